Background: an optimization exercise with open tools, aiming at small area, a short achievable clock period and few clock cycles per item. Do not read the settings as production practice. RTL that was checked went through simulation tests only; none was proved equivalent to the original. Runs are listed by start time; runs that overlapped did not see each other's results, and the first one shown may already differ from the original design. Some runs may be left out. An edit can pass the tests and still lose a function that they never use. The RTL of run 1 was laid out without a check of its function. Power and IR drop assume default switching activity.

==> flow/design.v <==
module cl_exit_check (
    input  wire        clk,
    input  wire        rst,           
    input  wire        in_valid,
    output wire        in_ready,
    input  wire [63:0] in_data,
    input  wire [7:0]  in_lane,
    input  wire        in_last,
    input  wire [2:0]  in_nbytes,     
    input  wire [31:0] in_crc,        
    input  wire [25:0] in_handle,     
    output reg         res_valid,
    input  wire        res_ready,
    output reg  [1:0]  res_status,    
    output reg  [2:0]  res_kind,
    output reg  [15:0] res_word,
    output reg  [7:0]  res_expected,
    output reg  [7:0]  res_found,
    output reg  [25:0] res_handle,
    input  wire [1:0]  stat_clr,      
    output reg         rec_valid,
    output reg         rec_lost,
    output reg  [2:0]  rec_kind,
    output reg  [25:0] rec_desc,
    output reg  [15:0] rec_word,
    output reg  [7:0]  rec_expected,
    output reg  [7:0]  rec_found,
    output reg  [15:0] cnt_residue,
    output reg  [15:0] cnt_crc,
    output reg  [15:0] cnt_poison
);
    localparam [1:0] ST_CLEAN = 2'd0, ST_FAIL = 2'd1, ST_POISON = 2'd2;
    localparam [2:0] KIND_EXIT_RESIDUE = 3'd5, KIND_EXIT_CRC = 3'd6;
    localparam [31:0] CRC_POLY = 32'h82F63B78;   
    function [7:0] residue;
        input [63:0] d;
        reg [10:0] s;
        integer i;
        begin
            s = 11'd0;
            for (i = 0; i < 8; i = i + 1)
                s = s + {3'b000, d[8*i +: 8]};
            residue = s % 11'd255;
        end
    endfunction
    function [31:0] crc_bytes;
        input [31:0] c;
        input [63:0] d;
        input [3:0]  n;
        integer i, k;
        begin
            for (i = 0; i < 8; i = i + 1) begin
                if (i < n) begin
                    c = c ^ {24'd0, d[8*i +: 8]};
                    for (k = 0; k < 8; k = k + 1)
                        c = c[0] ? ((c >> 1) ^ CRC_POLY) : (c >> 1);
                end
            end
            crc_bytes = c;
        end
    endfunction
    reg [31:0] crc_q;         
    reg [15:0] word_idx;      
    reg        poison_seen;
    reg        stopped;       
    reg        fail_seen;
    reg [2:0]  f_kind;        
    reg [15:0] f_word;
    reg [7:0]  f_expected;
    reg [7:0]  f_found;
    wire accept = in_valid && in_ready;
    assign in_ready = !res_valid || res_ready;
    wire [7:0]  found     = residue(in_data);
    wire        is_poison = (in_lane == 8'hFF);
    wire        active    = !stopped;
    wire        w_poison  = active && is_poison;
    wire        w_mism    = active && !is_poison && (in_lane != found);
    wire [3:0]  nb        = in_last ? ((in_nbytes == 3'd0) ? 4'd8 : {1'b0, in_nbytes}) : 4'd8;
    wire [31:0] crc_next  = crc_bytes(crc_q, in_data, nb);
    wire [31:0] crc_final = ~crc_next;
    wire fail_before  = fail_seen || w_mism;
    wire poison_after = poison_seen || w_poison;
    wire c_mism = in_last && (poison_after || !fail_before) && (crc_final != in_crc);
    wire res_mism = accept && w_mism;
    wire crc_mism = accept && c_mism;
    always @(posedge clk) begin
        if (rst) begin
            crc_q        <= 32'hFFFFFFFF;
            word_idx     <= 16'd0;
            poison_seen  <= 1'b0;
            stopped      <= 1'b0;
            fail_seen    <= 1'b0;
            f_kind       <= 3'd0;
            f_word       <= 16'd0;
            f_expected   <= 8'd0;
            f_found      <= 8'd0;
            res_valid    <= 1'b0;
            res_status   <= ST_CLEAN;
            res_kind     <= 3'd0;
            res_word     <= 16'd0;
            res_expected <= 8'd0;
            res_found    <= 8'd0;
            res_handle   <= 26'd0;
        end else begin
            if (res_valid && res_ready)
                res_valid <= 1'b0;
            if (accept) begin
                if (in_last) begin
                    res_valid  <= 1'b1;
                    res_handle <= in_handle;
                    if (fail_seen) begin
                        res_status   <= ST_FAIL;
                        res_kind     <= f_kind;
                        res_word     <= f_word;
                        res_expected <= f_expected;
                        res_found    <= f_found;
                    end else if (w_mism) begin
                        res_status   <= ST_FAIL;
                        res_kind     <= KIND_EXIT_RESIDUE;
                        res_word     <= word_idx;
                        res_expected <= in_lane;
                        res_found    <= found;
                    end else if (c_mism) begin
                        res_status   <= ST_FAIL;
                        res_kind     <= KIND_EXIT_CRC;
                        res_word     <= 16'hFFFF;
                        res_expected <= 8'd0;
                        res_found    <= 8'd0;
                    end else if (poison_seen) begin
                        res_status   <= ST_POISON;
                        res_kind     <= f_kind;
                        res_word     <= f_word;
                        res_expected <= f_expected;
                        res_found    <= f_found;
                    end else if (w_poison) begin
                        res_status   <= ST_POISON;
                        res_kind     <= KIND_EXIT_RESIDUE;
                        res_word     <= word_idx;
                        res_expected <= in_lane;
                        res_found    <= found;
                    end else begin
                        res_status   <= ST_CLEAN;
                        res_kind     <= 3'd0;
                        res_word     <= 16'd0;
                        res_expected <= 8'd0;
                        res_found    <= 8'd0;
                    end
                    crc_q       <= 32'hFFFFFFFF;
                    word_idx    <= 16'd0;
                    poison_seen <= 1'b0;
                    stopped     <= 1'b0;
                    fail_seen   <= 1'b0;
                end else begin
                    crc_q    <= crc_next;
                    word_idx <= word_idx + 16'd1;
                    if (w_mism && !poison_seen)
                        stopped <= 1'b1;
                    if (w_poison)
                        poison_seen <= 1'b1;
                    if (w_mism)
                        fail_seen <= 1'b1;
                    if (w_mism && !fail_seen) begin
                        f_kind     <= KIND_EXIT_RESIDUE;
                        f_word     <= word_idx;
                        f_expected <= in_lane;
                        f_found    <= found;
                    end else if (w_poison && !poison_seen && !fail_seen) begin
                        f_kind     <= KIND_EXIT_RESIDUE;
                        f_word     <= word_idx;
                        f_expected <= in_lane;
                        f_found    <= found;
                    end
                end
            end
        end
    end
    always @(posedge clk) begin
        if (rst) begin
            rec_valid    <= 1'b0;
            rec_lost     <= 1'b0;
            rec_kind     <= 3'd0;
            rec_desc     <= 26'd0;
            rec_word     <= 16'd0;
            rec_expected <= 8'd0;
            rec_found    <= 8'd0;
        end else begin
            if (stat_clr[0])
                rec_valid <= 1'b0;
            if (stat_clr[1])
                rec_lost <= 1'b0;
            if (res_mism) begin
                if (!rec_valid || stat_clr[0]) begin
                    rec_valid    <= 1'b1;
                    rec_kind     <= KIND_EXIT_RESIDUE;
                    rec_desc     <= in_handle;
                    rec_word     <= word_idx;
                    rec_expected <= in_lane;
                    rec_found    <= found;
                    if (crc_mism)
                        rec_lost <= 1'b1;
                end else begin
                    rec_lost <= 1'b1;
                end
            end else if (crc_mism) begin
                if (!rec_valid || stat_clr[0]) begin
                    rec_valid    <= 1'b1;
                    rec_kind     <= KIND_EXIT_CRC;
                    rec_desc     <= in_handle;
                    rec_word     <= 16'hFFFF;
                    rec_expected <= 8'd0;
                    rec_found    <= 8'd0;
                end else begin
                    rec_lost <= 1'b1;
                end
            end
        end
    end
    wire poisoned_exit = accept && in_last && !fail_before && !c_mism && poison_after;
    always @(posedge clk) begin
        if (rst) begin
            cnt_residue <= 16'd0;
            cnt_crc     <= 16'd0;
            cnt_poison  <= 16'd0;
        end else begin
            if (res_mism && cnt_residue != 16'hFFFF)
                cnt_residue <= cnt_residue + 16'd1;
            if (crc_mism && cnt_crc != 16'hFFFF)
                cnt_crc <= cnt_crc + 16'd1;
            if (poisoned_exit && cnt_poison != 16'hFFFF)
                cnt_poison <= cnt_poison + 16'd1;
        end
    end
endmodule
==> flow/run.sh <==
#!/bin/bash
# synth_recipe.tcl (not shown) runs the flow's synth.tcl, then flattens the netlist and writes it again
# the make line also repeats each setting of config.mk as NAME=value (left out here)
make -C /OpenROAD-flow-scripts/flow DESIGN_CONFIG=/design/flow/config.mk WORK_HOME=/design/flow/orfs CLKGATE_MAP_FILE= SYNTH_SCRIPT=/design/flow/synth_recipe.tcl finish
==> flow/config.mk <==
export PLATFORM = sky130hd
export DESIGN_NAME = cl_exit_check
export DESIGN_NICKNAME = cl_exit_check
export VERILOG_FILES = /design/flow/design.v
export SDC_FILE = /design/flow/constraint.sdc
export NUM_CORES = 4
export LEC_CHECK = 0
export CAP_MARGIN = 30
export CORE_MARGIN = 2
export CORE_UTILIZATION = 40
export SLEW_MARGIN = 30
==> flow/constraint.sdc <==
create_clock -name core_clock -period 17.0 [get_ports {clk}]
set_input_delay 3.4000 -clock core_clock [delete_from_list [all_inputs] [get_ports {clk}]]
set_output_delay 3.4000 -clock core_clock [all_outputs]
set_load 0.01 [all_outputs]
==> reports/results.tsv, run 1 <==
metric	value	unit
Period minus WS final	16400	ps
CP Max Fanout	10	
post-synthesis instance total	2824	
maximum number of pins on one net before global-route repair	76	
average wire per cell in the routed design	23.12	um
stage delay of the slowest cell on the critical path	660	ps
final-report setup violation count	0	
startpoint class of the critical path	primary input	
worst-case clock buffer depth	3	
1st-pass router iterations	6	
layout net count	3433	
Data required, critical path	17410	ps
final HPWL from detailed placement	76180	um
global-route wire length before repair	139700	um
sinks on the clock net	259	
vertical die dimension	255.1	um
DRC errors left	0	
type of the tightest min-delay check	reg2reg	
Max transition margin	33.32	%
summed instance area of the synthesized netlist	0.02523	mm^2
Worst-Skew Late Latency	560	ps
count of buffering cells on the critical path with inverters included	6	
number of vias per cell after detailed routing	5.440	
ratio of cells with drive above 1 in the final layout	12.46	%
Area contributors post-synth	dfxtp_1, xnor2_1, xnor3_1	
Hold Path Cell Cnt	2	
width of the chip	255.1	um
clk_skew	16.81	ps
sum of overflow across all layers after global routing	0	
count of endpoints failing hold in the final timing report	0	
Inserted Diodes	0	
Top Ports	316	
Most common cell on crit path	xnor3_1	
number of antenna violations at the first check in global routing	2	
area share of the largest cell type after synthesis	20.55	%
total wirelength of the detailed-routed design	94710	um
cell at the root of the clock tree	clkbuf_16	
std cell rows	92	
CTS Hold Bufs	0	
IO buf count	315	
number of global-route vias before repair	22054	
Crit path max-delay family	XOR/XNOR gates	
clock tree from TritonCTS	built	
cell types with the highest counts after synthesis	xnor2_1, nand2_1, nor2_1, dfxtp_1, a21oi_1	
Syn Area/Cell	8.933	um^2
largest area contributor in the synthesized netlist	dfxtp_1	
number of filler instances in the final layout	5868	
class of the most critical setup path	in2reg	
pin slew with the least headroom to its limit	989.7	ps
synthesis-to-layout area growth	25.43	%
Die Area	0.06509	mm^2
most common cell in the synthesized netlist	xnor2_1	
share of flip-flops with an asynchronous set or reset after synthesis	0	%
maximum level of the CTS H-tree	1	
FMAX	60.98	MHz
cell with the largest stage delay on the worst path	xnor3_1	
total area of multi-input combinational cells	0.01940	mm^2
routability cong.	0.9811	
max cap viols	0	
CP Capture Type	register	
total CTS buffers	30	
count of yosys warnings during synthesis	1	
starting density of the core	40.21	%
number of distinct library cells after synthesis	85	
ANT nets after route	0	
top flip-flop cell by instance count after synthesis	dfxtp_1	
net count after synthesis	3028	
overall fraction of global-route tracks in use	28.60	%
Sequential Area	0.005185	mm^2
count of flip-flops with a built-in enable after synthesis	0	
#FFs+latches synth	259	
result of the run	timing/DRC/antenna clean	
final count of pins violating max slew	0	
Reg2Reg Depth	43	
CP Depth	44	
placeable core area	0.06274	mm^2
via count	22287	
clock-pin slew on the worst setup and hold paths	60	ps
sequential area share after synthesis	20.55	%
CP arrival	16810	ps
Iteration-0 DRC Markers	1930	
Post-Route Hold Slack	457.7	ps
period utilisation layout	96.47	%
per-stage QoR:
| stage | TNS, ps | instance area [um^2] | utilization [%] | cells | setup slack, ps |
|---|---|---|---|---|---|
| 5_1_grt | -19.81 | 31640 | 50.43 | 4097 | -19.81 |
| 3_5_place_dp | -5662 | 30420 | 48.48 | 4035 | -273.0 |
| 4_1_cts | 0 | 31420 | 50.09 | 4089 | 229.8 |
| 3_3_place_gp | -564.6 | 30400 | 48.46 | 4035 | -126.5 |
| 6_report | 0 | 31640 | 50.43 | 4097 | 600.6 |
| 2_1_floorplan | 0 | 25230 | - | 2824 | 1074 |
sequential cells by signal, indices dropped and copies added (netlist names), 2 cells and up:
signal,flops
cnt_crc,16
cnt_poison,16
cnt_residue,16
crc_q,32
f_expected,8
f_found,8
f_word,16
rec_desc,26
rec_expected,8
rec_found,8
rec_kind,3
rec_word,16
res_expected,8
res_found,8
res_handle,26
res_kind,3
res_status,2
res_word,16
word_idx,16
layout by cell type (no fill, tap or decap), drive strengths merged, types with 6 or more instances in the layout:
cell type and count:
a211oi 29, a21o 11, a21oi 219, a221oi 16
a22oi 17, a31oi 7, and2 11, and3 15
buf 195, clkbuf 44, clkdlybuf4s50 308, clkinv 6
dfxtp 259, dlymetal6s2s 6, fa 47, ha 17
inv 81, mux2i 85, nand2 311, nand2b 21
nand3 51, nand4 27, nor2 263, nor2b 9
nor3 32, nor4 22, o211ai 15, o21ai 136
o221a 16, o22ai 6, o31a 6, o31ai 10
or2 6, or3 12, or4 7, xnor2 521
xnor3 114, xor2 205, xor3 21
layout make-up:
type	instances	area share (%)
multi-input cells	2350	61.32
clock inverters	10	0.3599
clock buffers	44	2.828
well taps	846	3.346
repair buffers	509	14.82
flip-flops and latches	259	16.39
inverters	79	0.9372
final timing paths:
check	endpoint	slack [ps]	startpoint
min reg2reg	res_handle[10]	460	res_handle[10]
min	res_handle[10]	460	res_handle[10]
max	cnt_poison[10]	600	in_data[7]
max reg2reg	cnt_poison[10]	3360	crc_q[1]
repair_timing:
action	4_1_cts	5_1_grt
setup endpoints to repair	0	126
gates resized for setup	0	22
setup buffers	0	7
routing by layer:
| layer | track usage [%] | up-vias | routed length, um |
|---|---|---|---|
| met4 | 8.104 | 4 | 2927 |
| met5 | 0 | - | 23 |
| li1 | - | 10417 | - |
| met2 | 45.23 | 880 | 42750 |
| met1 | 39.61 | 10840 | 41340 |
| met3 | 5.604 | 146 | 7664 |
cell families after synthesis:
logic type                 count (synthesis)  synth area share (%)
AOI/OAI and AO/OA                        532                 13.29
buffers and inverters                    216                 3.308
muxes                                     89                 3.958
xor gates and xnor gates                 861                 40.20
adders and majority gates                 64                 4.573
and+or+nand+nor                          803                 14.12
DFF                                      259                 20.55
tightest hold or removal path, stage by stage (launching register included):
cell,delay (ps)
dfxtp_1,310
nand2_1,50
a21oi_1,50
Power of run 1 is not shown: default switching activity piles up to over one toggle a cycle in this logic, so the estimate is an artifact.
==> run 2, diff against run 1 <==
==> flow/design.v (replaced) <==
module cl_exit_check (
    input  wire        clk,
    input  wire        rst,           
    input  wire        in_valid,
    output wire        in_ready,
    input  wire [63:0] in_data,
    input  wire [7:0]  in_lane,
    input  wire        in_last,
    input  wire [2:0]  in_nbytes,     
    input  wire [31:0] in_crc,        
    input  wire [25:0] in_handle,     
    output reg         res_valid,
    input  wire        res_ready,
    output reg  [1:0]  res_status,    
    output wire [2:0]  res_kind,
    output reg  [15:0] res_word,
    output reg  [7:0]  res_expected,
    output reg  [7:0]  res_found,
    output reg  [25:0] res_handle,
    input  wire [1:0]  stat_clr,      
    output reg         rec_valid,
    output reg         rec_lost,
    output wire [2:0]  rec_kind,
    output reg  [25:0] rec_desc,
    output reg  [15:0] rec_word,
    output reg  [7:0]  rec_expected,
    output reg  [7:0]  rec_found,
    output reg  [15:0] cnt_residue,
    output reg  [15:0] cnt_crc,
    output reg  [15:0] cnt_poison
);
    localparam [1:0] ST_CLEAN = 2'd0, ST_FAIL = 2'd1, ST_POISON = 2'd2;
    function [31:0] crc64;
        input [63:0] u;
        begin
            crc64[0]  = ^(u & 64'h1f91caf6386f2c25);
            crc64[1]  = ^(u & 64'h3f2395ec70de584b);
            crc64[2]  = ^(u & 64'h7e472bd8e1bcb097);
            crc64[3]  = ^(u & 64'hfc8e57b1c379612e);
            crc64[4]  = ^(u & 64'he68d6595be9dee78);
            crc64[5]  = ^(u & 64'hd28b01dd4554f0d5);
            crc64[6]  = ^(u & 64'hba87c94cb2c6cd8e);
            crc64[7]  = ^(u & 64'h6a9e586f5de2b738);
            crc64[8]  = ^(u & 64'hd53cb0debbc56e71);
            crc64[9]  = ^(u & 64'hb5e8ab4b4fe5f0c6);
            crc64[10] = ^(u & 64'h74409c60a7a4cda9);
            crc64[11] = ^(u & 64'he88138c14f499b53);
            crc64[12] = ^(u & 64'hce93bb74a6fc1a83);
            crc64[13] = ^(u & 64'h82b6bc1f75971923);
            crc64[14] = ^(u & 64'h1afcb2c8d3411e63);
            crc64[15] = ^(u & 64'h35f96591a6823cc6);
            crc64[16] = ^(u & 64'h6bf2cb234d04798c);
            crc64[17] = ^(u & 64'hd7e596469a08f318);
            crc64[18] = ^(u & 64'hb05ae67b0c7eca15);
            crc64[19] = ^(u & 64'h7f2406002092b80f);
            crc64[20] = ^(u & 64'hfe480c004125701f);
            crc64[21] = ^(u & 64'he301d2f6ba25cc1b);
            crc64[22] = ^(u & 64'hd9926f1b4c24b412);
            crc64[23] = ^(u & 64'hacb514c0a0264400);
            crc64[24] = ^(u & 64'h46fbe3777823a425);
            crc64[25] = ^(u & 64'h8df7c6eef047484a);
            crc64[26] = ^(u & 64'h047e472bd8e1bcb0);
            crc64[27] = ^(u & 64'h08fc8e57b1c37961);
            crc64[28] = ^(u & 64'h11f91caf6386f2c2);
            crc64[29] = ^(u & 64'h23f2395ec70de584);
            crc64[30] = ^(u & 64'h47e472bd8e1bcb09);
            crc64[31] = ^(u & 64'h8fc8e57b1c379612);
        end
    endfunction
    function [7:0] residue;
        input [63:0] d;
        reg [10:0] s;
        reg [8:0]  t;
        reg [7:0]  r;
        integer i;
        begin
            s = 11'd0;
            for (i = 0; i < 8; i = i + 1)
                s = s + {3'b000, d[8*i +: 8]};
            t = {1'b0, s[7:0]} + {6'd0, s[10:8]};
            r = t[7:0] + {7'd0, t[8]};
            residue = (r == 8'hFF) ? 8'h00 : r;
        end
    endfunction
    reg        s1_v;
    reg [63:0] s1_d;
    reg [7:0]  s1_lane;
    reg        s1_last;
    reg [2:0]  s1_nb;
    reg [31:0] s1_crc;
    reg [25:0] s1_h;
    reg        rdy_q;
    wire blocked = res_valid && !res_ready;
    wire commit  = s1_v && !blocked;
    wire take    = in_valid && rdy_q;
    assign in_ready = rdy_q;
    wire s1_v_next  = take || (s1_v && !commit);
    wire res_v_next = (commit && s1_last) || (res_valid && !res_ready);
    always @(posedge clk) begin
        if (rst) begin
            s1_v      <= 1'b0;
            rdy_q     <= 1'b0;
            res_valid <= 1'b0;
        end else begin
            s1_v      <= s1_v_next;
            res_valid <= res_v_next;
            rdy_q     <= !s1_v_next || !res_v_next;
        end
        if (take) begin
            s1_d    <= in_data;
            s1_lane <= in_lane;
            s1_last <= in_last;
            s1_nb   <= in_nbytes;
            s1_crc  <= in_crc;
            s1_h    <= in_handle;
        end
    end
    reg [31:0] crc_q;         
    reg [15:0] word_idx;      
    reg        poison_seen;
    reg        stopped;       
    reg        fail_seen;
    reg        multi;         
    reg        res_crc;       
    reg [1:0]  rec_k;         
    assign res_kind = (res_status == ST_CLEAN) ? 3'd0 : (res_crc ? 3'd6 : 3'd5);
    assign rec_kind = {rec_k[1] | rec_k[0], rec_k[1], rec_k[0]};
    wire [7:0] found     = residue(s1_d);
    wire       is_poison = (s1_lane == 8'hFF);
    wire       w_poison  = !stopped && is_poison;
    wire       w_mism    = !stopped && !is_poison && (s1_lane != found);
    wire [63:0] u   = s1_d ^ {32'd0, crc_q};
    wire [2:0]  sh  = s1_last ? (3'd0 - s1_nb) : 3'd0;
    wire [63:0] v   = u << {sh, 3'b000};
    wire [31:0] crc_next = crc64(v);
    reg  [31:0] hi;
    always @(*) begin
        case (s1_nb)
            3'd1:    hi = {8'd0,  crc_q[31:8]};
            3'd2:    hi = {16'd0, crc_q[31:16]};
            3'd3:    hi = {24'd0, crc_q[31:24]};
            default: hi = 32'd0;
        endcase
    end
    wire crc_bad = (crc_next ^ hi) != ~s1_crc;
    wire fail_before  = fail_seen || w_mism;
    wire poison_after = poison_seen || w_poison;
    wire c_mism = s1_last && (poison_after || !fail_before) && crc_bad;
    wire crc_only = !fail_before && c_mism;
    wire load_cur = !fail_seen && (w_mism || (w_poison && !poison_seen));
    wire any_m  = fail_before || c_mism;
    wire more_m = multi || (fail_seen && w_mism) || (fail_before && c_mism);
    reg [15:0] nx_word;
    reg [7:0]  nx_exp, nx_found;
    always @(*) begin
        if (crc_only) begin
            nx_word = 16'hFFFF; nx_exp = 8'd0; nx_found = 8'd0;
        end else if (load_cur) begin
            nx_word = word_idx; nx_exp = s1_lane; nx_found = found;
        end else begin
            nx_word = res_word; nx_exp = res_expected; nx_found = res_found;
        end
    end
    always @(posedge clk) begin
        if (rst) begin
            crc_q       <= 32'hFFFFFFFF;
            word_idx    <= 16'd0;
            poison_seen <= 1'b0;
            stopped     <= 1'b0;
            fail_seen   <= 1'b0;
            multi       <= 1'b0;
        end else if (commit) begin
            if (s1_last) begin
                crc_q       <= 32'hFFFFFFFF;
                word_idx    <= 16'd0;
                poison_seen <= 1'b0;
                stopped     <= 1'b0;
                fail_seen   <= 1'b0;
                multi       <= 1'b0;
            end else begin
                crc_q    <= crc_next;
                word_idx <= word_idx + 16'd1;
                if (w_mism && !poison_seen)
                    stopped <= 1'b1;
                if (w_poison)
                    poison_seen <= 1'b1;
                if (w_mism)
                    fail_seen <= 1'b1;
                if (w_mism && fail_seen)
                    multi <= 1'b1;
            end
        end
    end
    always @(posedge clk) begin
        if (commit) begin
            if (s1_last) begin
                res_handle <= s1_h;
                res_crc    <= crc_only;
                if (fail_before || c_mism)
                    res_status <= ST_FAIL;
                else if (poison_after)
                    res_status <= ST_POISON;
                else
                    res_status <= ST_CLEAN;
            end
            if (s1_last && !fail_before && !poison_after && !c_mism) begin
                res_word     <= 16'd0;
                res_expected <= 8'd0;
                res_found    <= 8'd0;
            end else begin
                res_word     <= nx_word;
                res_expected <= nx_exp;
                res_found    <= nx_found;
            end
        end
    end
    always @(posedge clk) begin
        if (rst) begin
            rec_valid    <= 1'b0;
            rec_lost     <= 1'b0;
            rec_k        <= 2'd0;
            rec_desc     <= 26'd0;
            rec_word     <= 16'd0;
            rec_expected <= 8'd0;
            rec_found    <= 8'd0;
            cnt_residue  <= 16'd0;
            cnt_crc      <= 16'd0;
            cnt_poison   <= 16'd0;
        end else begin
            if (stat_clr[0])
                rec_valid <= 1'b0;
            if (stat_clr[1])
                rec_lost <= 1'b0;
            if (commit && s1_last && any_m) begin
                if (!rec_valid || stat_clr[0]) begin
                    rec_valid    <= 1'b1;
                    rec_k        <= crc_only ? 2'b10 : 2'b01;
                    rec_desc     <= s1_h;
                    rec_word     <= nx_word;
                    rec_expected <= nx_exp;
                    rec_found    <= nx_found;
                    if (more_m)
                        rec_lost <= 1'b1;
                end else begin
                    rec_lost <= 1'b1;
                end
            end
            if (commit && w_mism && cnt_residue != 16'hFFFF)
                cnt_residue <= cnt_residue + 16'd1;
            if (commit && c_mism && cnt_crc != 16'hFFFF)
                cnt_crc <= cnt_crc + 16'd1;
            if (commit && s1_last && !fail_before && !c_mism && poison_after &&
                cnt_poison != 16'hFFFF)
                cnt_poison <= cnt_poison + 16'd1;
        end
    end
endmodule
==> run 2 against run 1 <==
Net effect:
- count of clock-buffer cells in the layout grew 4
- via count decreased by 10%
- register-to-register slack improved by 3400 ps
- wire length grew 0.57%
- maximum frequency rose by 61%
- global-route usage is 0.19 points lower
- critical endpoint is now cnt_crc[15]
==> reports/results.tsv, run 2 <==
metric	value	unit
Most common cell on crit path	fa_1	
max cap viols	0	
sum of overflow across all layers after global routing	0	
count of endpoints failing hold in the final timing report	0	
cell with the largest stage delay on the worst path	a311oi_2	
final-report setup violation count	0	
number of distinct library cells after synthesis	115	
#FFs+latches synth	360	
startpoint class of the critical path	register	
power per cell area	202.8	mW/mm^2
period utilisation layout	59.95	%
clock-pin slew on the worst setup and hold paths	70	ps
maximum number of pins on one net before global-route repair	62	
share of flip-flops with an asynchronous set or reset after synthesis	0	%
final HPWL from detailed placement	73630	um
CP Capture Type	register	
pre-CTS WS	6888	ps
net count after synthesis	2624	
largest area contributor in the synthesized netlist	edfxtp_1	
pin slew with the least headroom to its limit	1051	ps
1st-pass router iterations	5	
layout net count	2898	
top register by number of flip-flops	s1_d	
post-cts sizing count	0	
clk_skew	38.34	ps
maximum level of the CTS H-tree	2	
cell at the root of the clock tree	clkbuf_16	
width of the chip	256.8	um
global-route wire length before repair	138100	um
clock tree from TritonCTS	built	
number of global-route vias before repair	19977	
setup repair after global routing missed its margin	false	
Top Ports	316	
end-of-flow core utilization	49.16	%
Area contributors post-synth	edfxtp_1, dfxtp_1, xnor2_1	
count of yosys warnings during synthesis	1	
Top Registers	s1_d x64, crc_q x32, s1_crc x32	
FMAX	98.13	MHz
Worst-Skew Late Latency	580	ps
post-synthesis instance total	2412	
routability cong.	0.9743	
worst-case clock buffer depth	3	
class of the most critical setup path	reg2reg	
sequential area share after synthesis	35.82	%
cell types with the highest counts after synthesis	xnor2_1, nor2_1, edfxtp_1, dfxtp_1, nand2_1	
CTS Hold Bufs	0	
number of vias per cell after detailed routing	5.591	
placeable core area	0.06308	mm^2
total CTS buffers	39	
final count of pins violating max slew	0	
CP arrival	10690	ps
number of antenna violations at the first check in global routing	24	
Max transition margin	29.36	%
IO buf count	315	
Iteration-0 DRC Markers	1701	
Period minus WS final	10190	ps
stage delay of the slowest cell on the critical path	700	ps
Syn Area/Cell	10.60	um^2
ratio of cells with drive above 1 in the final layout	7.987	%
total wirelength of the detailed-routed design	95250	um
area share of the largest cell type after synthesis	22.90	%
LEAKAGE	12.18	nW
top flip-flop cell by instance count after synthesis	edfxtp_1	
vertical die dimension	256.8	um
summed instance area of the synthesized netlist	0.02557	mm^2
Post-Route Hold Slack	441.9	ps
cell count after placement	3491	
CP Max Fanout	11	
synthesis-to-layout area growth	21.28	%
DRC errors left	0	
Sum Neg Setup Slack	0	ps
Die Area	0.06596	mm^2
type of the tightest min-delay check	reg2reg	
Data required, critical path	17500	ps
most frequent standard cell in the layout excluding fill and tap cells	xnor2_1	
post-route non-filler standard cell count	3568	
count of flip-flops with a built-in enable after synthesis	195	
most common cell in the synthesized netlist	xnor2_1	
most frequent cells in the layout	xnor2_1, clkdlybuf4s50_1, nor2_1, edfxtp_1, dfxtp_1	
Largest register FFs	64	
ANT nets after route	0	
starting density of the core	40.53	%
overall fraction of global-route tracks in use	28.41	%
via count	19948	
worst IR drop on VDD	0.1485	mV
result of the run	timing/DRC/antenna clean	
average wire per cell in the routed design	26.69	um
worst setup slack after layout	6809	ps
sinks on the clock net	360	
std cell rows	92	
post-CTS setup buffer count	0	
[run 2: cell count changes after synthesis, sizes merged, moves of 73 or more]
| cell | delta |
|---|---|
| dfxtp | -94 |
| edfxtp | +195 |
| inv | +73 |
| xnor2 | -184 |
| o21ai | -85 |
| a21oi | -114 |
| nand2 | -150 |
[run 2: stage by stage]
step	power, W	area [um^2]
after floorplan	0.004067	25570
after global placement	0.005241	29560
after detailed placement	0.005254	29570
after CTS	0.006229	30990
after global routing	0.006554	30990
final	0.006288	31010
[run 2: area by class of cell]
type	count	area [um^2]
fill	5801	32070
multi-input combinational	1776	15320
sequential	360	9159
timing repair buffer	357	3466
tap	846	1059
clock buffer	48	1030
inverter	152	570.5
clock inverter	24	389.1
antenna	5	12.51
[run 2: kinds of logic after synthesis]
logic type / Yosys count / share of synthesized area, %
compound gates: 393 / 11.21
xor+xnor: 609 / 27.26
fa+ha+maj: 73 / 4.972
buf+inv: 276 / 4.561
flops: 360 / 35.82
mux: 108 / 5.006
simple gates: 593 / 11.17
[run 2: path summary, 6_finish.rpt]
path                 start  depth (start not counted)  slack, ps              to
hold reg to reg   s1_h[15]                          0        440  res_handle[15]
setup / recovery  s1_d[34]                         36       6810     cnt_crc[15]
hold / removal    s1_h[15]                          0        440  res_handle[15]
setup reg to reg  s1_d[34]                         36       6810     cnt_crc[15]
[run 2: critical path: cells and delay by family, from the launching register on]
kind / cells / cell delay (ps)
simple gates: 12 / 3420
xor+xnor: 2 / 370
fa+ha+maj: 9 / 3510
flops: 1 / 430
compound gates: 8 / 2040
buf+inv: 5 / 350
[run 2: layer usage]
metal / share of wire [%] / vias to the layer above / GRT usage (%)
met1: 40 / 9864 / 36.04
met3: 8.4 / 214 / 7.404
met4: 5.0 / 38 / 12.45
li1: - / 8993 / -
met5: 0.26 / - / 0
met2: 46 / 839 / 45.64
[run 2: power by group]
| part | internal (W) | total (W) | switching [W] | leakage [nW] |
|---|---|---|---|---|
| clock | 0.000573 | 0.000944 | 0.000371 | 0.694 |
| sequential | 0.000991 | 0.00104 | 0.0000504 | 3.15 |
| combinational | 0.00196 | 0.00430 | 0.00235 | 8.33 |
| total | 0.00352 | 0.00629 | 0.00277 | 12.2 |
Testbench counts for the RTL of run 2, summed over its fixed seeds: cycles 90,839, words 88,462.
==> run 3, diff against run 2 <==
--- a/flow/design.v
+++ b/flow/design.v
@@ -83,36 +83,18 @@
         end
     endfunction
-    reg        s1_v;
-    reg [63:0] s1_d;
-    reg [7:0]  s1_lane;
-    reg        s1_last;
-    reg [2:0]  s1_nb;
-    reg [31:0] s1_crc;
-    reg [25:0] s1_h;
-    reg        rdy_q;
-    wire blocked = res_valid && !res_ready;
-    wire commit  = s1_v && !blocked;
-    wire take    = in_valid && rdy_q;
-    assign in_ready = rdy_q;
-    wire s1_v_next  = take || (s1_v && !commit);
-    wire res_v_next = (commit && s1_last) || (res_valid && !res_ready);
-    always @(posedge clk) begin
-        if (rst) begin
-            s1_v      <= 1'b0;
-            rdy_q     <= 1'b0;
+    wire        s1_v    = in_valid;
+    wire [63:0] s1_d    = in_data;
+    wire [7:0]  s1_lane = in_lane;
+    wire        s1_last = in_last;
+    wire [2:0]  s1_nb   = in_nbytes;
+    wire [31:0] s1_crc  = in_crc;
+    wire [25:0] s1_h    = in_handle;
+    assign in_ready = !res_valid || res_ready;
+    wire commit = in_valid && in_ready;
+    always @(posedge clk) begin
+        if (rst)
             res_valid <= 1'b0;
-        end else begin
-            s1_v      <= s1_v_next;
-            res_valid <= res_v_next;
-            rdy_q     <= !s1_v_next || !res_v_next;
-        end
-        if (take) begin
-            s1_d    <= in_data;
-            s1_lane <= in_lane;
-            s1_last <= in_last;
-            s1_nb   <= in_nbytes;
-            s1_crc  <= in_crc;
-            s1_h    <= in_handle;
-        end
+        else
+            res_valid <= (commit && in_last) || (res_valid && !res_ready);
     end
     reg [31:0] crc_q;         
==> run 3 against run 2 <==
Net effect:
- still clean on timing, DRC and antenna
- register-to-register slack better by 2000 ps
- clock skew down 25 ps
- worst setup slack worse by 3500 ps
- global-route usage up 4.7 points
- synthesized cell count down 4.1%
- cell area down 16%
- count of clock-buffer cells in the layout down 8
- via count down 4.5%
- sequential share of layout area down 10 points
- critical endpoint is now rec_desc[14]
==> reports/results.tsv, run 3 <==
metric	value	unit
final-report setup violation count	0	
net count after synthesis	2525	
top flip-flop cell by instance count after synthesis	dfxtp_1	
Worst R2R Setup Slack	8780	ps
#FFs+latches synth	224	
maximum level of the CTS H-tree	1	
IO buf count	315	
most frequent cells in the layout	xnor2_1, clkdlybuf4s50_1, nor2_1, xor2_1, nand2_1	
end-of-flow core utilization	49.72	%
final count of pins violating max slew	0	
stage delay of the slowest cell on the critical path	690	ps
layout net count	2802	
Worst-Skew Late Latency	560	ps
FMAX	73.20	MHz
ANT nets after route	0	
Iteration-0 DRC Markers	2024	
number of antenna violations at the first check in global routing	8	
max cap viols	0	
std cell rows	84	
Syn Area/Cell	9.239	um^2
maximum number of pins on one net before global-route repair	66	
setup repair after global routing missed its margin	false	
Top Ports	316	
type of the tightest min-delay check	reg2reg	
summed instance area of the synthesized netlist	0.02137	mm^2
post-CTS setup buffer count	0	
via count	19043	
share of flip-flops with an asynchronous set or reset after synthesis	0	%
overall fraction of global-route tracks in use	33.10	%
count of flip-flops with a built-in enable after synthesis	61	
placeable core area	0.05266	mm^2
pin slew with the least headroom to its limit	1140	ps
Top Registers	crc_q x32, rec_desc x26, res_handle x26	
number of distinct library cells after synthesis	106	
count of endpoints failing hold in the final timing report	0	
Sum Neg Setup Slack	0	ps
clock-pin slew on the worst setup and hold paths	60	ps
Largest register FFs	32	
largest area contributor in the synthesized netlist	dfxtp_1	
top register by number of flip-flops	crc_q	
CTS Hold Bufs	0	
number of vias per cell after detailed routing	5.774	
period utilisation layout	80.37	%
Data required, critical path	17410	ps
result of the run	timing/DRC/antenna clean	
most frequent standard cell in the layout excluding fill and tap cells	xnor2_1	
CP arrival	14070	ps
ratio of cells with drive above 1 in the final layout	7.318	%
CP Capture Type	register	
worst-case clock buffer depth	3	
cell at the root of the clock tree	clkbuf_16	
Area contributors post-synth	dfxtp_1, xnor2_1, xnor3_1	
Die Area	0.05529	mm^2
DRC errors left	0	
vertical die dimension	235.1	um
synthesis-to-layout area growth	22.51	%
global-route wire length before repair	135900	um
final HPWL from detailed placement	74450	um
CP Max Fanout	37	
routability cong.	1.014	
Period minus WS final	13660	ps
width of the chip	235.1	um
Max transition margin	24.02	%
total CTS buffers	27	
class of the most critical setup path	in2reg	
startpoint class of the critical path	primary input	
sequential area share after synthesis	23.84	%
cell types with the highest counts after synthesis	xnor2_1, nor2_1, nand2_1, xor2_1, dfxtp_1	
post-synthesis instance total	2313	
count of yosys warnings during synthesis	1	
total wirelength of the detailed-routed design	93720	um
cell with the largest stage delay on the worst path	nand4_1	
number of global-route vias before repair	19099	
clock tree from TritonCTS	built	
sinks on the clock net	224	
sum of overflow across all layers after global routing	0	
average wire per cell in the routed design	28.42	um
clk_skew	13.26	ps
Most common cell on crit path	fa_1	
1st-pass router iterations	5	
area share of the largest cell type after synthesis	15.27	%
starting density of the core	40.59	%
Inserted Diodes	0	
most common cell in the synthesized netlist	xnor2_1	
post-cts sizing count	0	
run 3: worst paths after layout:
| path | start | to | cells past startpoint |
|---|---|---|---|
| worst max-delay path | in_data[34] | rec_desc[14] | 39 |
| worst min-delay path | rec_expected[3] | rec_expected[3] | 2 |
| worst max register to register | crc_q[0] | rec_desc[14] | 17 |
| worst min register to register | rec_expected[3] | rec_expected[3] | 2 |
run 3: metrics by stage:
stage                     cells  cell area, um^2  setup slack [ps]  hold WS (ps)
final                      3298            26180              3338         503.8
after global routing       3298            26180              2664         527.1
after CTS                  3298            26180              3424         501.4
after global placement     3248            25250              3316         467.7
after floorplan            2313            21370              5352         438.2
after detailed placement   3249            25300              2839         482.3
run 3: metal layers:
layer / vias up / routed length [um] / share of wire (%) / GRT usage, %
li1: 8579 / - / - / -
met4: 16 / 3100 / 3.3 / 9.628
met5: - / 105 / 0.11 / 0
met2: 876 / 41910 / 45 / 52.01
met1: 9402 / 39930 / 43 / 45.07
met3: 170 / 8673 / 9.3 / 8.173
run 3: cells by family (layout without fill, tap and decap cells):
kind of cell               count (synthesis)  after routing  synth area share (%)
AOI/OAI and AO/OA                        414            414                 13.81
xor gates and xnor gates                 612            612                 32.55
adders and majority gates                 73             73                 5.948
buffers and inverters                    251            548                 4.860
DFF                                      224            224                 23.84
muxes                                     97             97                 5.006
and+or+nand+nor                          642            642                 13.99
run 3: cell type report:
type	count	area [um^2]
clock inverter	9	96.34
clock buffer	40	784.5
fill	4926	26470
multi-input combinational	1838	15300
timing repair buffer	370	3556
sequential	224	5095
tap	688	860.8
inverter	129	484.2
run 3: critical path, delay by kind of cell:
family | cells | cell delay, ps
compound gates | 8 | 1590
xor+xnor | 2 | 300
buf+inv | 9 | 2170
simple gates | 9 | 2600
fa+ha+maj | 10 | 3700
mux | 1 | 270
Testbench counts for the RTL of run 3, summed over its fixed seeds: cycles 88,470, words 88,462.
Power of run 3 is not shown: the default activity estimate is doubtful for this run.
==> run 4, diff against run 3 <==
==> flow/design.v (replaced) <==
module cl_exit_check (
    input  wire        clk,
    input  wire        rst,           
    input  wire        in_valid,
    output wire        in_ready,
    input  wire [63:0] in_data,
    input  wire [7:0]  in_lane,
    input  wire        in_last,
    input  wire [2:0]  in_nbytes,     
    input  wire [31:0] in_crc,        
    input  wire [25:0] in_handle,     
    output reg         res_valid,
    input  wire        res_ready,
    output reg  [1:0]  res_status,    
    output reg  [2:0]  res_kind,
    output reg  [15:0] res_word,
    output reg  [7:0]  res_expected,
    output reg  [7:0]  res_found,
    output reg  [25:0] res_handle,
    input  wire [1:0]  stat_clr,      
    output reg         rec_valid,
    output reg         rec_lost,
    output reg  [2:0]  rec_kind,
    output reg  [25:0] rec_desc,
    output reg  [15:0] rec_word,
    output reg  [7:0]  rec_expected,
    output reg  [7:0]  rec_found,
    output reg  [15:0] cnt_residue,
    output reg  [15:0] cnt_crc,
    output reg  [15:0] cnt_poison
);
    localparam [1:0] ST_CLEAN = 2'd0, ST_FAIL = 2'd1, ST_POISON = 2'd2;
    function [31:0] crc64;
        input [63:0] u;
        begin
            crc64[0]  = ^(u & 64'h1f91caf6386f2c25);
            crc64[1]  = ^(u & 64'h3f2395ec70de584b);
            crc64[2]  = ^(u & 64'h7e472bd8e1bcb097);
            crc64[3]  = ^(u & 64'hfc8e57b1c379612e);
            crc64[4]  = ^(u & 64'he68d6595be9dee78);
            crc64[5]  = ^(u & 64'hd28b01dd4554f0d5);
            crc64[6]  = ^(u & 64'hba87c94cb2c6cd8e);
            crc64[7]  = ^(u & 64'h6a9e586f5de2b738);
            crc64[8]  = ^(u & 64'hd53cb0debbc56e71);
            crc64[9]  = ^(u & 64'hb5e8ab4b4fe5f0c6);
            crc64[10] = ^(u & 64'h74409c60a7a4cda9);
            crc64[11] = ^(u & 64'he88138c14f499b53);
            crc64[12] = ^(u & 64'hce93bb74a6fc1a83);
            crc64[13] = ^(u & 64'h82b6bc1f75971923);
            crc64[14] = ^(u & 64'h1afcb2c8d3411e63);
            crc64[15] = ^(u & 64'h35f96591a6823cc6);
            crc64[16] = ^(u & 64'h6bf2cb234d04798c);
            crc64[17] = ^(u & 64'hd7e596469a08f318);
            crc64[18] = ^(u & 64'hb05ae67b0c7eca15);
            crc64[19] = ^(u & 64'h7f2406002092b80f);
            crc64[20] = ^(u & 64'hfe480c004125701f);
            crc64[21] = ^(u & 64'he301d2f6ba25cc1b);
            crc64[22] = ^(u & 64'hd9926f1b4c24b412);
            crc64[23] = ^(u & 64'hacb514c0a0264400);
            crc64[24] = ^(u & 64'h46fbe3777823a425);
            crc64[25] = ^(u & 64'h8df7c6eef047484a);
            crc64[26] = ^(u & 64'h047e472bd8e1bcb0);
            crc64[27] = ^(u & 64'h08fc8e57b1c37961);
            crc64[28] = ^(u & 64'h11f91caf6386f2c2);
            crc64[29] = ^(u & 64'h23f2395ec70de584);
            crc64[30] = ^(u & 64'h47e472bd8e1bcb09);
            crc64[31] = ^(u & 64'h8fc8e57b1c379612);
        end
    endfunction
    function [15:0] csa;    
        input [7:0] a, b, c;
        reg [7:0] m;
        begin
            m   = (a & b) | (a & c) | (b & c);
            csa = {m[6:0], m[7], a ^ b ^ c};
        end
    endfunction
    function [15:0] bytesum;
        input [63:0] d;
        reg [15:0] x1, x2, x3, x4, x5, x6;
        begin
            x1 = csa(d[7:0],   d[15:8],  d[23:16]);
            x2 = csa(d[31:24], d[39:32], d[47:40]);
            x3 = csa(x1[7:0],  x1[15:8], x2[7:0]);
            x4 = csa(x2[15:8], d[55:48], d[63:56]);
            x5 = csa(x3[7:0],  x3[15:8], x4[7:0]);
            x6 = csa(x5[7:0],  x5[15:8], x4[15:8]);
            bytesum = x6;
        end
    endfunction
    function [7:0] mod255;
        input [7:0] a, b;
        reg [8:0] t;
        reg [7:0] r;
        begin
            t = {1'b0, a} + {1'b0, b};
            r = t[7:0] + {7'd0, t[8]};
            mod255 = (r == 8'hFF) ? 8'h00 : r;
        end
    endfunction
    reg        s1_v, s2_v, rdy_q;
    reg        rdy_n;         
    reg        s1_last, s2_last;
    wire d_go   = s2_v && !res_valid;
    wire s2_free = !s2_v || d_go;
    wire c_go   = s1_v && s2_free && !(s1_last && ((s2_v && s2_last) || res_valid));
    wire take   = in_valid && rdy_q;    
    assign in_ready = rdy_q;
    wire s1_v_n    = take || (s1_v && !c_go);
    wire s1_last_n = !rdy_n ? in_last : s1_last;
    wire s2_v_n    = c_go || (s2_v && !d_go);
    wire s2_last_n = c_go ? s1_last : s2_last;
    wire res_v_n   = (d_go && s2_last) || (res_valid && !res_ready);
    wire c_go_n    = s1_v_n && (!s2_v_n || !res_v_n) &&
                     !(s1_last_n && ((s2_v_n && s2_last_n) || res_v_n));
    always @(posedge clk) begin
        if (rst) begin
            s1_v      <= 1'b0;
            s2_v      <= 1'b0;
            res_valid <= 1'b0;
            rdy_q     <= 1'b0;
            rdy_n     <= 1'b1;
        end else begin
            s1_v      <= s1_v_n;
            s2_v      <= s2_v_n;
            res_valid <= res_v_n;
            rdy_q     <= !s1_v_n || c_go_n;
            rdy_n     <= s1_v_n && !c_go_n;
        end
    end
    reg [63:0] s1_d;
    reg [7:0]  s1_lane;
    reg [7:0]  s1_oh;         
    reg [31:0] s1_crc;        
    reg [25:0] s1_h;
    always @(posedge clk) begin
        if (!rdy_n) begin
            s1_d    <= in_data;
            s1_lane <= in_lane;
            s1_last <= in_last;
            s1_oh   <= in_last ? (8'd1 << (3'd0 - in_nbytes)) : 8'd1;
            s1_crc  <= ~in_crc;
            s1_h    <= in_handle;
        end
    end
    reg [31:0] crc_q;         
    wire [15:0] bs        = bytesum(s1_d);
    wire [15:0] chk       = csa(bs[7:0], bs[15:8], ~s1_lane);
    wire        lane_ok   = ((chk[7:0] ^ chk[15:8]) == 8'hFF) ||
                            ((chk[7:0] | chk[15:8]) == 8'h00) ||
                            ((chk[7:0] & chk[15:8]) == 8'hFF);
    wire        is_poison = (s1_lane == 8'hFF);
    wire [63:0] u = s1_d ^ {32'd0, crc_q};
    reg  [63:0] v;
    integer j, k;
    always @(*) begin
        v = 64'd0;
        for (j = 0; j < 8; j = j + 1)
            for (k = 0; k <= j; k = k + 1)
                v[8*j +: 8] = v[8*j +: 8] | ({8{s1_oh[k]}} & u[8*(j-k) +: 8]);
    end
    wire [31:0] crc_next = crc64(v);
    wire [31:0] hi = ({32{s1_oh[7]}} & {8'd0,  crc_q[31:8]})  |
                     ({32{s1_oh[6]}} & {16'd0, crc_q[31:16]}) |
                     ({32{s1_oh[5]}} & {24'd0, crc_q[31:24]});
    wire crc_bad = |(crc_next ^ hi ^ s1_crc);
    reg [15:0] s2_bs;         
    reg [7:0]  s2_lane;
    reg       s2_poison, s2_mism, s2_crcbad;
    always @(posedge clk) begin
        if (rst)
            crc_q <= 32'hFFFFFFFF;
        else if (c_go)
            crc_q <= s1_last ? 32'hFFFFFFFF : crc_next;
        if (c_go) begin
            s2_bs     <= bs;
            s2_lane   <= s1_lane;
            s2_last   <= s1_last;
            s2_poison <= is_poison;
            s2_mism   <= !is_poison && !lane_ok;
            s2_crcbad <= crc_bad;
        end
        if (c_go && s1_last)
            res_handle <= s1_h;
    end
    reg [15:0] word_idx;      
    reg        poison_seen;
    reg        stopped;       
    reg        fail_seen;
    reg        multi;         
    wire [7:0] found      = mod255(s2_bs[7:0], s2_bs[15:8]);
    wire w_poison     = !stopped && s2_poison;
    wire w_mism       = !stopped && s2_mism;
    wire fail_before  = fail_seen || w_mism;
    wire poison_after = poison_seen || w_poison;
    wire c_mism   = s2_last && (poison_after || !fail_before) && s2_crcbad;
    wire crc_only = !fail_before && c_mism;
    wire clean    = !fail_before && !poison_after && !c_mism;
    wire load_cur = !fail_seen && (w_mism || (w_poison && !poison_seen));
    wire any_m  = fail_before || c_mism;
    wire more_m = multi || (fail_seen && w_mism) || (fail_before && c_mism);
    always @(posedge clk) begin
        if (rst) begin
            word_idx    <= 16'd0;
            poison_seen <= 1'b0;
            stopped     <= 1'b0;
            fail_seen   <= 1'b0;
            multi       <= 1'b0;
        end else if (d_go) begin
            if (s2_last) begin
                word_idx    <= 16'd0;
                poison_seen <= 1'b0;
                stopped     <= 1'b0;
                fail_seen   <= 1'b0;
                multi       <= 1'b0;
            end else begin
                word_idx <= word_idx + 16'd1;
                if (w_mism && !poison_seen)
                    stopped <= 1'b1;
                if (w_poison)
                    poison_seen <= 1'b1;
                if (w_mism)
                    fail_seen <= 1'b1;
                if (w_mism && fail_seen)
                    multi <= 1'b1;
            end
        end
    end
    always @(posedge clk) begin
        if (d_go) begin
            if (s2_last && (crc_only || clean)) begin
                res_word     <= crc_only ? 16'hFFFF : 16'd0;
                res_expected <= 8'd0;
                res_found    <= 8'd0;
            end else if (load_cur) begin
                res_word     <= word_idx;
                res_expected <= s2_lane;
                res_found    <= found;
            end
        end
        if (d_go && s2_last) begin
            if (fail_before || c_mism) begin
                res_status <= ST_FAIL;
                res_kind   <= crc_only ? 3'd6 : 3'd5;
            end else if (poison_after) begin
                res_status <= ST_POISON;
                res_kind   <= 3'd5;
            end else begin
                res_status <= ST_CLEAN;
                res_kind   <= 3'd0;
            end
        end
    end
    always @(posedge clk) begin
        if (rst) begin
            rec_valid    <= 1'b0;
            rec_lost     <= 1'b0;
            rec_kind     <= 3'd0;
            rec_desc     <= 26'd0;
            rec_word     <= 16'd0;
            rec_expected <= 8'd0;
            rec_found    <= 8'd0;
            cnt_residue  <= 16'd0;
            cnt_crc      <= 16'd0;
            cnt_poison   <= 16'd0;
        end else begin
            if (stat_clr[0])
                rec_valid <= 1'b0;
            if (stat_clr[1])
                rec_lost <= 1'b0;
            if (d_go && s2_last && any_m) begin
                if (!rec_valid) begin
                    rec_valid <= 1'b1;
                    rec_desc  <= res_handle;
                    if (crc_only) begin
                        rec_kind     <= 3'd6;
                        rec_word     <= 16'hFFFF;
                        rec_expected <= 8'd0;
                        rec_found    <= 8'd0;
                    end else begin
                        rec_kind     <= 3'd5;
                        rec_word     <= load_cur ? word_idx : res_word;
                        rec_expected <= load_cur ? s2_lane : res_expected;
                        rec_found    <= load_cur ? found : res_found;
                    end
                    if (more_m)
                        rec_lost <= 1'b1;
                end else begin
                    rec_lost <= 1'b1;
                end
            end
            if (d_go && w_mism && cnt_residue != 16'hFFFF)
                cnt_residue <= cnt_residue + 16'd1;
            if (d_go && c_mism && cnt_crc != 16'hFFFF)
                cnt_crc <= cnt_crc + 16'd1;
            if (d_go && s2_last && !fail_before && !c_mism && poison_after &&
                cnt_poison != 16'hFFFF)
                cnt_poison <= cnt_poison + 16'd1;
        end
    end
endmodule
==> flow/flow/run.sh (new file) <==
#!/bin/bash
# The standard layout, with plain buf_1 cells as the port buffers.
set -euo pipefail
export BUFFER_PORTS_ARGS="-buffer_cell sky130_fd_sc_hd__buf_1"
bash standard.sh > standard.log 2>&1
==> flow/standard.sh (new file) <==
#!/bin/bash
# synth_recipe.tcl (not shown) runs the flow's synth.tcl, then flattens the netlist and writes it again
# the make line also repeats each setting of config.mk as NAME=value (left out here)
make -C /OpenROAD-flow-scripts/flow DESIGN_CONFIG=/design/flow/config.mk WORK_HOME=/design/flow/orfs CLKGATE_MAP_FILE= SYNTH_SCRIPT=/design/flow/synth_recipe.tcl "${@:-finish}"
removed: flow/run.sh
==> run 4 against run 3 <==
Net effect:
- hold slack lost 83 ps
- maximum frequency grew to 2.7 times the previous value
- flip-flop and latch count grew 174
- register-to-register slack gained 3200 ps
- utilization fell by 3.0 points
- critical path depth fell by 27
- sequential share of layout area up 18 points
- global-route usage decreased by 8.0 points
- via count decreased by 5.5%
- critical endpoint is now s2_crcbad
- highest routed layer unchanged
==> reports/results.tsv, run 4 <==
metric	value	unit
result of the run	timing/DRC/antenna clean	
share of flip-flops with an asynchronous set or reset after synthesis	0	%
Data required, critical path	17330	ps
number of distinct library cells after synthesis	67	
overall fraction of global-route tracks in use	25.06	%
CP Capture Type	register	
Die Area	0.06197	mm^2
via count	17996	
post-cts sizing count	0	
ANT nets after route	0	
WL met3	6191	um
post-synthesis instance total	2127	
most frequent cells in the layout	buf_1, xnor2_1, edfxtp_1, nand2_1, xor2_1	
Top Registers	s1_d x64, crc_q x32, s1_crc x32	
top register by number of flip-flops	s1_d	
area share of the largest cell type after synthesis	28.53	%
summed instance area of the synthesized netlist	0.02400	mm^2
pin slew with the least headroom to its limit	1134	ps
vertical die dimension	248.9	um
setup repair after global routing missed its margin	false	
Sum Neg Setup Slack	0	ps
layout net count	2649	
number of vias per cell after detailed routing	5.570	
total CTS buffers	45	
final count of pins violating max slew	0	
cell at the root of the clock tree	clkbuf_16	
placeable core area	0.05913	mm^2
Inserted Diodes	0	
global-route wire length before repair	116100	um
Max transition margin	24.42	%
1st-pass router iterations	10	
clk_skew	18.85	ps
std cell rows	89	
net count after synthesis	2355	
most frequent standard cell in the layout excluding fill and tap cells	buf_1	
starting density of the core	40.59	%
maximum level of the CTS H-tree	2	
total wirelength of the detailed-routed design	79580	um
worst-case clock buffer depth	3	
maximum number of pins on one net before global-route repair	75	
highest signal layer in the routed design	met5	
post-CTS setup buffer count	0	
IO buf count	315	
placed standard-cell area	0.02603	mm^2
clock tree from TritonCTS	built	
wire length the detailed router placed on met1	32530	um
top flip-flop cell by instance count after synthesis	edfxtp_1	
Period minus WS final	5002	ps
count of yosys warnings during synthesis	1	
count of flip-flops with a built-in enable after synthesis	228	
Syn Area/Cell	11.28	um^2
count of endpoints failing hold in the final timing report	0	
Finished Cell Area	0.02760	mm^2
Largest register FFs	64	
Top Ports	316	
cell types with the highest counts after synthesis	xnor2_1, edfxtp_1, nand2_1, xor2_1, dfxtp_1	
clock-pin slew on the worst setup and hold paths	60	ps
sum of overflow across all layers after global routing	0	
final HPWL from detailed placement	61360	um
final-report setup violation count	0	
Iteration-0 DRC Markers	2001	
synthesis-to-layout area growth	15.00	%
width of the chip	248.9	um
Crit path max-delay family	XOR/XNOR gates	
DR WL met2	36670	um
sinks on the clock net	398	
cell with the largest stage delay on the worst path	buf_4	
sequential area share after synthesis	42.71	%
number of filler instances in the final layout	5490	
class of the most critical setup path	reg2reg	
DRC errors left	0	
number of global-route vias before repair	17473	
cells along the critical path	buf_4, buf_4, a22oi_1, xnor2_1, xnor3_1, xnor2_1, xnor3_1, xnor3_1, xnor2_1, a2111oi_4, o2111a_1, nand4_1	
largest area contributor in the synthesized netlist	edfxtp_1	
routability cong.	1.016	
count of buffering cells on the critical path with inverters included	2	
number of antenna violations at the first check in global routing	4	
type of the tightest min-delay check	reg2reg	
most common cell in the synthesized netlist	xnor2_1	
stage delay of the slowest cell on the critical path	590	ps
Area contributors post-synth	edfxtp_1, dfxtp_1, xnor2_1	
ratio of cells with drive above 1 in the final layout	6.103	%
average wire per cell in the routed design	24.63	um
startpoint class of the critical path	register	
Worst-Skew Late Latency	600	ps
max cap viols	0	
CTS Hold Bufs	0	
#FFs+latches synth	398	
period utilisation layout	29.43	%
end-of-flow core utilization	46.68	%
CP arrival	5330	ps
FMAX	199.9	MHz
CP Max Fanout	62	
[run 4: changes by cell type after synthesis, sizes merged, moves of 49 or more]
cell,previous run,this run
a222oi,14,63
a21oi,124,65
mux2i,88,29
nor2,234,150
edfxtp,61,228
xnor2,328,239
[run 4: path summary, 6_finish.rpt]
check | startpoint | endpoint | slack, ps | cells past startpoint
worst max-delay path | s1_oh[0] | s2_crcbad | 12000 | 12
worst min-delay path | s1_h[20] | res_handle[20] | 420 | 0
worst max register to register | s1_oh[0] | s2_crcbad | 12000 | 12
worst min register to register | s1_h[20] | res_handle[20] | 420 | 0
[run 4: kinds of logic after synthesis]
group	count (synthesis)	share of synthesized area [%]
XOR/XNOR	548	26.39
AND/OR/NAND/NOR	513	9.468
flip-flops	398	42.71
AO/OA/AOI/OAI	315	9.906
buffers and inverters	234	3.858
adder cells (fa/ha/maj)	89	6.413
multiplexers	30	1.256
[run 4: area by class of cell]
type	count	area (um^2)	share of cell area, %
well taps	773	967.2	3.504
multi-input cells	1495	12880	46.66
repair buffers	350	1449	5.250
inverters	131	496.7	1.800
flip-flops and latches	398	10250	37.14
clock inverters	22	289.0	1.047
clock buffers	62	1270	4.601
[run 4: through the flow]
| step | hold slack [ps] | instances | setup slack, ps |
|---|---|---|---|
| 4_1_cts | 420.7 | 3231 | 12140 |
| 5_1_grt | 426.5 | 3231 | 11860 |
| 2_1_floorplan | 400.3 | 2127 | 12620 |
| 6_report | 420.5 | 3231 | 12000 |
| 3_3_place_gp | 400.4 | 3147 | 12050 |
| 3_5_place_dp | 404.5 | 3147 | 12000 |
[run 4: per-layer routing]
metal	up-vias	GRT usage, %
li1	8024	-
met1	8830	32.86
met2	933	40.44
met3	201	4.211
met4	8	11.90
met5	-	0
[run 4: worst register-to-register path, cell delays in order (launching register included)]
cell and delay (ps):
edfxtp_1 320, buf_4 270, buf_4 600, a22oi_1 550
xnor2_1 590, xnor3_1 390, xnor2_1 290, xnor3_1 470
xnor3_1 460, xnor2_1 220, a2111oi_4 280, o2111a_1 220
nand4_1 80
Testbench counts for the RTL of run 4, summed over its fixed seeds: cycles 90,909, words 88,462.
Power of run 4 is not shown: the default activity estimate is doubtful for this run.
==> run 5, diff against run 4 <==
==> flow/flow/run.sh (replaced) <==
#!/bin/bash
set -euo pipefail
export BUFFER_PORTS_ARGS="-buffer_cell sky130_fd_sc_hd__buf_1"
export SETUP_SLACK_MARGIN=12.2
bash standard.sh > standard.log 2>&1
==> run 5 against run 4 <==
Net effect:
- still clean
- clock skew is 0.86 ps higher
- non-clock buffer count stayed put
- global-route usage stayed put
- critical path type is now reg2out
- critical endpoint is now res_valid
- largest cell class unchanged
==> reports/results.tsv, run 5 <==
metric	value	unit
setup repair after global routing missed its margin	false	
cells along the critical path	buf_1	
Crit path max-delay family	flip-flops	
post-synthesis share of cell area spent on full adders, half adders and majority gates	6.413	%
most common cell in the synthesized netlist	xnor2_1	
Period minus WS final	4731	ps
top register by number of flip-flops	s1_d	
final HPWL from detailed placement	61360	um
largest area contributor in the synthesized netlist	edfxtp_1	
Iteration-0 DRC Markers	2017	
end-of-flow core utilization	46.92	%
Top Ports	316	
count of buffering cells on the critical path with inverters included	1	
CTS Hold Bufs	0	
Worst-Skew Late Latency	600	ps
maximum number of pins on one net before global-route repair	75	
Largest register FFs	64	
cell at the root of the clock tree	clkbuf_16	
type of the tightest min-delay check	reg2reg	
cell with the largest stage delay on the worst path	dfxtp_1	
simple-gate share of the synthesized area	9.468	%
layout net count	2649	
count of yosys warnings during synthesis	1	
clk_skew	19.71	ps
multiplexer share of the synthesized area	1.256	%
synthesis-to-layout area growth	15.59	%
Max transition margin	41.49	%
share of flip-flops with an asynchronous set or reset after synthesis	0	%
Sum Neg Setup Slack	0	ps
global-route wire length before repair	116100	um
Top Registers	s1_d x64, crc_q x32, s1_crc x32	
sinks on the clock net	398	
period utilisation layout	27.83	%
ANT nets after route	0	
Die Area	0.06197	mm^2
xor/xnor cell area share of the yosys netlist	26.39	%
clock tree from TritonCTS	built	
CP arrival	1330	ps
final count of pins violating max slew	0	
final-report setup violation count	0	
Syn Area/Cell	11.28	um^2
CP Capture Type	primary output	
Hold Path Cell Cnt	0	
number of vias per cell after detailed routing	5.555	
via count	17947	
Data required, critical path	13600	ps
Area contributors post-synth	edfxtp_1, dfxtp_1, xnor2_1	
most frequent standard cell in the layout excluding fill and tap cells	buf_1	
summed instance area of the synthesized netlist	0.02400	mm^2
class of the most critical setup path	reg2out	
count of endpoints failing hold in the final timing report	0	
combinational family with the most area after synthesis	XOR/XNOR gates	
vertical die dimension	248.9	um
number of distinct library cells after synthesis	67	
worst-case clock buffer depth	3	
startpoint class of the critical path	register	
starting density of the core	40.59	%
number of antenna violations at the first check in global routing	4	
post-synthesis instance total	2127	
#FFs+latches synth	398	
1st-pass router iterations	13	
total wirelength of the detailed-routed design	79560	um
Inserted Diodes	0	
sum of overflow across all layers after global routing	0	
DRC errors left	0	
ratio of cells with drive above 1 in the final layout	6.631	%
IO buf count	315	
Reg2Reg Depth	13	
overall fraction of global-route tracks in use	25.06	%
area share of the largest cell type after synthesis	28.53	%
sequential area share after synthesis	42.71	%
result of the run	timing/DRC/antenna clean	
compound-cell area share of the yosys netlist	9.906	%
top flip-flop cell by instance count after synthesis	edfxtp_1	
cell types with the highest counts after synthesis	xnor2_1, edfxtp_1, nand2_1, xor2_1, dfxtp_1	
count of flip-flops with a built-in enable after synthesis	228	
pin slew with the least headroom to its limit	874.6	ps
clock-pin slew on the worst setup and hold paths	60	ps
max cap viols	0	
routability cong.	1.016	
net count after synthesis	2355	
total CTS buffers	45	
stage delay of the slowest cell on the critical path	490	ps
maximum level of the CTS H-tree	2	
CP Depth	1	
number of global-route vias before repair	17473	
CP Max Fanout	7	
average wire per cell in the routed design	24.62	um
std cell rows	89	
FMAX	211.4	MHz
placeable core area	0.05913	mm^2
most frequent cells in the layout	buf_1, xnor2_1, edfxtp_1, nand2_1, xor2_1	
width of the chip	248.9	um
-- run 5: cell counts after synthesis --
Identical to the previous run, type by type.
-- run 5: repair_timing --
item                       4_1_cts  5_1_grt
pin swaps                        0        1
setup endpoints to repair        2        1
setup buffers                    0        0
resized for setup                2       17
-- run 5: logic make-up after synthesis --
group	Yosys count
AO/OA/AOI/OAI	315
XOR/XNOR	548
adder cells (fa/ha/maj)	89
buffers and inverters	234
flip-flops	398
multiplexers	30
AND/OR/NAND/NOR	513
-- run 5: path summary, 6_finish.rpt --
kind,end,slack [ps],startpoint
min,res_handle[20],420,s1_h[20]
max reg2reg,s2_crcbad,12300,s1_oh[0]
min reg2reg,res_handle[20],420,s1_h[20]
max,res_valid,12270,res_valid
-- run 5: layout make-up --
class	instances	area [um^2]
clock buffer	62	1270
multi-input combinational	1495	13020
clock inverter	22	289.0
fill	5482	31390
sequential	398	10250
timing repair buffer	350	1453
inverter	131	496.7
tap	773	967.2
-- run 5: worst reg2reg max path, stage by stage (launching register included) --
cell      delay (ps)
edfxtp_1         320
buf_4            270
buf_6            440
a22oi_2          180
buf_4            250
xnor2_4          380
xnor2_1          160
xnor2_1          660
xor2_1           210
xnor3_1          420
xor2_1           620
o21ai_0          180
nor3_1           240
nand4_1          110
-- run 5: per-stage QoR --
step / instances / hold WS [ps] / instance area, um^2 / worst slack [ps]
2_1_floorplan: 2127 / 400.3 / 24000 / 12620
3_3_place_gp: 3147 / 400.4 / 26020 / 12050
3_5_place_dp: 3147 / 404.5 / 26030 / 12000
4_1_cts: 3231 / 420.7 / 27600 / 12220
5_1_grt: 3231 / 426.5 / 27740 / 12200
6_report: 3231 / 420.4 / 27740 / 12270
-- run 5: layer usage --
layer,GRT usage (%),part of all wire (%)
met2,40.44,47
met5,0,0.068
met1,32.86,41
met3,4.211,7.6
met4,11.90,4.9
Power of run 5 is not shown: the default activity estimate is doubtful for this run.
==> run 6, diff against run 5 <==
--- a/flow/design.v
+++ b/flow/design.v
@@ -31,41 +31,4 @@
 );
     localparam [1:0] ST_CLEAN = 2'd0, ST_FAIL = 2'd1, ST_POISON = 2'd2;
-    function [31:0] crc64;
-        input [63:0] u;
-        begin
-            crc64[0]  = ^(u & 64'h1f91caf6386f2c25);
-            crc64[1]  = ^(u & 64'h3f2395ec70de584b);
-            crc64[2]  = ^(u & 64'h7e472bd8e1bcb097);
-            crc64[3]  = ^(u & 64'hfc8e57b1c379612e);
-            crc64[4]  = ^(u & 64'he68d6595be9dee78);
-            crc64[5]  = ^(u & 64'hd28b01dd4554f0d5);
-            crc64[6]  = ^(u & 64'hba87c94cb2c6cd8e);
-            crc64[7]  = ^(u & 64'h6a9e586f5de2b738);
-            crc64[8]  = ^(u & 64'hd53cb0debbc56e71);
-            crc64[9]  = ^(u & 64'hb5e8ab4b4fe5f0c6);
-            crc64[10] = ^(u & 64'h74409c60a7a4cda9);
-            crc64[11] = ^(u & 64'he88138c14f499b53);
-            crc64[12] = ^(u & 64'hce93bb74a6fc1a83);
-            crc64[13] = ^(u & 64'h82b6bc1f75971923);
-            crc64[14] = ^(u & 64'h1afcb2c8d3411e63);
-            crc64[15] = ^(u & 64'h35f96591a6823cc6);
-            crc64[16] = ^(u & 64'h6bf2cb234d04798c);
-            crc64[17] = ^(u & 64'hd7e596469a08f318);
-            crc64[18] = ^(u & 64'hb05ae67b0c7eca15);
-            crc64[19] = ^(u & 64'h7f2406002092b80f);
-            crc64[20] = ^(u & 64'hfe480c004125701f);
-            crc64[21] = ^(u & 64'he301d2f6ba25cc1b);
-            crc64[22] = ^(u & 64'hd9926f1b4c24b412);
-            crc64[23] = ^(u & 64'hacb514c0a0264400);
-            crc64[24] = ^(u & 64'h46fbe3777823a425);
-            crc64[25] = ^(u & 64'h8df7c6eef047484a);
-            crc64[26] = ^(u & 64'h047e472bd8e1bcb0);
-            crc64[27] = ^(u & 64'h08fc8e57b1c37961);
-            crc64[28] = ^(u & 64'h11f91caf6386f2c2);
-            crc64[29] = ^(u & 64'h23f2395ec70de584);
-            crc64[30] = ^(u & 64'h47e472bd8e1bcb09);
-            crc64[31] = ^(u & 64'h8fc8e57b1c379612);
-        end
-    endfunction
     function [15:0] csa;    
         input [7:0] a, b, c;
@@ -91,10 +54,12 @@
     function [7:0] mod255;
         input [7:0] a, b;
-        reg [8:0] t;
-        reg [7:0] r;
+        reg [8:0] t0, t1;
         begin
-            t = {1'b0, a} + {1'b0, b};
-            r = t[7:0] + {7'd0, t[8]};
-            mod255 = (r == 8'hFF) ? 8'h00 : r;
+            t0 = {1'b0, a} + {1'b0, b};
+            t1 = {1'b0, a} + {1'b0, b} + 9'd1;
+            if (((a ^ b) == 8'hFF) || ((a & b) == 8'hFF))
+                mod255 = 8'h00;
+            else
+                mod255 = t0[8] ? t1[7:0] : t0[7:0];
         end
     endfunction
@@ -102,5 +67,7 @@
     reg        rdy_n;         
     reg        s1_last, s2_last;
-    wire d_go   = s2_v && !res_valid;
+    reg        s2_quiet;      
+    wire       quiet;         
+    wire d_go   = s2_v && (!res_valid || s2_quiet);
     wire s2_free = !s2_v || d_go;
     wire c_go   = s1_v && s2_free && !(s1_last && ((s2_v && s2_last) || res_valid));
@@ -111,6 +78,7 @@
     wire s2_v_n    = c_go || (s2_v && !d_go);
     wire s2_last_n = c_go ? s1_last : s2_last;
+    wire s2_quiet_n = c_go ? quiet : s2_quiet;
     wire res_v_n   = (d_go && s2_last) || (res_valid && !res_ready);
-    wire c_go_n    = s1_v_n && (!s2_v_n || !res_v_n) &&
+    wire c_go_n    = s1_v_n && (!s2_v_n || !res_v_n || s2_quiet_n) &&
                      !(s1_last_n && ((s2_v_n && s2_last_n) || res_v_n));
     always @(posedge clk) begin
@@ -150,5 +118,5 @@
                             ((chk[7:0] | chk[15:8]) == 8'h00) ||
                             ((chk[7:0] & chk[15:8]) == 8'hFF);
-    wire        is_poison = (s1_lane == 8'hFF);
+    assign quiet = !s1_last && (s1_lane != 8'hFF) && lane_ok;
     wire [63:0] u = s1_d ^ {32'd0, crc_q};
     reg  [63:0] v;
@@ -160,5 +128,6 @@
                 v[8*j +: 8] = v[8*j +: 8] | ({8{s1_oh[k]}} & u[8*(j-k) +: 8]);
     end
-    wire [31:0] crc_next = crc64(v);
+    wire [31:0] crc_next;
+    cl_exit_check_crc64 u_crc (.u(v), .o(crc_next));
     wire [31:0] hi = ({32{s1_oh[7]}} & {8'd0,  crc_q[31:8]})  |
                      ({32{s1_oh[6]}} & {16'd0, crc_q[31:16]}) |
@@ -167,5 +136,5 @@
     reg [15:0] s2_bs;         
     reg [7:0]  s2_lane;
-    reg       s2_poison, s2_mism, s2_crcbad;
+    reg       s2_crcbad;
     always @(posedge clk) begin
         if (rst)
@@ -177,7 +146,6 @@
             s2_lane   <= s1_lane;
             s2_last   <= s1_last;
-            s2_poison <= is_poison;
-            s2_mism   <= !is_poison && !lane_ok;
             s2_crcbad <= crc_bad;
+            s2_quiet  <= quiet;
         end
         if (c_go && s1_last)
@@ -190,6 +158,7 @@
     reg        multi;         
     wire [7:0] found      = mod255(s2_bs[7:0], s2_bs[15:8]);
-    wire w_poison     = !stopped && s2_poison;
-    wire w_mism       = !stopped && s2_mism;
+    wire is_poison    = (s2_lane == 8'hFF);
+    wire w_poison     = !stopped && is_poison;
+    wire w_mism       = !stopped && !is_poison && (s2_lane != found);
     wire fail_before  = fail_seen || w_mism;
     wire poison_after = poison_seen || w_poison;
@@ -300,2 +269,196 @@
     end
 endmodule
+module cl_exit_check_crc64 (
+    input  wire [63:0] u,
+    output wire [31:0] o
+);
+    wire p64 = u[18] ^ u[38];
+    wire p65 = u[32] ^ u[55];
+    wire p66 = u[0] ^ u[11];
+    wire p67 = u[33] ^ u[52];
+    wire p68 = u[34] ^ u[57];
+    wire p69 = u[1] ^ u[12];
+    wire p70 = u[13] ^ u[58];
+    wire p71 = u[28] ^ u[47];
+    wire p72 = u[29] ^ u[48];
+    wire p73 = u[14] ^ u[61];
+    wire p74 = u[30] ^ u[35];
+    wire p75 = u[15] ^ u[62];
+    wire p76 = u[31] ^ u[50];
+    wire p77 = u[36] ^ u[45];
+    wire p78 = u[53] ^ u[54];
+    wire p79 = u[27] ^ u[46];
+    wire p80 = u[40] ^ u[49];
+    wire p81 = u[24] ^ u[43];
+    wire p82 = u[25] ^ u[44];
+    wire p83 = u[26] ^ p65;
+    wire p84 = u[2] ^ u[60];
+    wire p85 = u[16] ^ u[41];
+    wire p86 = u[21] ^ u[37];
+    wire p87 = u[22] ^ u[59];
+    wire p88 = u[17] ^ u[42];
+    wire p89 = u[4] ^ u[63];
+    wire p90 = u[39] ^ p72;
+    wire p91 = u[5] ^ u[10];
+    wire p92 = u[56] ^ p64;
+    wire p93 = u[3] ^ p73;
+    wire p94 = u[23] ^ p69;
+    wire p95 = u[51] ^ p70;
+    wire p96 = u[19] ^ p68;
+    wire p97 = p66 ^ p71;
+    wire p98 = p67 ^ p79;
+    wire p99 = u[7] ^ p80;
+    wire p100 = u[20] ^ p77;
+    wire p101 = u[8] ^ p81;
+    wire p102 = u[9] ^ p82;
+    wire p103 = p78 ^ p85;
+    wire p104 = u[6] ^ p74;
+    wire p105 = p75 ^ p83;
+    wire p106 = u[55] ^ p87;
+    wire p107 = p86 ^ p91;
+    wire p108 = p88 ^ p90;
+    wire p109 = u[57] ^ u[59];
+    wire p110 = u[16] ^ p89;
+    wire p111 = u[23] ^ p76;
+    wire p112 = p92 ^ p97;
+    wire p113 = p98 ^ p107;
+    wire p114 = p64 ^ p84;
+    wire p115 = u[24] ^ u[39];
+    wire p116 = u[42] ^ p93;
+    wire p117 = p84 ^ p95;
+    wire p118 = u[12] ^ u[13];
+    wire p119 = u[14] ^ u[34];
+    wire p120 = u[60] ^ p102;
+    wire p121 = p67 ^ p119;
+    wire p122 = u[56] ^ p78;
+    wire p123 = u[17] ^ p113;
+    wire p124 = u[36] ^ p85;
+    wire p125 = u[43] ^ p106;
+    wire p126 = u[37] ^ u[58];
+    wire p127 = u[44] ^ u[53];
+    wire p128 = p94 ^ p104;
+    wire p129 = u[4] ^ p74;
+    wire p130 = u[21] ^ p81;
+    wire p131 = u[41] ^ p70;
+    wire p132 = u[54] ^ p100;
+    wire p133 = u[61] ^ p94;
+    wire p134 = p75 ^ p131;
+    wire p135 = p99 ^ p114;
+    wire p136 = u[1] ^ u[46];
+    wire p137 = u[8] ^ p76;
+    wire p138 = u[30] ^ u[62];
+    wire p139 = u[63] ^ p136;
+    wire p140 = u[6] ^ p110;
+    wire p141 = u[11] ^ u[25];
+    wire p142 = p95 ^ p111;
+    wire p143 = p96 ^ p100;
+    wire p144 = u[51] ^ p118;
+    wire p145 = u[10] ^ u[15];
+    wire p146 = u[38] ^ p87;
+    wire p147 = p101 ^ p146;
+    wire p148 = u[15] ^ u[22];
+    wire p149 = u[40] ^ p83;
+    wire p150 = u[26] ^ u[31];
+    wire p151 = u[47] ^ p66;
+    wire p152 = u[58] ^ p64;
+    wire p153 = u[29] ^ p88;
+    wire p154 = u[41] ^ p98;
+    wire p155 = p90 ^ p112;
+    wire p156 = p124 ^ p155;
+    wire p157 = u[20] ^ p80;
+    wire p158 = p87 ^ p157;
+    wire p159 = p108 ^ p126;
+    wire p160 = u[0] ^ p109;
+    wire p161 = u[19] ^ p132;
+    wire p162 = p130 ^ p160;
+    wire p163 = p133 ^ p134;
+    wire p164 = u[5] ^ p65;
+    wire p165 = p82 ^ p86;
+    wire p166 = p116 ^ p117;
+    wire p167 = p138 ^ p166;
+    wire p168 = u[9] ^ u[28];
+    wire p169 = u[18] ^ p105;
+    wire p170 = p79 ^ p143;
+    wire p171 = p91 ^ p140;
+    wire p172 = p142 ^ p171;
+    wire p173 = u[0] ^ p68;
+    wire p174 = u[14] ^ u[48];
+    wire p175 = u[22] ^ p115;
+    wire p176 = u[36] ^ p144;
+    wire p177 = p89 ^ p174;
+    wire p178 = u[17] ^ u[35];
+    wire p179 = p68 ^ p93;
+    wire p180 = p71 ^ p72;
+    wire p181 = u[3] ^ u[49];
+    wire p182 = u[50] ^ p68;
+    wire p183 = u[61] ^ p105;
+    wire p184 = p147 ^ p183;
+    wire p185 = u[27] ^ p120;
+    wire p186 = u[7] ^ p117;
+    wire p187 = u[27] ^ u[45];
+    wire p188 = u[33] ^ p92;
+    wire p189 = u[63] ^ p73;
+    wire p190 = p103 ^ p148;
+    wire p191 = p149 ^ p186;
+    wire p192 = p82 ^ p101;
+    wire p193 = p150 ^ p151;
+    wire p194 = p152 ^ p193;
+    wire p195 = u[39] ^ p66;
+    wire p196 = p102 ^ p195;
+    wire p197 = u[63] ^ p94;
+    wire p198 = u[16] ^ p67;
+    wire p199 = u[18] ^ p83;
+    wire p200 = p74 ^ p198;
+    wire p201 = p97 ^ p153;
+    wire p202 = p101 ^ p199;
+    wire p203 = u[38] ^ p103;
+    wire p204 = u[51] ^ p69;
+    wire p205 = u[52] ^ p76;
+    wire p206 = p104 ^ p106;
+    wire p207 = u[10] ^ u[31];
+    wire p208 = p108 ^ p122;
+    wire p209 = u[2] ^ p99;
+    wire p210 = u[3] ^ p137;
+    wire p211 = u[12] ^ u[42];
+    wire p212 = u[55] ^ p96;
+    wire p213 = u[9] ^ u[35];
+    wire p214 = p86 ^ p88;
+    wire p215 = p89 ^ p154;
+    wire p216 = p213 ^ p214;
+    wire p217 = u[10] ^ u[21];
+    wire p218 = u[13] ^ p77;
+    wire p219 = u[59] ^ p217;
+    wire p220 = p103 ^ p121;
+    assign o[0] = p70 ^ p84 ^ p96 ^ p123 ^ p125 ^ p156;
+    assign o[1] = u[60] ^ p93 ^ p96 ^ p112 ^ p127 ^ p128 ^ p158 ^ p159;
+    assign o[2] = p76 ^ p90 ^ p129 ^ p135 ^ p161 ^ p162 ^ p163;
+    assign o[3] = u[19] ^ p115 ^ p124 ^ p137 ^ p139 ^ p158 ^ p164 ^ p165 ^ p167;
+    assign o[4] = u[40] ^ p90 ^ p116 ^ p141 ^ p168 ^ p169 ^ p170 ^ p172;
+    assign o[5] = u[20] ^ p104 ^ p105 ^ p135 ^ p173 ^ p175 ^ p176 ^ p177;
+    assign o[6] = u[8] ^ p111 ^ p125 ^ p135 ^ p139 ^ p141 ^ p145 ^ p178 ^ p179 ^ p180;
+    assign o[7] = u[23] ^ u[44] ^ p123 ^ p129 ^ p144 ^ p168 ^ p181 ^ p182 ^ p184;
+    assign o[8] = u[29] ^ u[35] ^ u[53] ^ u[62] ^ p77 ^ p112 ^ p121 ^ p172 ^ p175 ^ p185;
+    assign o[9] = u[25] ^ u[47] ^ p128 ^ p130 ^ p187 ^ p188 ^ p189 ^ p190 ^ p191;
+    assign o[10] = u[7] ^ u[23] ^ u[29] ^ u[54] ^ u[60] ^ p75 ^ p107 ^ p116 ^ p192 ^ p194;
+    assign o[11] = u[19] ^ u[30] ^ u[48] ^ p69 ^ p140 ^ p184 ^ p187 ^ p196;
+    assign o[12] = u[41] ^ u[52] ^ u[62] ^ p72 ^ p86 ^ p99 ^ p102 ^ p125 ^ p143 ^ p194 ^ p197;
+    assign o[13] = u[5] ^ u[49] ^ p100 ^ p127 ^ p182 ^ p197 ^ p200 ^ p201 ^ p202;
+    assign o[14] = u[45] ^ u[57] ^ p91 ^ p97 ^ p115 ^ p120 ^ p203 ^ p204 ^ p205 ^ p206;
+    assign o[15] = u[6] ^ u[46] ^ u[52] ^ p77 ^ p133 ^ p141 ^ p191 ^ p207 ^ p208;
+    assign o[16] = u[11] ^ u[37] ^ u[47] ^ p93 ^ p109 ^ p118 ^ p122 ^ p138 ^ p154 ^ p202 ^ p209;
+    assign o[17] = u[33] ^ u[38] ^ p71 ^ p122 ^ p134 ^ p177 ^ p185 ^ p210 ^ p211 ^ p212;
+    assign o[18] = u[26] ^ u[32] ^ u[49] ^ u[51] ^ p73 ^ p114 ^ p148 ^ p151 ^ p161 ^ p215 ^ p216;
+    assign o[19] = u[3] ^ u[20] ^ u[50] ^ u[53] ^ u[56] ^ p66 ^ p84 ^ p109 ^ p153 ^ p163;
+    assign o[20] = u[18] ^ u[54] ^ p69 ^ p110 ^ p162 ^ p167;
+    assign o[21] = u[1] ^ u[33] ^ p75 ^ p79 ^ p89 ^ p156 ^ p165 ^ p179 ^ p207;
+    assign o[22] = u[42] ^ u[43] ^ u[56] ^ u[60] ^ p69 ^ p74 ^ p80 ^ p169 ^ p215 ^ p218 ^ p219;
+    assign o[23] = u[55] ^ p108 ^ p127 ^ p152 ^ p189 ^ p205 ^ p219;
+    assign o[24] = u[2] ^ u[30] ^ p65 ^ p75 ^ p77 ^ p80 ^ p95 ^ p123 ^ p173 ^ p180 ^ p203;
+    assign o[25] = u[11] ^ p71 ^ p76 ^ p92 ^ p139 ^ p159 ^ p181 ^ p206 ^ p220;
+    assign o[26] = u[11] ^ u[28] ^ u[32] ^ p99 ^ p113 ^ p129 ^ p142 ^ p190 ^ p211;
+    assign o[27] = u[6] ^ p111 ^ p147 ^ p164 ^ p176 ^ p201 ^ p220;
+    assign o[28] = u[7] ^ u[13] ^ u[15] ^ u[18] ^ u[37] ^ u[51] ^ p65 ^ p81 ^ p120 ^ p121 ^ p128 ^ p208;
+    assign o[29] = p73 ^ p78 ^ p92 ^ p145 ^ p150 ^ p192 ^ p200 ^ p209 ^ p212 ^ p218;
+    assign o[30] = u[14] ^ u[56] ^ p103 ^ p105 ^ p126 ^ p170 ^ p178 ^ p196 ^ p210;
+    assign o[31] = u[58] ^ p71 ^ p79 ^ p109 ^ p110 ^ p132 ^ p145 ^ p149 ^ p188 ^ p204 ^ p216;
+endmodule
==> flow/flow/run.sh (replaced) <==
#!/bin/bash
# The standard layout (standard.sh, unchanged), with three changes to
# how it is made: plain buf_1 cells as the port buffers; no three-input XOR
# cells (flow/dont_use.mk: the standard flow's config.mk plus these on DONT_USE_CELLS);
# and timing repair asked to keep a setup margin, so that it works on the
# paths that set the achieved period. All of make's output goes to
# standard.log; ORFS keeps each step's log under orfs/logs.
set -euo pipefail
export FLOW_CONFIG="${FLOW_CONFIG:-$PWD/config.mk}"
export BUFFER_PORTS_ARGS="-buffer_cell sky130_fd_sc_hd__buf_1"
export SETUP_SLACK_MARGIN=12.4
bash standard.sh DESIGN_CONFIG="$PWD/flow/dont_use.mk" finish > standard.log 2>&1
==> flow/flow/dont_use.mk (new file) <==
# The standard flow's settings (its config.mk, unchanged), plus cells that synthesis and
# timing repair may not use: the three-input XORs, whose area is more than
# that of two two-input XORs. The platform's own list is added after these.
include $(FLOW_CONFIG)
export DONT_USE_CELLS = sky130_fd_sc_hd__xnor3_1 sky130_fd_sc_hd__xnor3_2 sky130_fd_sc_hd__xnor3_4 sky130_fd_sc_hd__xor3_1 sky130_fd_sc_hd__xor3_2 sky130_fd_sc_hd__xor3_4
--- a/flow/config.mk
+++ b/flow/config.mk
@@ -8,4 +8,7 @@
 export CAP_MARGIN = 30
 export CORE_MARGIN = 2
-export CORE_UTILIZATION = 40
+export CORE_UTILIZATION = 55
+export CTS_CLUSTER_DIAMETER = 100
+export CTS_CLUSTER_SIZE = 20
+export PLACE_DENSITY = 0.65
 export SLEW_MARGIN = 30
==> run 6 against run 5 <==
Net effect:
- still clean
- register-to-register slack better by 20 ps
- sequential share of layout area is 2.4 points higher
- via count is 1.2% higher
- utilization grew 17 points
- wire length down 8.9%
- synthesized cell count rose by 4.4%
- clock skew rose by 3.9 ps
- flip-flop and latch count down 1
- cell area is 6.2% lower
- count of clock-buffer cells in the layout decreased by 22
- die area down 30%
==> reports/results.tsv, run 6 <==
metric	value	unit
CP Capture Type	register	
clk_skew	23.64	ps
Crit path max-delay family	XOR/XNOR gates	
average wire per cell in the routed design	23.54	um
class of the most critical setup path	reg2reg	
synthesis-to-layout area growth	13.62	%
layout net count	2750	
final HPWL from detailed placement	55680	um
post-synthesis instance total	2220	
cell at the root of the clock tree	clkbuf_16	
result of the run	timing/DRC/antenna clean	
summed instance area of the synthesized netlist	0.02291	mm^2
pin slew with the least headroom to its limit	1430	ps
maximum level of the CTS H-tree	1	
total CTS buffers	25	
period utilisation layout	27.51	%
Iteration-0 DRC Markers	2594	
worst-case clock buffer depth	3	
cell with the largest stage delay on the worst path	xor2_1	
max cap viols	0	
cell types with the highest counts after synthesis	xnor2_1, nand2_1, edfxtp_1, xor2_1, dfxtp_1	
Die Area	0.04330	mm^2
overall fraction of global-route tracks in use	32.55	%
number of distinct library cells after synthesis	65	
total wirelength of the detailed-routed design	72470	um
width of the chip	208.1	um
Sequential Area	0.01025	mm^2
type of the tightest min-delay check	reg2reg	
most frequent cells in the layout	xnor2_1, buf_1, nand2_1, edfxtp_1, xor2_1	
cells along the critical path	xor2_1, a22oi_1, nand2_1, o21ai_0, o221ai_1, xnor2_1, xor2_1, xor2_2, xnor2_2, xnor2_1, nand4_1, nor3_1, nand4_1	
number of global-route vias before repair	17367	
maximum number of pins on one net before global-route repair	95	
top register by number of flip-flops	s1_d	
clock-pin slew on the worst setup and hold paths	90	ps
most frequent standard cell in the layout excluding fill and tap cells	xnor2_1	
Area contributors post-synth	edfxtp_1, dfxtp_1, xnor2_1	
starting density of the core	55.85	%
global-route wire length before repair	106900	um
sequential area share after synthesis	44.57	%
#FFs+latches synth	397	
sinks on the clock net	397	
Data required, critical path	17330	ps
startpoint class of the critical path	register	
ratio of cells with drive above 1 in the final layout	9.166	%
count of endpoints failing hold in the final timing report	0	
Max transition margin	3.626	%
Period minus WS final	4678	ps
CP arrival	5010	ps
Sum Neg Setup Slack	0	ps
std cell rows	74	
Largest register FFs	64	
stage delay of the slowest cell on the critical path	730	ps
vertical die dimension	208.1	um
count of flip-flops with a built-in enable after synthesis	226	
sum of overflow across all layers after global routing	0	
setup repair after global routing missed its margin	true	
largest area contributor in the synthesized netlist	edfxtp_1	
count of buffering cells on the critical path with inverters included	0	
placeable core area	0.04102	mm^2
routability cong.	1.025	
net count after synthesis	2447	
final-report setup violation count	0	
DRC errors left	0	
via count	18156	
number of vias per cell after detailed routing	5.899	
most common cell in the synthesized netlist	xnor2_1	
number of antenna violations at the first check in global routing	4	
Top Ports	316	
FMAX	213.8	MHz
CTS Hold Bufs	0	
Syn Area/Cell	10.32	um^2
count of yosys warnings during synthesis	1	
total area of multi-input combinational cells	0.01205	mm^2
clock tree from TritonCTS	built	
top flip-flop cell by instance count after synthesis	edfxtp_1	
share of flip-flops with an asynchronous set or reset after synthesis	0	%
number of filler instances in the final layout	3504	
Worst-Skew Late Latency	590	ps
IO buf count	315	
Top Registers	s1_d x64, crc_q x32, s1_crc x32	
area share of the largest cell type after synthesis	29.62	%
1st-pass router iterations	13	
ANT nets after route	0	
CP Max Fanout	8	
final count of pins violating max slew	0	
## run 6: kinds of logic after synthesis
family	count (synthesis)	share of synthesized area, %
xor gates and xnor gates	550	21.29
and+or+nand+nor	537	10.67
DFF	397	44.57
AOI/OAI and AO/OA	378	11.65
buffers and inverters	247	4.134
adders and majority gates	88	6.663
muxes	23	1.027
## run 6: worst paths after layout
check / endpoint / start / slack, ps / cells past startpoint
setup / recovery: s2_crcbad / s1_d[5] / 12320 / 13
hold / removal: res_handle[13] / s1_h[13] / 420 / 0
setup reg to reg: s2_crcbad / s1_d[5] / 12320 / 13
hold reg to reg: res_handle[13] / s1_h[13] / 420 / 0
## run 6: layer usage
metal	track usage, %	up-vias	part of all wire (%)
met2	54.06	875	48
met1	41.89	8749	39
met3	4.906	207	7.5
met5	0	-	0
met4	15.78	0	5.4
li1	-	8325	-
## run 6: worst reg2reg max path: cells and delay by family, from the launching register on
kind	cells	cell delay [ps]
flops	1	430
compound gates	3	1030
xor+xnor	6	2330
simple gates	4	620
## run 6: area by class of cell
cell class,count,area share (%)
Multi-Input combinational cell,1579,46.28
Sequential cell,397,39.37
Timing Repair Buffer,369,6.662
Clock buffer,40,2.620
Tap cell,532,2.557
Inverter,151,2.197
Clock inverter,6,0.2740
Antenna cell,4,0.03845
## run 6: per-stage QoR
| step | hold slack (ps) | cell area (um^2) | instances | worst slack (ps) | utilization (%) |
|---|---|---|---|---|---|
| final | 422.3 | 26030 | 3078 | 12320 | 63.46 |
| after CTS | 423.6 | 25600 | 3051 | 12380 | 62.42 |
| after global routing | 431.0 | 26030 | 3077 | 12210 | 63.46 |
| after detailed placement | 404.5 | 24600 | 2993 | 11690 | 59.97 |
| after floorplan | 400.3 | 22910 | 2220 | 12590 | - |
| after global placement | 400.3 | 24570 | 2991 | 11830 | 59.91 |
## run 6: repair_timing
item / in CTS / in global routing
setup endpoints to repair: 70 / 175
hold endpoints to repair: 0 / 0
resized for setup: 53 / 81
setup buffers: 12 / 19
pin swaps: 4 / 11
cloned: 0 / 4
Testbench counts for the RTL of run 6, summed over its fixed seeds: cycles 88,600, words 88,462.
Power of run 6 is left out: the tool's default activity adds up to more than one toggle a clock period on the data nets, which glitch-free logic cannot reach.
==> run 7, diff against run 6 <==
--- a/flow/config.mk
+++ b/flow/config.mk
@@ -8,7 +8,6 @@
 export CAP_MARGIN = 30
 export CORE_MARGIN = 2
-export CORE_UTILIZATION = 55
+export CORE_UTILIZATION = 45
 export CTS_CLUSTER_DIAMETER = 100
 export CTS_CLUSTER_SIZE = 20
-export PLACE_DENSITY = 0.65
 export SLEW_MARGIN = 30
==> run 7 against run 6 <==
Net effect:
- critical path depth down 12
- sequential share of layout area down 0.70 points
- critical path type is now reg2out
- synthesized cell count unchanged
- worst setup slack better by 29 ps
- flip-flop and latch count unchanged
- largest cell class unchanged
- non-clock buffer count up 23
- cell area up 2.0%
==> reports/results.tsv, run 7 <==
metric	value	unit
CP arrival	1250	ps
capturing point of the worst reg2reg path	s2_crcbad	
maximum level of the CTS H-tree	1	
top flip-flop cell by instance count after synthesis	edfxtp_1	
Worst R2R Setup Slack	12470	ps
placeable core area	0.05017	mm^2
final HPWL from detailed placement	59250	um
Period minus WS final	4649	ps
summed instance area of the synthesized netlist	0.02291	mm^2
Finished Cell Area	0.02655	mm^2
count of flip-flops with a built-in enable after synthesis	226	
worst-case clock buffer depth	3	
top register by number of flip-flops	s1_d	
Hold Path Cell Cnt	0	
global-route wire length before repair	111400	um
Crit path max-delay family	flip-flops	
multiplexer share of the synthesized area	1.027	%
width of the chip	229.6	um
worst setup slack after layout	12350	ps
startpoint class of the critical path	register	
cell with the largest stage delay on the worst path	edfxtp_1	
maximum number of pins on one net before global-route repair	82	
net count after synthesis	2447	
std cell rows	82	
ratio of cells with drive above 1 in the final layout	11.97	%
placed standard-cell area	0.02480	mm^2
IO buf count	315	
Sum Neg Setup Slack	0	ps
cell types with the highest counts after synthesis	xnor2_1, nand2_1, edfxtp_1, xor2_1, dfxtp_1	
overall fraction of global-route tracks in use	27.94	%
average wire per cell in the routed design	23.64	um
max cap viols	0	
vertical die dimension	229.6	um
sequential area share after synthesis	44.57	%
via count	18281	
FMAX	215.1	MHz
largest area contributor in the synthesized netlist	edfxtp_1	
hold path start	s1_h[14]	
1st-pass router iterations	13	
Top Ports	316	
most common cell in the synthesized netlist	xnor2_1	
number of global-route vias before repair	17595	
CTS Hold Bufs	0	
post-synthesis share of cell area spent on full adders, half adders and majority gates	6.663	%
ANT nets after route	0	
count of buffering cells on the critical path with inverters included	1	
most frequent standard cell in the layout excluding fill and tap cells	xnor2_1	
Area contributors post-synth	edfxtp_1, dfxtp_1, xnor2_1	
Max transition margin	8.743	%
cells along the critical path	clkbuf_2	
total wirelength of the detailed-routed design	76510	um
CP Max Fanout	2	
#FFs+latches synth	397	
Worst-Skew Late Latency	600	ps
pre-CTS WS	11850	ps
clk_skew	21.78	ps
result of the run	timing/DRC/antenna clean	
number of antenna violations at the first check in global routing	2	
post-synthesis instance total	2220	
clock tree from TritonCTS	built	
stage delay of the slowest cell on the critical path	470	ps
share of flip-flops with an asynchronous set or reset after synthesis	0	%
cell at the root of the clock tree	clkbuf_16	
pin slew with the least headroom to its limit	1355	ps
number of distinct library cells after synthesis	65	
sinks on the clock net	397	
simple-gate share of the synthesized area	10.67	%
final-report setup violation count	0	
number of vias per cell after detailed routing	5.649	
Post-Route Hold Slack	423.8	ps
count of yosys warnings during synthesis	1	
period utilisation layout	27.34	%
Largest register FFs	64	
sum of overflow across all layers after global routing	0	
routability cong.	1.051	
area share of the largest cell type after synthesis	29.62	%
compound-cell area share of the yosys netlist	11.65	%
Iteration-0 DRC Markers	2201	
xor/xnor cell area share of the yosys netlist	21.29	%
Data required, critical path	13600	ps
count of endpoints failing hold in the final timing report	0	
Top Registers	s1_d x64, crc_q x32, s1_crc x32	
final count of pins violating max slew	0	
layout net count	2772	
setup repair after global routing missed its margin	true	
combinational family with the most area after synthesis	XOR/XNOR gates	
Die Area	0.05273	mm^2
starting density of the core	45.66	%
most frequent cells in the layout	xnor2_1, buf_1, nand2_1, edfxtp_1, xor2_1	
clock-pin slew on the worst setup and hold paths	90	ps
Syn Area/Cell	10.32	um^2
total CTS buffers	25	
type of the tightest min-delay check	reg2reg	
class of the most critical setup path	reg2out	
CP Capture Type	primary output	
origin of the critical flop-to-flop path	s1_oh[0]	
Inserted Diodes	0	
hold endpoint	res_handle[14]	
Reg2Reg Depth	13	
synthesis-to-layout area growth	15.90	%
DRC errors left	0	
==> run 7: cell count changes in the layout (fill, tap and decap cells not counted), sizes merged <==
| cell | change |
|---|---|
| and3 | -1 |
| clkbuf | +7 |
| clkdlybuf4s18 | +1 |
| diode | -4 |
| buf | +15 |
==> run 7: layout make-up <==
type | count | area [um^2]
clock buffer | 40 | 681.9
timing repair buffer | 392 | 2008
multi-input combinational | 1578 | 12110
clock inverter | 6 | 70.07
sequential | 397 | 10270
tap | 672 | 840.8
inverter | 151 | 571.8
fill | 4581 | 23620
==> run 7: cell families (layout without fill, tap and decap cells) <==
logic type | after synthesis | in the layout
xor+xnor | 550 | 550
fa+ha+maj | 88 | 88
compound gates | 378 | 378
mux | 23 | 23
buf+inv | 247 | 589
simple gates | 537 | 539
flops | 397 | 397
==> run 7: metrics by stage <==
stage	utilization (%)	cells
after global routing	52.92	3236
after floorplan	-	2220
after global placement	49.33	3132
after CTS	51.59	3198
final	52.92	3236
after detailed placement	49.44	3136
==> run 7: worst max path at each step <==
stage / from / to / slack [ps] / cells past startpoint
final: res_handle[5] / res_handle[5] / 12350 / 1
after global routing: s1_d[39] / rdy_n / 12250 / 17
after floorplan: rst / rec_kind[2] / 12590 / 4
after detailed placement: s2_bs[0] / rec_word[6] / 11850 / 18
after global placement: s2_bs[0] / rec_word[4] / 11750 / 18
after CTS: res_handle[5] / res_handle[5] / 12330 / 1
==> run 7: what timing repair did <==
item,in CTS,in global routing
setup buffers,16,35
endpoints found under the setup margin,151,180
pin swaps,4,22
gates resized for setup,91,108
gates cloned,0,2
==> run 7: metal layers <==
layer / track usage [%] / wire (um) / up-vias / part of all wire [%]
met5: 0 / 13 / - / 0.017
met4: 10.21 / 3172 / 2 / 4.1
met3: 3.635 / 5118 / 164 / 6.7
met2: 46.26 / 36400 / 824 / 48
met1: 37.48 / 31810 / 8946 / 42
li1: - / - / 8345 / -
Power of run 7 is not shown: the default activity estimate is doubtful for this run.
==> run 8, diff against run 7 <==
==> flow/flow/run.sh (replaced) <==
#!/bin/bash
# The standard layout (standard.sh, unchanged), with two changes to
# how it is made: plain buf_1 cells as the port buffers, and timing repair
# asked to keep a setup margin, so that it works on the paths that set the
# achieved period. All of make's output goes to standard.log; ORFS keeps each
# step's log under orfs/logs.
set -euo pipefail
export BUFFER_PORTS_ARGS="-buffer_cell sky130_fd_sc_hd__buf_1"
export SETUP_SLACK_MARGIN=12.4
bash standard.sh > standard.log 2>&1
--- a/flow/config.mk
+++ b/flow/config.mk
@@ -8,6 +8,4 @@
 export CAP_MARGIN = 30
 export CORE_MARGIN = 2
-export CORE_UTILIZATION = 45
-export CTS_CLUSTER_DIAMETER = 100
-export CTS_CLUSTER_SIZE = 20
+export CORE_UTILIZATION = 40
 export SLEW_MARGIN = 30
removed: flow/flow/dont_use.mk
==> run 8 against run 7 <==
Net effect:
- register-to-register slack lost 120 ps
- cell area grew 11%
- critical path depth grew 11
- wire length grew 10%
- clock skew grew 4.4 ps
- flip-flop and latch count is the same
- via count grew 10%
- non-clock buffer count grew 42
- worst setup slack gained 3.4 ps
- die area grew 19%
- highest routed layer unchanged
==> reports/results.tsv, run 8 <==
metric	value	unit
result of the run	timing/DRC/antenna clean	
max cap viols	0	
Top Registers	s1_d x64, crc_q x32, s1_crc x32	
ANT nets after route	0	
count of buffering cells on the critical path with inverters included	0	
clk_skew	26.20	ps
cells along the critical path	xor2_2, a222oi_1, nand2_2, xor2_4, xnor3_1, xor2_1, xnor3_1, xor2_1, xnor2_1, nor4_1, nand3_1, or4_1	
Data required, critical path	17340	ps
total CTS buffers	45	
Crit path max-delay family	XOR/XNOR gates	
top flip-flop cell by instance count after synthesis	edfxtp_1	
maximum level of the CTS H-tree	2	
DRC errors left	0	
placeable core area	0.06013	mm^2
Max transition margin	31.46	%
starting density of the core	40.25	%
#FFs+latches synth	397	
Crit. Startpoint	s1_d[9]	
most common cell in the synthesized netlist	xnor2_1	
class of the most critical setup path	reg2reg	
CP Max Fanout	7	
most frequent cells in the layout	xnor2_1, buf_1, edfxtp_1, nand2_1, inv_1	
CP Depth	12	
post-synthesis instance total	2331	
via count	20128	
count of flip-flops with a built-in enable after synthesis	226	
summed instance area of the synthesized netlist	0.02421	mm^2
Top Ports	316	
top register by number of flip-flops	s1_d	
routability cong.	1.041	
stage delay of the slowest cell on the critical path	540	ps
total wirelength of the detailed-routed design	84300	um
Die Area	0.06250	mm^2
clock tree from TritonCTS	built	
overall fraction of global-route tracks in use	26.11	%
period utilisation layout	27.32	%
cell types with the highest counts after synthesis	xnor2_1, edfxtp_1, nand2_1, dfxtp_1, inv_1	
std cell rows	90	
CP arrival	4980	ps
Area contributors post-synth	edfxtp_1, dfxtp_1, xnor2_1	
setup repair after global routing missed its margin	true	
final HPWL from detailed placement	62420	um
capturing point of the worst reg2reg path	s2_crcbad	
origin of the critical flop-to-flop path	s1_d[9]	
Syn Area/Cell	10.38	um^2
sum of overflow across all layers after global routing	0	
type of the tightest min-delay check	reg2reg	
global-route wire length before repair	123700	um
number of filler instances in the final layout	5514	
layout net count	2913	
average wire per cell in the routed design	24.04	um
share of flip-flops with an asynchronous set or reset after synthesis	0	%
number of vias per cell after detailed routing	5.739	
Worst R2R Setup Slack	12350	ps
most frequent standard cell in the layout excluding fill and tap cells	xnor2_1	
FMAX	215.3	MHz
worst-case clock buffer depth	3	
cell with the largest stage delay on the worst path	edfxtp_1	
Worst-Skew Late Latency	600	ps
cell at the root of the clock tree	clkbuf_16	
ratio of cells with drive above 1 in the final layout	15.31	%
Iteration-0 DRC Markers	2241	
pin slew with the least headroom to its limit	1028	ps
IO buf count	315	
clock-pin slew on the worst setup and hold paths	60	ps
CTS Hold Bufs	0	
sinks on the clock net	397	
largest area contributor in the synthesized netlist	edfxtp_1	
startpoint class of the critical path	register	
number of global-route vias before repair	19432	
Period minus WS final	4645	ps
sequential area share after synthesis	42.18	%
Sum Neg Setup Slack	0	ps
net count after synthesis	2558	
vertical die dimension	250.0	um
final count of pins violating max slew	0	
maximum number of pins on one net before global-route repair	95	
Reg2Reg Depth	12	
1st-pass router iterations	10	
width of the chip	250.0	um
number of distinct library cells after synthesis	72	
area share of the largest cell type after synthesis	28.04	%
Largest register FFs	64	
synthesis-to-layout area growth	21.88	%
CP Capture Type	register	
count of yosys warnings during synthesis	1	
number of antenna violations at the first check in global routing	3	
Setup crit end	s2_crcbad	
count of endpoints failing hold in the final timing report	0	
final-report setup violation count	0	
run 8: cell types whose count changed after synthesis, moves of 33 or more:
| cell | previous run | this run |
|---|---|---|
| xnor2_1 | 343 | 290 |
| xnor3_1 | 0 | 43 |
| xor2_1 | 199 | 156 |
| nand3_1 | 44 | 109 |
| a21oi_1 | 96 | 143 |
| o21ai_0 | 57 | 110 |
| nor2_1 | 122 | 74 |
| nand2_1 | 229 | 184 |
| clkbuf_1 | 70 | 103 |
run 8: how the worst min path moves through the flow:
| stage | slack [ps] | end | startpoint | depth (start not counted) |
|---|---|---|---|---|
| finish | 420 | res_handle[19] | s1_h[19] | 0 |
| global route | 430 | res_handle[24] | s1_h[24] | 0 |
| CTS | 420 | res_handle[3] | s1_h[3] | 0 |
| detailed placement | 410 | res_handle[3] | s1_h[3] | 0 |
| global placement | 400 | res_handle[21] | s1_h[21] | 0 |
| floorplan | 400 | res_handle[0] | s1_h[0] | 0 |
run 8: logic make-up (layout without fill, tap and decap cells):
| group | Yosys count | count (layout) | synth area share [%] |
|---|---|---|---|
| AOI/OAI and AO/OA | 532 | 534 | 15.02 |
| and+or+nand+nor | 509 | 509 | 10.05 |
| xor gates and xnor gates | 505 | 505 | 21.52 |
| DFF | 397 | 397 | 42.18 |
| buffers and inverters | 295 | 685 | 4.704 |
| adders and majority gates | 87 | 87 | 6.265 |
| muxes | 6 | 6 | 0.2636 |
| other | 0 | 2 | 0 |
run 8: per-stage QoR:
stage               util (%)  hold WS, ps  worst slack [ps]  area [um^2]  std cells
global route           49.06        425.4             12230        29500       3507
global placement       43.40        402.2             11520        26100       3325
finish                 49.06        419.2             12350        29500       3507
floorplan                  -        400.3             12450        24210       2331
detailed placement     43.51        405.6             11400        26160       3326
CTS                    48.11        419.8             12380        28930       3471
run 8: cell type report:
class,count,area (um^2),share of cell area [%]
Clock buffer,65,1291,4.377
Sequential cell,397,10250,34.73
Clock inverter,19,226.5,0.7677
Timing Repair Buffer,434,2230,7.558
Antenna cell,2,5.005,0.01696
Inverter,167,636.9,2.159
Tap cell,782,978.4,3.317
Multi-Input combinational cell,1641,13890,47.07
run 8: timing repair:
item,4_1_cts,5_1_grt
endpoints found under the hold margin,0,0
setup buffers,58,33
gates cloned,3,0
setup endpoints to repair,216,130
pin swaps,25,34
gates resized for setup,150,87
run 8: per-layer routing:
metal  routed length, um  GRT usage, %  vias to the layer above
met5                  17             0                        -
met2               40120         43.68                     1024
met3                6322         3.494                      222
li1                    -             -                     9078
met4                4703         12.46                        2
met1               33140         33.49                     9802
Power of run 8 is not shown: the default activity estimate is doubtful for this run.
==> run 9, diff against run 8 <==
==> flow/flow/run.sh (replaced) <==
#!/bin/bash
# The standard layout (standard.sh, unchanged), with three changes to
# how it is made: plain buf_1 cells as the port buffers; no three-input XOR
# cells (flow/dont_use.mk: the standard flow's config.mk plus these on DONT_USE_CELLS);
# and timing repair asked to keep a setup margin, so that it works on the
# paths that set the achieved period. All of make's output goes to
# standard.log; ORFS keeps each step's log under orfs/logs.
set -euo pipefail
export FLOW_CONFIG="${FLOW_CONFIG:-$PWD/config.mk}"
export BUFFER_PORTS_ARGS="-buffer_cell sky130_fd_sc_hd__buf_1"
export SETUP_SLACK_MARGIN=12.5
bash standard.sh DESIGN_CONFIG="$PWD/flow/dont_use.mk" finish > standard.log 2>&1
==> flow/flow/dont_use.mk (new file) <==
# The standard flow's settings (its config.mk, unchanged), plus cells that synthesis and
# timing repair may not use: the three-input XORs, whose area is more than
# that of two two-input XORs. The platform's own list is added after these.
include $(FLOW_CONFIG)
export DONT_USE_CELLS = sky130_fd_sc_hd__xnor3_1 sky130_fd_sc_hd__xnor3_2 sky130_fd_sc_hd__xnor3_4 sky130_fd_sc_hd__xor3_1 sky130_fd_sc_hd__xor3_2 sky130_fd_sc_hd__xor3_4
--- a/flow/config.mk
+++ b/flow/config.mk
@@ -8,4 +8,6 @@
 export CAP_MARGIN = 30
 export CORE_MARGIN = 2
-export CORE_UTILIZATION = 40
+export CORE_UTILIZATION = 45
+export CTS_CLUSTER_DIAMETER = 100
+export CTS_CLUSTER_SIZE = 20
 export SLEW_MARGIN = 30
==> run 9 against run 8 <==
Net effect:
- the layout now fails its checks (capacitance limit, slew limit)
- count of clock-buffer cells in the layout shrank 25
- non-clock buffer count grew 37
- register-to-register slack gained 110 ps
- via count shrank 7.6%
- flip-flop and latch count is the same
- clock skew shrank 2.7 ps
- global-route usage grew 2.2 points
- wire length shrank 7.6%
- first-iteration DRC count shrank 1.3%
- critical path type is now reg2out
- critical endpoint is now res_handle[5]
==> reports/results.tsv, run 9 <==
metric	value	unit
count of buffering cells on the critical path with inverters included	1	
maximum number of pins on one net before global-route repair	82	
summed instance area of the synthesized netlist	0.02291	mm^2
worst setup slack after layout	12350	ps
worst-case clock buffer depth	3	
global routing usage on met1	37.47	%
Failing Checks	capacitance limit, slew limit	
DRC errors left	0	
layout net count	2853	
placeable core area	0.05017	mm^2
met3 demand-to-capacity share in global routing	3.934	%
top register by number of flip-flops	s1_d	
ANT nets after route	0	
synthesis-to-layout area growth	22.43	%
via count	18589	
ratio of cells with drive above 1 in the final layout	21.89	%
number of vias per cell after detailed routing	5.604	
width of the chip	229.6	um
clock-pin slew on the worst setup and hold paths	90	ps
pre-CTS WS	11850	ps
Top Registers	s1_d x64, crc_q x32, s1_crc x32	
placed standard-cell area	0.02480	mm^2
final-report setup violation count	0	
cell types with the highest counts after synthesis	xnor2_1, nand2_1, edfxtp_1, xor2_1, dfxtp_1	
Sum Neg Setup Slack	0	ps
starting density of the core	45.66	%
Crit path max-delay family	flip-flops	
Max transition margin	-13.74	%
Data required, critical path	13600	ps
CTS Hold Bufs	0	
maximum level of the CTS H-tree	1	
average wire per cell in the routed design	23.47	um
FMAX	214.8	MHz
most frequent standard cell in the layout excluding fill and tap cells	xnor2_1	
Post-Route Hold Slack	423.7	ps
CP arrival	1250	ps
net count after synthesis	2447	
top flip-flop cell by instance count after synthesis	edfxtp_1	
most common cell in the synthesized netlist	xnor2_1	
type of the tightest min-delay check	reg2reg	
count of flip-flops with a built-in enable after synthesis	226	
stage delay of the slowest cell on the critical path	480	ps
Inserted Diodes	0	
Top Ports	316	
cells along the critical path	clkbuf_2	
global route hottest layer	met2	
max cap viols	1	
IO buf count	315	
overall fraction of global-route tracks in use	28.29	%
Syn Area/Cell	10.32	um^2
count of yosys warnings during synthesis	1	
hold path start	s1_h[14]	
startpoint class of the critical path	register	
CP Max Fanout	2	
area share of the largest cell type after synthesis	29.62	%
number of antenna violations at the first check in global routing	1	
sequential area share after synthesis	44.57	%
global-route wire length before repair	112800	um
setup repair after global routing missed its margin	true	
Die Area	0.05273	mm^2
class of the most critical setup path	reg2out	
clk_skew	23.47	ps
CP Capture Type	primary output	
result of the run	finished with violations	
largest area contributor in the synthesized netlist	edfxtp_1	
sum of overflow across all layers after global routing	0	
Crit. Startpoint	res_handle[5]	
1st-pass router iterations	13	
Area contributors post-synth	edfxtp_1, dfxtp_1, xnor2_1	
origin of the critical flop-to-flop path	s1_d[7]	
#FFs+latches synth	397	
Finished Cell Area	0.02805	mm^2
std cell rows	82	
Worst-Skew Late Latency	600	ps
Period minus WS final	4655	ps
most frequent cells in the layout	xnor2_1, edfxtp_1, nand2_1, xor2_1, buf_4	
post-synthesis instance total	2220	
final HPWL from detailed placement	59250	um
total wirelength of the detailed-routed design	77860	um
grt met2 use	47.17	%
cell at the root of the clock tree	clkbuf_16	
count of endpoints failing hold in the final timing report	0	
clock tree from TritonCTS	built	
share of flip-flops with an asynchronous set or reset after synthesis	0	%
cell with the largest stage delay on the worst path	edfxtp_1	
number of distinct library cells after synthesis	65	
routability cong.	1.051	
pin slew with the least headroom to its limit	1688	ps
Largest register FFs	64	
final count of pins violating max slew	9	
number of global-route vias before repair	17974	
total CTS buffers	25	
Iteration-0 DRC Markers	2212	
vertical die dimension	229.6	um
sinks on the clock net	397	
number of filler instances in the final layout	4367	
period utilisation layout	27.38	%
## run 9: metrics by stage
stage | cells | utilization [%]
2_1_floorplan | 2220 | -
4_1_cts | 3268 | 53.68
3_5_place_dp | 3136 | 49.44
5_1_grt | 3317 | 55.91
3_3_place_gp | 3132 | 49.33
6_report | 3317 | 55.91
## run 9: what timing repair did
action                     4_1_cts  5_1_grt
setup endpoints to repair      271      249
setup buffers                   86       44
pin swaps                       10       16
cloned                           0        4
gates resized for setup        310      178
## run 9: cells by family (layout without fill, tap and decap cells)
logic type / count (synthesis) / after routing / share of synthesized area, %
xor gates and xnor gates: 550 / 550 / 21.29
and+or+nand+nor: 537 / 540 / 10.67
DFF: 397 / 397 / 44.57
AOI/OAI and AO/OA: 378 / 379 / 11.65
buffers and inverters: 247 / 668 / 4.134
adders and majority gates: 88 / 88 / 6.663
muxes: 23 / 23 / 1.027
## run 9: final cells by class
type	instances	area (um^2)	share of cell area (%)
sequential	397	10370	36.96
clock buffer	40	681.9	2.431
tap	672	840.8	2.998
multi-input combinational	1580	12480	44.48
clock inverter	6	70.07	0.2498
timing repair buffer	471	3039	10.84
inverter	151	571.8	2.039
## run 9: final timing paths
kind / depth (start not counted) / to / slack [ps]
setup reg to reg: 15 / rdy_q / 12460
hold / removal: 0 / res_handle[14] / 420
hold reg to reg: 0 / res_handle[14] / 420
setup / recovery: 1 / res_handle[5] / 12350
## run 9: metal layers
metal	share of wire (%)	vias to the layer above	wire, um
met2	48	780	37410
met3	6.7	150	5232
li1	-	8498	-
met5	0.017	-	13
met4	4.2	2	3232
met1	41	9159	31970
Power of run 9 is not shown: the default activity estimate is doubtful for this run.

re-timing with driven ports:
The results above use ideal ports. As a check the final layouts listed here were re-extracted and re-timed, cells and wires unchanged.
Step 1 sets driving cells, clkbuf_16 on the clock port and buf_2 on the other inputs (assumed; they add their load-dependent delay and slew).
Step 2 also shifts input and output timing later by t, the mid clock arrival at the registers, as if the neighbouring blocks saw the same clock.
a / b / c = ideal / step 1 / step 2; a / b = the first two.
run | t, ns | slack for setup (ns) | clock arrival spread, ns | slew at the worst register clock pin (ns)
run 1 | 0.615 | 0.601 / 0.636 / 0.021 | 0.017 / 0.016 | 0.06 / 0.06
run 2 | 0.612 | 6.809 / 6.809 / 6.809 | 0.039 / 0.038 | 0.07 / 0.07
run 3 | 0.614 | 3.338 / 3.371 / 2.757 | 0.014 / 0.014 | 0.06 / 0.06
run 4 | 0.655 | 11.997 / 11.997 / 11.997 | 0.021 / 0.020 | 0.06 / 0.06
run 5 | 0.655 | 12.269 / 12.205 / 12.012 | 0.021 / 0.021 | 0.06 / 0.06
run 6 | 0.633 | 12.323 / 12.323 / 12.042 | 0.026 / 0.026 | 0.09 / 0.09
run 7 | 0.654 | 12.351 / 12.291 / 12.000 | 0.022 / 0.022 | 0.09 / 0.09
run 8 | 0.649 | 12.355 / 12.339 / 11.983 | 0.031 / 0.031 | 0.07 / 0.07
run 9 | 0.649 | 12.345 / 12.287 / 11.993 | 0.024 / 0.024 | 0.09 / 0.09
For run 3, which loses most, drivers alone change the setup slack by +0.033 ns; drivers and shift together by -0.581 ns.
